What follows belongs to an exercise in optimizing a design on an open flow for small area, a short achievable clock period and few clock cycles per item; a production flow would make more cautious choices. At most, simulation tests tie the RTL to the original design; equivalence was not proved. Runs are listed by start time; runs that overlapped did not see each other's results, and the first one shown may already differ from the original design. The series may have gaps, and a smaller design here may also do less where the tests do not look. Only the layout flow was run in run 2; the RTL was not checked for function there. No activity file was given, so power comes from the tool's default toggle rates.

`config.mk`:
```
export PLATFORM = sky130hd
export DESIGN_NAME = pcode_dec
export DESIGN_NICKNAME = pcode_dec
export VERILOG_FILES = /design/flow/design.v
export SDC_FILE = /design/flow/constraint.sdc
export NUM_CORES = 4
export LEC_CHECK = 0
export CAP_MARGIN = 20
export CORE_MARGIN = 2
export CORE_UTILIZATION = 35
export GPL_ROUTABILITY_DRIVEN = 1
export PLACE_DENSITY = 0.45
export SLEW_MARGIN = 20
```
`design.v`:
```
module pc_lane (
    input  wire        clk,
    input  wire        rst,
    input  wire        v,        
    input  wire        f,        
    input  wire        l,        
    input  wire [15:0] d,
    output reg         sbv,      
    output reg         fin,      
    input  wire        ack,      
    output reg         fail,
    output reg  [2:0]  nerr,
    output wire [39:0] pos,      
    output wire [63:0] val       
);
    function [15:0] gfmul(input [15:0] a, input [15:0] b);
        integer i;
        reg [15:0] p, x;
        begin
            p = 16'h0000;
            x = a;
            for (i = 0; i < 16; i = i + 1) begin
                if (b[i]) p = p ^ x;
                x = {x[14:0], 1'b0} ^ (x[15] ? 16'h100B : 16'h0000);
            end
            gfmul = p;
        end
    endfunction
    function [15:0] gfsq(input [15:0] a);
        integer i;
        reg [15:0] p, t;
        begin
            p = 16'h0000;
            t = 16'h0001;
            for (i = 0; i < 16; i = i + 1) begin
                if (a[i]) p = p ^ t;
                t = gfmul(t, 16'h0004);
            end
            gfsq = p;
        end
    endfunction
    localparam [15:0] AI1 = 16'h8805;
    localparam [15:0] AI2 = 16'hCC07;
    localparam [15:0] AI3 = 16'hEE06;
    localparam [15:0] AI4 = 16'h7703;
    localparam [2:0] ST_IDLE  = 3'd0,
                     ST_DELTA = 3'd1,
                     ST_UPD   = 3'd2,
                     ST_OMEGA = 3'd3,
                     ST_WAITC = 3'd4,
                     ST_CHIEN = 3'd5,
                     ST_FORN  = 3'd6;
    reg [2:0]  state;
    reg [15:0] acc [0:7];    
    reg [15:0] sb  [0:7];    
    reg [15:0] lam [0:4];    
    reg [15:0] bp  [0:4];    
    reg [15:0] gam;
    reg [15:0] dlt;
    reg [15:0] tmp;
    reg [3:0]  blen;         
    reg [2:0]  iter;         
    reg [2:0]  idx;          
    reg        ph;           
    reg [1:0]  kk;           
    reg [9:0]  word;         
    reg [2:0]  found;
    reg [1:0]  fslot;
    reg [2:0]  fstep;
    reg [9:0]  c_pos [0:3];
    reg [15:0] c_num [0:3];
    reg [15:0] c_den [0:3];
    genvar g;
    generate
        for (g = 0; g < 4; g = g + 1) begin : slot
            assign pos[10*g +: 10] = c_pos[g];
            assign val[16*g +: 16] = c_num[g];
        end
    endgenerate
    reg  [15:0] ma, mb;
    wire [15:0] mp = gfmul(ma, mb);
    wire [2:0] rmin  = (iter > 3'd4) ? 3'd4 : iter;           
    wire [2:0] umax  = (iter > 3'd3) ? 3'd4 : iter + 3'd1;    
    wire [2:0] sdx   = iter - idx;                            
    wire [2:0] odx   = {1'b0, kk} - idx;                      
    wire       upd   = ({blen, 1'b0} <= {1'b0, iter});        
    wire [15:0] bprev = (idx == 3'd0) ? 16'h0000 : bp[idx - 3'd1];
    wire [15:0] fsq1 = gfsq(gam);
    wire [15:0] fsq3 = gfsq(gfsq(fsq1));
    wire [15:0] fsq7 = gfsq(gfsq(gfsq(gfsq(fsq3))));
    wire [15:0] ev_lam = lam[0] ^ lam[1] ^ lam[2] ^ lam[3] ^ lam[4];
    wire [15:0] ev_odd = lam[1] ^ lam[3];
    wire [15:0] ev_om  = bp[0] ^ bp[1] ^ bp[2] ^ bp[3];
    wire        root   = (ev_lam == 16'h0000);
    wire [1:0]  cslot  = blen[1:0] - 2'd1 - found[1:0];
    always @(*) begin
        ma = 16'h0000;
        mb = 16'h0000;
        case (state)
            ST_DELTA: begin
                ma = lam[idx];
                mb = sb[sdx];
            end
            ST_UPD: begin
                if (!ph) begin
                    ma = lam[idx];
                    mb = gam;
                end else begin
                    ma = dlt;
                    mb = bprev;
                end
            end
            ST_OMEGA: begin
                ma = lam[idx];
                mb = sb[odx];
            end
            ST_FORN: begin
                case (fstep)
                    3'd3, 3'd5: ma = gam;
                    3'd7:       ma = c_num[fslot];
                    default:    ma = c_den[fslot];
                endcase
                case (fstep)
                    3'd3:    mb = fsq3;
                    3'd5:    mb = fsq7;
                    default: mb = fsq1;
                endcase
            end
            default: ;
        endcase
    end
    integer j;
    always @(posedge clk) begin
        if (v) begin
            for (j = 0; j < 8; j = j + 1)
                acc[j] <= f ? d : (gfmul(acc[j], 16'h0001 << j) ^ d);
        end
        if (v && l) begin
            for (j = 0; j < 8; j = j + 1)
                sb[j] <= gfmul(acc[j], 16'h0001 << j) ^ d;
        end
        if (rst) begin
            state <= ST_IDLE;
            sbv   <= 1'b0;
            fin   <= 1'b0;
        end else begin
            if (v && l)
                sbv <= 1'b1;
            if (ack)
                fin <= 1'b0;
            case (state)
                ST_IDLE: begin
                    if (sbv) begin
                        lam[0] <= 16'h0001;
                        bp[0]  <= 16'h0001;
                        for (j = 1; j < 5; j = j + 1) begin
                            lam[j] <= 16'h0000;
                            bp[j]  <= 16'h0000;
                        end
                        gam   <= 16'h0001;
                        blen  <= 4'd0;
                        iter  <= 3'd0;
                        idx   <= 3'd0;
                        state <= ST_DELTA;
                    end
                end
                ST_DELTA: begin
                    dlt <= ((idx == 3'd0) ? 16'h0000 : dlt) ^ mp;
                    if (idx == rmin) begin
                        idx   <= umax;
                        ph    <= 1'b0;
                        state <= ST_UPD;
                    end else begin
                        idx <= idx + 3'd1;
                    end
                end
                ST_UPD: begin
                    if (!ph && dlt == 16'h0000) begin
                        for (j = 1; j < 5; j = j + 1)
                            bp[j] <= bp[j-1];
                        bp[0] <= 16'h0000;
                        idx   <= 3'd0;
                        iter  <= iter + 3'd1;
                        if (iter == 3'd7) begin
                            kk    <= 2'd0;
                            state <= ST_OMEGA;
                        end else begin
                            state <= ST_DELTA;
                        end
                    end else if (!ph) begin
                        tmp <= mp;
                        ph  <= 1'b1;
                    end else begin
                        lam[idx] <= tmp ^ mp;
                        bp[idx]  <= upd ? lam[idx] : bprev;
                        ph       <= 1'b0;
                        if (idx == 3'd0) begin
                            if (upd) begin
                                blen <= {1'b0, iter} + 4'd1 - blen;
                                gam  <= dlt;
                            end
                            iter <= iter + 3'd1;
                            if (iter == 3'd7) begin
                                kk    <= 2'd0;
                                state <= ST_OMEGA;
                            end else begin
                                state <= ST_DELTA;
                            end
                        end else begin
                            idx <= idx - 3'd1;
                        end
                    end
                end
                ST_OMEGA: begin
                    if (blen == 4'd0 || blen > 4'd4) begin
                        sbv   <= 1'b0;
                        state <= ST_WAITC;
                    end else begin
                        if ({2'b00, kk} >= blen) begin
                            bp[kk] <= 16'h0000;
                        end else begin
                            bp[kk] <= ((idx == 3'd0) ? 16'h0000 : bp[kk]) ^ mp;
                        end
                        if (idx[1:0] == kk || {2'b00, kk} >= blen) begin
                            idx <= 3'd0;
                            kk  <= kk + 2'd1;
                            if (kk == 2'd3) begin
                                sbv   <= 1'b0;
                                state <= ST_WAITC;
                            end
                        end else begin
                            idx <= idx + 3'd1;
                        end
                    end
                end
                ST_WAITC: begin
                    if (!fin) begin
                        for (j = 0; j < 4; j = j + 1) begin
                            c_pos[j] <= 10'd0;
                            c_num[j] <= 16'h0000;
                        end
                        word  <= 10'd519;
                        found <= 3'd0;
                        if (blen == 4'd0 || blen > 4'd4) begin
                            fail  <= (blen != 4'd0);
                            nerr  <= 3'd0;
                            fin   <= 1'b1;
                            state <= ST_IDLE;
                        end else begin
                            state <= ST_CHIEN;
                        end
                    end
                end
                ST_CHIEN: begin
                    if (root) begin
                        c_pos[cslot] <= word;
                        c_num[cslot] <= ev_om;
                        c_den[cslot] <= ev_odd;
                        found <= found + 3'd1;
                    end
                    lam[1] <= gfmul(lam[1], AI1);
                    lam[2] <= gfmul(lam[2], AI2);
                    lam[3] <= gfmul(lam[3], AI3);
                    lam[4] <= gfmul(lam[4], AI4);
                    bp[1]  <= gfmul(bp[1], AI1);
                    bp[2]  <= gfmul(bp[2], AI2);
                    bp[3]  <= gfmul(bp[3], AI3);
                    word   <= word - 10'd1;
                    if (root && ({1'b0, found} + 4'd1 == blen)) begin
                        fslot <= 2'd0;
                        fstep <= 3'd0;
                        state <= ST_FORN;
                    end else if (word == 10'd0) begin
                        for (j = 0; j < 4; j = j + 1) begin
                            c_pos[j] <= 10'd0;
                            c_num[j] <= 16'h0000;
                        end
                        fail  <= 1'b1;
                        nerr  <= 3'd0;
                        fin   <= 1'b1;
                        state <= ST_IDLE;
                    end
                end
                ST_FORN: begin
                    fstep <= fstep + 3'd1;
                    if (fstep == 3'd0)
                        gam <= c_den[fslot];
                    else if (fstep != 3'd7)
                        gam <= mp;
                    else begin
                        c_num[fslot] <= mp;
                        fslot <= fslot + 2'd1;
                        if ({2'b00, fslot} + 4'd1 == blen) begin
                            fail  <= 1'b0;
                            nerr  <= blen[2:0];
                            fin   <= 1'b1;
                            state <= ST_IDLE;
                        end
                    end
                end
                default: state <= ST_IDLE;
            endcase
        end
    end
endmodule
module pcode_dec (
    input  wire         clk,
    input  wire         rst,
    input  wire         in_valid,
    output wire         in_ready,
    input  wire [63:0]  in_data,
    output reg          done,
    output wire [3:0]   fail,      
    output wire [11:0]  nerr,      
    output wire [159:0] err_pos,   
    output wire [255:0] err_val    
);
    reg  [9:0]  count;
    reg         v_r, f_r, l_r;
    reg  [63:0] d_r;
    wire [3:0]  sbv;
    wire [3:0]  fin;
    assign in_ready = !((count == 10'd519) && (sbv != 4'd0));
    wire take = in_valid && in_ready;
    always @(posedge clk) begin
        d_r <= in_data;
        if (rst) begin
            count <= 10'd0;
            v_r   <= 1'b0;
            f_r   <= 1'b0;
            l_r   <= 1'b0;
            done  <= 1'b0;
        end else begin
            v_r <= take;
            f_r <= (count == 10'd0);
            l_r <= (count == 10'd519);
            if (take)
                count <= (count == 10'd519) ? 10'd0 : count + 10'd1;
            done <= (fin == 4'hF) && !done;
        end
    end
    genvar l;
    generate
        for (l = 0; l < 4; l = l + 1) begin : lane
            pc_lane u_lane (
                .clk   (clk),
                .rst   (rst),
                .v     (v_r),
                .f     (f_r),
                .l     (l_r),
                .d     (d_r[16*l +: 16]),
                .sbv   (sbv[l]),
                .fin   (fin[l]),
                .ack   (done),
                .fail  (fail[l]),
                .nerr  (nerr[3*l +: 3]),
                .pos   (err_pos[40*l +: 40]),
                .val   (err_val[64*l +: 64])
            );
        end
    endgenerate
endmodule
```
`constraint.sdc`:
```
create_clock -name core_clock -period 10.0 [get_ports {clk}]
set_input_delay 2.0000 -clock core_clock [delete_from_list [all_inputs] [get_ports {clk}]]
set_output_delay 2.0000 -clock core_clock [all_outputs]
set_load 0.01 [all_outputs]
```
`run.sh`:
```
#!/bin/bash
# synth_recipe.tcl (not shown) runs the flow's synth.tcl, then flattens the netlist and writes it again
# the make line also repeats each setting of config.mk as NAME=value (left out here)
make -C /OpenROAD-flow-scripts/flow DESIGN_CONFIG=/design/flow/config.mk WORK_HOME=/design/flow/orfs CLKGATE_MAP_FILE= SYNTH_SCRIPT=/design/flow/synth_recipe.tcl finish
```
==> run notes, run 1 <==
YS warnings=4; outcome=complete, no violations; CTS resizes=0; share of cells above drive strength 1=12.0%; initial core utilization=35.2%; commonest cells after routing, fill and taps aside=edfxtp_1 (3,052), xnor2_1 (2,510), nor2_1 (1,587), nand2_1 (1,364), xor2_1 (1,102); Clock Tree Root=clkbuf_16; final period utilization=82.3%; WL per Instance=30.0 µm; via/cell ratio=5.52; # setup viols final=0; row cnt=270; Slew HR=21.7%; die area=550,000 µm²; worst-path fanout max=16; PD cells=248 nW/µm²; initial DRC count=14,900; CTS tree=built; Vert. Die Dim=742 µm; placed insts=23,400; HP Class=flop to flop; Global Route met2 Usage=40.2%; nets=16,800; CP Capture Type=flop; GR Layer Usage met1=36.7%; worst clock skew=65.8 ps; grt ovf=0; Worst VDD drop=1.12 mV; # hold bufs at CTS=0; global-route usage over all layers=25.5%; Setup TNS=0 ps; first-pass GRT wire length=1,020,000 µm; CP Data Required Time=10,740 ps; Finished Core Util=40.2%; synth-to-layout area growth=14.4%; drt total wl=724,000 µm; Vias=133,000; DRT Pass-1 Iters=7; largest net degree at the start of global routing=158; EDFF count, synth=3,052; max-cap violations=0; gr busiest metal=met2; Die W=742 µm; final total power=54.1 mW; fin crit period=8230 ps; cell count after synthesis=16,300; Pleak=75.9 nW; ys async rst share=0%; Post-DP HPWL=521,000 µm; Post-CTS Setup Bufs=0; Worst-Skew Late Latency=1050 ps; commonest non-fill, non-tap cell in the layout=edfxtp_1; initial antenna violation count=22; count of non-filler cells in the finished layout=24,200; TritonCTS Buffers=382; CTS H-tree lvls=5; Final Hold Vio Count=0; IO Port Bufs=500; Clock Path Buffers=4; post-synthesis sequential element count=3,178; Fmax=122 MHz; GR Layer Usage met3=3.21%; # DRC=0; unique cell type count in the Yosys netlist=96; Final ANT Viol Nets=0; core footprint=542,000 µm²; CTS clk-pin slew, worst paths=60 ps; RSZ-0062 raised after global routing=no; Ports=501; Max Slew Vio Count=0; Slew @ Worst Pin=1160 ps; dominant synthesized flop cell=edfxtp_1; CP Class=flop to flop; CTS Sinks=3,178; Post-Syn Area=190,000 µm²; Critical Path Start Type=flop; sequential element share of the synthesized area=49.4%; vias in the first global route=130,000; Synth Area per Inst=11.7 µm²; critical path arrival=8970 ps; Syn Nets=16,400; routability cong.=0.919
area by class of cell:
class | count | area (µm²)
diodes | 22 | 55.1
clock buffers | 493 | 10100
clock inverters | 209 | 2240
fillers | 52000 | 324000
inverters | 357 | 1340
multi-input cells | 11600 | 91500
flip-flops and latches | 3178 | 94200
well taps | 7208 | 9020
repair buffers | 1086 | 9470
cell usage after synthesis, types with 56 or more instances:
master	instances	area share, %
nor3_1	144	0.38
buf_1	136	0.27
a22oi_1	239	0.94
a31oi_1	62	0.20
nor2b_1	149	0.49
mux4_2	462	5.5
xnor2_1	2516	12
and3_1	74	0.24
mux2i_1	293	1.5
a22o_1	91	0.42
inv_1	346	0.68
xor2_1	1110	5.1
nor4_1	56	0.18
and2_1	170	0.56
o21ai_0	619	1.6
dfxtp_1	126	1.3
mux2_2	212	1.3
buf_2	79	0.21
a211oi_1	75	0.30
a21oi_1	439	1.2
o22ai_1	204	0.67
nand3_1	205	0.54
xnor3_1	263	3.1
nand2_1	1365	2.7
nand2b_1	381	1.3
edfxtp_1	3052	48
clkbuf_1	878	1.7
a221oi_1	87	0.40
ha_1	114	0.75
nor2_1	1602	3.2
path summary, 6_finish.rpt:
path / start / to / slack [ps] / cells past startpoint
min: count[9]$_SDFFE_PP0P_ / count[9]$_SDFFE_PP0P_ / 500 / 2
max reg2reg: lane[3].u_lane.idx[1]$_DFFE_PP_ / lane[3].u_lane.lam[3][1]$_DFFE_PP_ / 1770 / 16
max: lane[3].u_lane.idx[1]$_DFFE_PP_ / lane[3].u_lane.lam[3][1]$_DFFE_PP_ / 1770 / 16
min reg2reg: count[9]$_SDFFE_PP0P_ / count[9]$_SDFFE_PP0P_ / 500 / 2
state kept, by name (all words and copies together) (netlist names), 10 cells and up, named ones only:
signal             cells
count                 10
d_r                   64
lane.u_lane.acc      512
lane.u_lane.blen      16
lane.u_lane.bp       512
lane.u_lane.c_den    256
lane.u_lane.c_num    256
lane.u_lane.c_pos    160
lane.u_lane.dlt       64
lane.u_lane.found     12
lane.u_lane.fstep     12
lane.u_lane.gam       64
lane.u_lane.idx       12
lane.u_lane.iter      12
lane.u_lane.lam      512
lane.u_lane.nerr      12
lane.u_lane.sb       512
lane.u_lane.state     12
lane.u_lane.tmp       64
lane.u_lane.word      40
stage by stage:
stage | setup slack (ps) | hold slack, ps | area (µm²)
after global routing | 1380 | 524 | 218000
final | 1770 | 503 | 218000
after floorplan | 1590 | 442 | 190000
after global placement | 1990 | 490 | 205000
after detailed placement | 1940 | 497 | 205000
after CTS | 1880 | 506 | 218000
kinds of logic (layout without fill, tap and decap cells):
| kind of cell | after synthesis | in the layout | synth area share, % |
|---|---|---|---|
| AND/OR/NAND/NOR | 4284 | 4284 | 9.99 |
| XOR/XNOR | 3970 | 3970 | 20.7 |
| flip-flops | 3178 | 3178 | 49.4 |
| AO/OA/AOI/OAI | 2266 | 2266 | 7.77 |
| buffers and inverters | 1462 | 2145 | 2.96 |
| multiplexers | 967 | 967 | 8.26 |
| adder cells (fa/ha/maj) | 126 | 126 | 0.875 |
| other | 0 | 22 | 0 |
power breakdown:
group	internal (mW)	switching, mW
sequential	15.1	0.456
clock	8.08	6.04
combinational	11.8	12.6
metal layers:
layer  vias to the layer above  part of all wire [%]  routed length [µm]
met2                      5360                    46              330000
met5                         -                0.0084                  61
met1                     68400                    45              324000
li1                      58600                     -                   -
met4                        10                   3.3               24100
met3                       977                   6.4               46400
worst max-delay path, cell delays in order (launching register included):
cell	delay [ps]
edfxtp_1	720
clkinv_1	760
ha_1	1140
buf_4	310
mux4_2	320
mux2_2	360
a32o_1	300
a211oi_1	650
nand3_1	690
nand2_1	230
xor2_1	210
xnor3_1	350
xnor2_1	150
xnor3_1	510
xor2_1	380
xor2_1	630
o22ai_1	200
Testbench counts, summed over its fixed seeds: cycles 87,319, pages 160.
==> run 2, diff against run 1 <==
--- a/design.v
+++ b/design.v
@@ -5,7 +5,7 @@
     input  wire        f,        
     input  wire        l,        
     input  wire [15:0] d,
-    output reg         sbv,      
+    output wire        busy,     
     output reg         fin,      
     input  wire        ack,      
     output reg         fail,
@@ -47,12 +47,10 @@
                      ST_DELTA = 3'd1,
                      ST_UPD   = 3'd2,
                      ST_OMEGA = 3'd3,
-                     ST_WAITC = 3'd4,
-                     ST_CHIEN = 3'd5,
-                     ST_FORN  = 3'd6;
+                     ST_CHIEN = 3'd4,
+                     ST_FORN  = 3'd5;
     reg [2:0]  state;
     reg [15:0] acc [0:7];    
-    reg [15:0] sb  [0:7];    
     reg [15:0] lam [0:4];    
     reg [15:0] bp  [0:4];    
     reg [15:0] gam;
@@ -65,41 +63,41 @@
     reg [1:0]  kk;           
     reg [9:0]  word;         
     reg [2:0]  found;
-    reg [1:0]  fslot;
     reg [2:0]  fstep;
-    reg [9:0]  c_pos [0:3];
-    reg [15:0] c_num [0:3];
-    reg [15:0] c_den [0:3];
-    genvar g;
-    generate
-        for (g = 0; g < 4; g = g + 1) begin : slot
-            assign pos[10*g +: 10] = c_pos[g];
-            assign val[16*g +: 16] = c_num[g];
-        end
-    endgenerate
+    reg [39:0] cpos;
+    reg [63:0] cval;
+    reg [23:0] sx;
+    wire [127:0] sbf = {sx, cpos, cval};
+    assign pos  = cpos;
+    assign val  = cval;
+    assign busy = (state != ST_IDLE) || fin;
     reg  [15:0] ma, mb;
     wire [15:0] mp = gfmul(ma, mb);
-    wire [2:0] rmin  = (iter > 3'd4) ? 3'd4 : iter;           
-    wire [2:0] umax  = (iter > 3'd3) ? 3'd4 : iter + 3'd1;    
+    wire [2:0] lmin  = (blen > 4'd4) ? 3'd4 : blen[2:0];
+    wire [2:0] rmin  = (iter < lmin) ? iter : lmin;           
+    wire       upd   = ({blen, 1'b0} <= {1'b0, iter});        
+    wire [3:0] nlen  = upd ? ({1'b0, iter} + 4'd1 - blen) : blen;
+    wire [2:0] umax  = (nlen > 4'd4) ? 3'd4 : nlen[2:0];       
     wire [2:0] sdx   = iter - idx;                            
     wire [2:0] odx   = {1'b0, kk} - idx;                      
-    wire       upd   = ({blen, 1'b0} <= {1'b0, iter});        
     wire [15:0] bprev = (idx == 3'd0) ? 16'h0000 : bp[idx - 3'd1];
-    wire [15:0] fsq1 = gfsq(gam);
-    wire [15:0] fsq3 = gfsq(gfsq(fsq1));
-    wire [15:0] fsq7 = gfsq(gfsq(gfsq(gfsq(fsq3))));
+    wire [15:0] syn_d = sbf[16*sdx +: 16];
+    wire [15:0] syn_o = sbf[16*odx +: 16];
     wire [15:0] ev_lam = lam[0] ^ lam[1] ^ lam[2] ^ lam[3] ^ lam[4];
     wire [15:0] ev_odd = lam[1] ^ lam[3];
     wire [15:0] ev_om  = bp[0] ^ bp[1] ^ bp[2] ^ bp[3];
     wire        root   = (ev_lam == 16'h0000);
     wire [1:0]  cslot  = blen[1:0] - 2'd1 - found[1:0];
+    wire [15:0] fsq1 = gfsq((fstep == 3'd1) ? ev_odd : gam);
+    wire [15:0] fsq3 = gfsq(gfsq(gfsq(gam)));
+    wire [15:0] fsq7 = gfsq(gfsq(gfsq(gfsq(fsq3))));
     always @(*) begin
         ma = 16'h0000;
         mb = 16'h0000;
         case (state)
             ST_DELTA: begin
                 ma = lam[idx];
-                mb = sb[sdx];
+                mb = syn_d;
             end
             ST_UPD: begin
                 if (!ph) begin
@@ -112,13 +110,13 @@
             end
             ST_OMEGA: begin
                 ma = lam[idx];
-                mb = sb[odx];
+                mb = syn_o;
             end
             ST_FORN: begin
                 case (fstep)
                     3'd3, 3'd5: ma = gam;
-                    3'd7:       ma = c_num[fslot];
-                    default:    ma = c_den[fslot];
+                    3'd7:       ma = ev_om;
+                    default:    ma = ev_odd;
                 endcase
                 case (fstep)
                     3'd3:    mb = fsq3;
@@ -130,27 +128,28 @@
         endcase
     end
     integer j;
+    reg [15:0] an [0:7];
+    always @(*) begin
+        for (j = 0; j < 8; j = j + 1)
+            an[j] = gfmul(acc[j], 16'h0001 << j) ^ d;
+    end
     always @(posedge clk) begin
         if (v) begin
             for (j = 0; j < 8; j = j + 1)
-                acc[j] <= f ? d : (gfmul(acc[j], 16'h0001 << j) ^ d);
-        end
-        if (v && l) begin
-            for (j = 0; j < 8; j = j + 1)
-                sb[j] <= gfmul(acc[j], 16'h0001 << j) ^ d;
+                acc[j] <= f ? d : an[j];
         end
         if (rst) begin
             state <= ST_IDLE;
-            sbv   <= 1'b0;
             fin   <= 1'b0;
         end else begin
-            if (v && l)
-                sbv <= 1'b1;
             if (ack)
                 fin <= 1'b0;
             case (state)
                 ST_IDLE: begin
-                    if (sbv) begin
+                    if (v && l) begin
+                        cval <= {an[3], an[2], an[1], an[0]};
+                        cpos <= {an[6][7:0], an[5], an[4]};
+                        sx   <= {an[7], an[6][15:8]};
                         lam[0] <= 16'h0001;
                         bp[0]  <= 16'h0001;
                         for (j = 1; j < 5; j = j + 1) begin
@@ -190,17 +189,22 @@
                     end else if (!ph) begin
                         tmp <= mp;
                         ph  <= 1'b1;
+                        if (idx == umax) begin
+                            for (j = 1; j < 5; j = j + 1)
+                                if (j > umax)
+                                    bp[j] <= upd ? 16'h0000 : bp[j-1];
+                        end
                     end else begin
                         lam[idx] <= tmp ^ mp;
                         bp[idx]  <= upd ? lam[idx] : bprev;
                         ph       <= 1'b0;
                         if (idx == 3'd0) begin
                             if (upd) begin
-                                blen <= {1'b0, iter} + 4'd1 - blen;
+                                blen <= nlen;
                                 gam  <= dlt;
                             end
                             iter <= iter + 3'd1;
-                            if (iter == 3'd7) begin
+                            if (iter == 3'd7 || nlen > 4'd4) begin
                                 kk    <= 2'd0;
                                 state <= ST_OMEGA;
                             end else begin
@@ -213,8 +217,12 @@
                 end
                 ST_OMEGA: begin
                     if (blen == 4'd0 || blen > 4'd4) begin
-                        sbv   <= 1'b0;
-                        state <= ST_WAITC;
+                        cpos  <= 40'd0;
+                        cval  <= 64'd0;
+                        fail  <= (blen != 4'd0);
+                        nerr  <= 3'd0;
+                        fin   <= 1'b1;
+                        state <= ST_IDLE;
                     end else begin
                         if ({2'b00, kk} >= blen) begin
                             bp[kk] <= 16'h0000;
@@ -225,76 +233,72 @@
                             idx <= 3'd0;
                             kk  <= kk + 2'd1;
                             if (kk == 2'd3) begin
-                                sbv   <= 1'b0;
-                                state <= ST_WAITC;
+                                cpos  <= 40'd0;
+                                cval  <= 64'd0;
+                                word  <= 10'd519;
+                                found <= 3'd0;
+                                state <= ST_CHIEN;
                             end
                         end else begin
                             idx <= idx + 3'd1;
                         end
                     end
                 end
-                ST_WAITC: begin
-                    if (!fin) begin
-                        for (j = 0; j < 4; j = j + 1) begin
-                            c_pos[j] <= 10'd0;
-                            c_num[j] <= 16'h0000;
-                        end
-                        word  <= 10'd519;
-                        found <= 3'd0;
-                        if (blen == 4'd0 || blen > 4'd4) begin
-                            fail  <= (blen != 4'd0);
-                            nerr  <= 3'd0;
-                            fin   <= 1'b1;
-                            state <= ST_IDLE;
-                        end else begin
-                            state <= ST_CHIEN;
-                        end
-                    end
-                end
                 ST_CHIEN: begin
                     if (root) begin
-                        c_pos[cslot] <= word;
-                        c_num[cslot] <= ev_om;
-                        c_den[cslot] <= ev_odd;
-                        found <= found + 3'd1;
-                    end
-                    lam[1] <= gfmul(lam[1], AI1);
-                    lam[2] <= gfmul(lam[2], AI2);
-                    lam[3] <= gfmul(lam[3], AI3);
-                    lam[4] <= gfmul(lam[4], AI4);
-                    bp[1]  <= gfmul(bp[1], AI1);
-                    bp[2]  <= gfmul(bp[2], AI2);
-                    bp[3]  <= gfmul(bp[3], AI3);
-                    word   <= word - 10'd1;
-                    if (root && ({1'b0, found} + 4'd1 == blen)) begin
-                        fslot <= 2'd0;
-                        fstep <= 3'd0;
+                        fstep <= 3'd1;
                         state <= ST_FORN;
-                    end else if (word == 10'd0) begin
-                        for (j = 0; j < 4; j = j + 1) begin
-                            c_pos[j] <= 10'd0;
-                            c_num[j] <= 16'h0000;
+                    end else begin
+                        lam[1] <= gfmul(lam[1], AI1);
+                        lam[2] <= gfmul(lam[2], AI2);
+                        lam[3] <= gfmul(lam[3], AI3);
+                        lam[4] <= gfmul(lam[4], AI4);
+                        bp[1]  <= gfmul(bp[1], AI1);
+                        bp[2]  <= gfmul(bp[2], AI2);
+                        bp[3]  <= gfmul(bp[3], AI3);
+                        word   <= word - 10'd1;
+                        if (word == 10'd0) begin
+                            cpos  <= 40'd0;
+                            cval  <= 64'd0;
+                            fail  <= 1'b1;
+                            nerr  <= 3'd0;
+                            fin   <= 1'b1;
+                            state <= ST_IDLE;
                         end
-                        fail  <= 1'b1;
-                        nerr  <= 3'd0;
-                        fin   <= 1'b1;
-                        state <= ST_IDLE;
                     end
                 end
                 ST_FORN: begin
                     fstep <= fstep + 3'd1;
-                    if (fstep == 3'd0)
-                        gam <= c_den[fslot];
-                    else if (fstep != 3'd7)
+                    if (fstep != 3'd7) begin
                         gam <= mp;
-                    else begin
-                        c_num[fslot] <= mp;
-                        fslot <= fslot + 2'd1;
-                        if ({2'b00, fslot} + 4'd1 == blen) begin
+                    end else begin
+                        cpos[10*cslot +: 10] <= word;
+                        cval[16*cslot +: 16] <= mp;
+                        found <= found + 3'd1;
+                        if ({1'b0, found} + 4'd1 == blen) begin
                             fail  <= 1'b0;
                             nerr  <= blen[2:0];
                             fin   <= 1'b1;
                             state <= ST_IDLE;
+                        end else begin
+                            lam[1] <= gfmul(lam[1], AI1);
+                            lam[2] <= gfmul(lam[2], AI2);
+                            lam[3] <= gfmul(lam[3], AI3);
+                            lam[4] <= gfmul(lam[4], AI4);
+                            bp[1]  <= gfmul(bp[1], AI1);
+                            bp[2]  <= gfmul(bp[2], AI2);
+                            bp[3]  <= gfmul(bp[3], AI3);
+                            word   <= word - 10'd1;
+                            if (word == 10'd0) begin
+                                cpos  <= 40'd0;
+                                cval  <= 64'd0;
+                                fail  <= 1'b1;
+                                nerr  <= 3'd0;
+                                fin   <= 1'b1;
+                                state <= ST_IDLE;
+                            end
+                            else
+                                state <= ST_CHIEN;
                         end
                     end
                 end
@@ -318,9 +322,9 @@
     reg  [9:0]  count;
     reg         v_r, f_r, l_r;
     reg  [63:0] d_r;
-    wire [3:0]  sbv;
+    wire [3:0]  busy;
     wire [3:0]  fin;
-    assign in_ready = !((count == 10'd519) && (sbv != 4'd0));
+    assign in_ready = !((count == 10'd519) && (busy != 4'd0));
     wire take = in_valid && in_ready;
     always @(posedge clk) begin
         d_r <= in_data;
@@ -349,7 +353,7 @@
                 .f     (f_r),
                 .l     (l_r),
                 .d     (d_r[16*l +: 16]),
-                .sbv   (sbv[l]),
+                .busy  (busy[l]),
                 .fin   (fin[l]),
                 .ack   (done),
                 .fail  (fail[l]),
--- a/config.mk
+++ b/config.mk
@@ -10,4 +10,5 @@
 export CORE_UTILIZATION = 35
 export GPL_ROUTABILITY_DRIVEN = 1
 export PLACE_DENSITY = 0.45
+export SETUP_SLACK_MARGIN = 4
 export SLEW_MARGIN = 20
==> run 2 against run 1 <==
- non-clock buffer count is 458 higher
- still clean on timing, DRC and antenna
- critical path depth rose by 3
- cell count decreased by 3.9%
- combinational power up 110%
- core utilization rose by 1.0 points
- critical endpoint is now lane[3].u_lane.bp[0][0]$_DFFE_PP_
- power grew 41%
==> run notes, run 2 <==
outcome=complete, no violations; Top Family by Delay on Critical Path=XOR/XNOR gates; drt total wl=745,000 µm; final total power=76.2 mW; Post-Syn Area=174,000 µm²; R2R setup slack=3990 ps; EDFF count, synth=2,372; # DRC=0; most frequent CP cell=xnor3_2; Fmax=166 MHz; synth-to-layout area growth=17.5%; Critical Path Start Type=flop; CP Class=flop to flop; initial core utilization=35.1%; Ports=501; CTS clk-pin slew, worst paths=70 ps; placed insts=22,200; vias in the first global route=128,000; Post-synth top cells=edfxtp_1 (2,372), xnor2_1 (2,321), nand2_1 (1,425), xor2_1 (1,223), nor2_1 (1,165); cell count after synthesis=15,900; Final ANT Viol Nets=0; Synth Area per Inst=10.9 µm²; DRT Pass-1 Iters=12; core footprint=497,000 µm²; Yosys top cell by area=edfxtp_1; IO Port Bufs=500; Slew HR=16.1%; Max Slew Vio Count=0; Clock Path Buffers=4; initial antenna violation count=24; share of cells above drive strength 1=17.4%; Vert. Die Dim=710 µm; YS warnings=4; largest net degree at the start of global routing=179; Syn Nets=16,100; row cnt=259; count of non-filler cells in the finished layout=23,200; Worst VDD drop=1.54 mV; CTS H-tree lvls=5; Setup TNS=0 ps; die area=504,000 µm²; Vias=133,000; worst-path fanout max=6; grt ovf=0; Slew @ Worst Pin=1260 ps; Largest regs=lane.u_lane.acc: 512 flops, lane.u_lane.bp: 512 flops, lane.u_lane.lam: 512 flops; post-synthesis sequential element count=2,486; CTS tree=built; CTS Sinks=2,486; Final Hold Vio Count=0; CP Data Required Time=10,750 ps; PD cells=372 nW/µm²; Post-DP HPWL=529,000 µm; via/cell ratio=5.72; top-count cell post-synth=edfxtp_1; unique cell type count in the Yosys netlist=104; final period utilization=60.1%; global-route usage over all layers=28.3%; CP Capture Type=flop; nets=16,500; routability cong.=0.928; initial DRC count=15,800; sequential element share of the synthesized area=42.2%; Die W=710 µm; fill cell count=48,000; Pleak=73.3 nW; commonest non-fill, non-tap cell in the layout=edfxtp_1; critical path arrival=6760 ps; Finished Core Util=41.3%; Worst path max stage delay=650 ps; fin crit period=6010 ps; # setup viols final=0; # hold bufs at CTS=0; largest cells by area after synthesis=edfxtp_1 (41%), xnor2_1 (12%), xor2_1 (6.1%); post-synth top area share=40.8%; first-pass GRT wire length=1,030,000 µm; WL per Instance=32.1 µm; commonest cells after routing, fill and taps aside=edfxtp_1 (2,372), xnor2_1 (2,148), nand2_1 (1,415), xor2_1 (1,141), nor2_1 (1,120); dominant synthesized flop cell=edfxtp_1; CP max-delay cell=xnor3_4; worst clock skew=104 ps; worst-path cell chain=xnor3_2 > buf_4 > xnor3_2 > xnor3_2 > buf_6 > xnor3_2 > xnor3_2 > xnor3_2 > o221ai_4 > buf_4 > buf_6 > nand2_1 > xnor2_2 > xnor2_2 > xnor2_1 > xnor3_4 > xor2_4 > o22ai_4 > mux2_4; TritonCTS Buffers=320; Clock Tree Root=clkbuf_16; Worst-Skew Late Latency=1040 ps; ys async rst share=0%; HP Class=flop to flop; max-cap violations=0; CP bufs+invs=4; RSZ-0062 raised after global routing=yes
==> run 2: cell types whose count changed after synthesis, sizes merged, moves of 70 or more <==
cell    change
nor2      -436
mux2       -70
xnor3      +71
o22ai     +172
xnor2     -184
and2       -87
edfxtp    -680
a222oi    +151
xor2      +122
buf       +437
==> run 2: where the power goes <==
group          switching, mW  total (mW)  internal, mW
logic                   27.1        50.1          23.0
registers               1.22        14.5          13.3
clock network           5.09        11.6          6.54
==> run 2: worst paths after layout <==
check / start / endpoint / cells past startpoint
worst max register to register: lane[3].u_lane.gam[11]$_DFFE_PP_ / lane[3].u_lane.bp[0][0]$_DFFE_PP_ / 19
worst max-delay path: lane[3].u_lane.gam[11]$_DFFE_PP_ / lane[3].u_lane.bp[0][0]$_DFFE_PP_ / 19
worst min-delay path: lane[2].u_lane.fin$_SDFF_PP0_ / done$_SDFF_PP0_ / 2
worst min register to register: lane[2].u_lane.fin$_SDFF_PP0_ / done$_SDFF_PP0_ / 2
==> run 2: cell families (layout without fill, tap and decap cells) <==
family,count (synthesis),count (layout),share of synthesized area [%]
buf+inv,1918,2547,5.14
other cells,0,9,0
flops,2486,2486,42.2
fa+ha+maj,130,130,0.967
xor+xnor,3979,3979,23.3
simple gates,3883,3885,10.0
mux,854,855,7.85
compound gates,2687,2689,10.5
==> run 2: cell type report <==
| cell class | count | area, µm² | area share (%) |
|---|---|---|---|
| Clock inverter | 185 | 1770 | 0.863 |
| Inverter | 411 | 1590 | 0.775 |
| Sequential cell | 2486 | 73600 | 35.9 |
| Clock buffer | 407 | 8530 | 4.16 |
| Multi-Input combinational cell | 11500 | 96900 | 47.3 |
| Antenna cell | 9 | 22.5 | 0.0110 |
| Timing Repair Buffer | 1544 | 14200 | 6.93 |
| Tap cell | 6655 | 8330 | 4.06 |
==> run 2: per-layer routing <==
layer / vias up / share of wire, % / wire (µm) / GRT usage, %
met4: 20 / 4.5 / 33700 / 10.7
met5: - / 0.019 / 143 / 0
met3: 1178 / 7.6 / 56900 / 4.40
met1: 68200 / 42 / 316000 / 39.3
li1: 57400 / - / - / -
met2: 6189 / 45 / 338000 / 44.6
==> run 2: tightest hold or removal path: stages (launching register included) <==
cell,delay (ps)
dfxtp_1,310
nand2b_1,90
nor2_1,50
==> run 2: timing repair <==
action | in CTS | in global routing
resized for setup | 540 | 354
setup endpoints to repair | 1411 | 977
setup buffers | 255 | 201
cloned | 2 | 9
pin swaps | 90 | 128
==> run 2: metrics by stage <==
step	setup WS (ps)	hold WS [ps]	area, µm²
after global routing	3880	575	205000
after floorplan	925	453	174000
final	3990	538	205000
after CTS	3930	542	201000
after detailed placement	1680	488	185000
after global placement	1750	492	185000
==> run 3, diff against run 2 <==
==> design.v (replaced) <==
module pc_lane (
    input  wire        clk,
    input  wire        rst,
    input  wire        v,        
    input  wire        f,        
    input  wire        l,        
    input  wire [15:0] d,
    output wire        busy,     
    output reg         fin,      
    input  wire        ack,      
    output reg         fail,
    output reg  [2:0]  nerr,
    output wire [39:0] pos,      
    output wire [63:0] val       
);
    function [15:0] gfmul(input [15:0] a, input [15:0] b);
        integer i;
        reg [15:0] p, x;
        begin
            p = 16'h0000;
            x = a;
            for (i = 0; i < 16; i = i + 1) begin
                if (b[i]) p = p ^ x;
                x = {x[14:0], 1'b0} ^ (x[15] ? 16'h100B : 16'h0000);
            end
            gfmul = p;
        end
    endfunction
    function [15:0] gfsq(input [15:0] a);
        integer i;
        reg [15:0] p, t;
        begin
            p = 16'h0000;
            t = 16'h0001;
            for (i = 0; i < 16; i = i + 1) begin
                if (a[i]) p = p ^ t;
                t = gfmul(t, 16'h0004);
            end
            gfsq = p;
        end
    endfunction
    localparam [15:0] AI1 = 16'h8805;
    localparam [15:0] AI2 = 16'hCC07;
    localparam [15:0] AI3 = 16'hEE06;
    localparam [15:0] AI4 = 16'h7703;
    localparam [3:0] ST_IDLE  = 4'd0,
                     ST_DELTA = 4'd1,    
                     ST_DW    = 4'd2,    
                     ST_DD    = 4'd3,    
                     ST_UPD   = 4'd4,    
                     ST_OMS   = 4'd5,    
                     ST_OMEGA = 4'd6,    
                     ST_OMW   = 4'd7,    
                     ST_CHIEN = 4'd8,
                     ST_FORN  = 4'd9;
    localparam [2:0] T_NONE = 3'd0,
                     T_DACC = 3'd1,      
                     T_TMP  = 3'd2,      
                     T_LAM  = 3'd3,      
                     T_OM   = 3'd4,      
                     T_GAM  = 3'd5,      
                     T_VAL  = 3'd6;      
    reg [3:0]  state;
    reg [15:0] acc [0:7];    
    reg [15:0] lam [0:4];    
    reg [15:0] bp  [0:4];    
    reg [15:0] gam;
    reg [15:0] dlt;          
    reg [15:0] tmp;          
    reg [3:0]  blen;         
    reg [2:0]  iter;         
    reg [2:0]  idx;          
    reg [2:0]  sdx;          
    reg        ph;           
    reg        upd_r;        
    reg [1:0]  kk;           
    reg [9:0]  word;         
    reg        rr;           
    reg [2:0]  found;
    reg [4:0]  fcnt;
    reg [15:0] ma, mb;       
    reg [2:0]  tag;
    reg [2:0]  tj;
    reg        tfirst;
    reg [39:0] cpos;
    reg [63:0] cval;
    reg [23:0] sx;
    wire [127:0] sbf = {sx, cpos, cval};
    assign pos  = cpos;
    assign val  = cval;
    assign busy = (state != ST_IDLE) || fin;
    wire [15:0] mp = gfmul(ma, mb);
    wire [2:0] lmin  = (blen > 4'd4) ? 3'd4 : blen[2:0];
    wire [2:0] rmin  = (iter < lmin) ? iter : lmin;           
    wire       upd   = ({blen, 1'b0} <= {1'b0, iter});        
    wire [3:0] nlen  = upd ? ({1'b0, iter} + 4'd1 - blen) : blen;
    wire [2:0] umax  = (nlen > 4'd4) ? 3'd4 : nlen[2:0];       
    wire [2:0] nmin  = (nlen > 4'd4) ? 3'd4 : nlen[2:0];
    wire [2:0] rnu   = ((iter + 3'd1) < nmin) ? iter + 3'd1 : nmin;
    wire [2:0] rns   = ((iter + 3'd1) < lmin) ? iter + 3'd1 : lmin;
    wire [15:0] bprev = (idx > 3'd4) ? 16'h0000 : bp[idx];
    wire [15:0] syn   = sbf[16*sdx +: 16];
    wire [15:0] ev_lam = lam[0] ^ lam[1] ^ lam[2] ^ lam[3] ^ lam[4];
    wire [15:0] ev_odd = lam[1] ^ lam[3];
    wire [15:0] ev_om  = bp[0] ^ bp[1] ^ bp[2] ^ bp[3];
    wire        root   = (ev_lam == 16'h0000);
    wire [1:0]  cslot  = blen[1:0] - 2'd1 - found[1:0];
    wire [15:0] fsq1 = gfsq((fcnt == 5'd0) ? dlt : gam);
    wire        f_iss = (fcnt == 5'd0) || (fcnt == 5'd2) || (fcnt == 5'd6) ||
                        (fcnt == 5'd8) || (fcnt == 5'd16) || (fcnt == 5'd18) ||
                        (fcnt == 5'd20);
    wire        f_sq  = (fcnt == 5'd4) || (fcnt == 5'd5) ||
                        (fcnt >= 5'd10 && fcnt <= 5'd15);
    integer j;
    reg [15:0] an [0:7];
    reg [15:0] bsh [0:4];    
    always @(*) begin
        bsh[0] = 16'h0000;
        for (j = 1; j < 5; j = j + 1)
            bsh[j] = bp[j-1];
    end
    reg [15:0] ma_n, mb_n;
    always @(*) begin
        ma_n = lam[idx];
        mb_n = syn;
        case (state)
            ST_DW: mb_n = gam;
            ST_DD: begin
                ma_n = dlt;
                mb_n = bprev;
            end
            ST_UPD: begin
                if (!ph) begin
                    mb_n = gam;
                end else begin
                    ma_n = dlt;
                    mb_n = bprev;
                end
            end
            ST_FORN: begin
                case (fcnt)
                    5'd0, 5'd2, 5'd8, 5'd18: ma_n = dlt;
                    5'd4, 5'd10:             ma_n = gam;
                    5'd20:                   ma_n = tmp;
                    default:                 ma_n = ma;
                endcase
                mb_n = fsq1;
            end
            default: ;
        endcase
    end
    always @(*) begin
        for (j = 0; j < 8; j = j + 1)
            an[j] = (f ? 16'h0000 : gfmul(acc[j], 16'h0001 << j)) ^ d;
    end
    always @(posedge clk) begin
        if (v) begin
            for (j = 0; j < 8; j = j + 1)
                acc[j] <= an[j];
        end
        case (tag)
            T_DACC: dlt <= (tfirst ? 16'h0000 : dlt) ^ mp;
            T_TMP:  tmp <= mp;
            T_LAM: begin
                for (j = 0; j < 5; j = j + 1)
                    if (tj == j) begin
                        lam[j] <= tmp ^ mp;
                        bp[j]  <= upd_r ? lam[j] : bsh[j];
                    end
            end
            T_OM: begin
                for (j = 0; j < 4; j = j + 1)
                    if (tj == j)
                        bp[j] <= (tfirst ? 16'h0000 : bp[j]) ^ mp;
            end
            T_GAM:  gam <= mp;
            T_VAL:  cval[16*tj[1:0] +: 16] <= mp;
            default: ;
        endcase
        tag <= T_NONE;
        ma  <= ma_n;
        mb  <= mb_n;
        begin
            if (ack)
                fin <= 1'b0;
            case (state)
                ST_IDLE: begin
                    if (v && l) begin
                        cval <= {an[3], an[2], an[1], an[0]};
                        cpos <= {an[6][7:0], an[5], an[4]};
                        sx   <= {an[7], an[6][15:8]};
                        lam[0] <= 16'h0001;
                        bp[0]  <= 16'h0001;
                        for (j = 1; j < 5; j = j + 1) begin
                            lam[j] <= 16'h0000;
                            bp[j]  <= 16'h0000;
                        end
                        gam   <= 16'h0001;
                        blen  <= 4'd0;
                        iter  <= 3'd0;
                        idx   <= 3'd0;
                        sdx   <= 3'd0;
                        state <= ST_DELTA;
                    end
                end
                ST_DELTA: begin
                    tag    <= T_DACC;
                    tfirst <= (idx == rmin);
                    sdx    <= sdx + 3'd1;
                    if (idx == 3'd0) begin
                        idx   <= umax;
                        state <= ST_DW;
                    end else begin
                        idx <= idx - 3'd1;
                    end
                end
                ST_DW: begin
                    tag   <= T_TMP;
                    idx   <= idx - 3'd1;
                    state <= ST_DD;
                end
                ST_DD: begin
                    if (dlt == 16'h0000) begin
                        for (j = 1; j < 5; j = j + 1)
                            bp[j] <= bp[j-1];
                        bp[0] <= 16'h0000;
                        iter  <= iter + 3'd1;
                        idx   <= rns;
                        sdx   <= iter + 3'd1 - rns;
                        state <= (iter == 3'd7) ? ST_OMS : ST_DELTA;
                    end else begin
                        upd_r <= upd;
                        for (j = 1; j < 5; j = j + 1)
                            if (j > umax)
                                bp[j] <= upd ? 16'h0000 : bp[j-1];
                        tag <= T_LAM;
                        tj  <= idx + 3'd1;
                        ph  <= 1'b0;
                        if (idx == 3'd7) begin
                            if (upd) begin
                                blen <= nlen;
                                gam  <= dlt;
                            end
                            iter  <= iter + 3'd1;
                            idx   <= rnu;
                            sdx   <= iter + 3'd1 - rnu;
                            state <= (iter == 3'd7 || nlen > 4'd4) ? ST_OMS : ST_DELTA;
                        end else begin
                            state <= ST_UPD;
                        end
                    end
                end
                ST_UPD: begin
                    if (!ph) begin
                        tag <= T_TMP;
                        idx <= idx - 3'd1;
                        ph  <= 1'b1;
                    end else begin
                        tag <= T_LAM;
                        tj  <= idx + 3'd1;
                        ph  <= 1'b0;
                        if (idx == 3'd7) begin
                            if (upd) begin
                                blen <= nlen;
                                gam  <= dlt;
                            end
                            iter  <= iter + 3'd1;
                            idx   <= rnu;
                            sdx   <= iter + 3'd1 - rnu;
                            state <= (iter == 3'd7 || nlen > 4'd4) ? ST_OMS : ST_DELTA;
                        end
                    end
                end
                ST_OMS: begin
                    if (blen == 4'd0 || blen > 4'd4) begin
                        cpos  <= 40'd0;
                        cval  <= 64'd0;
                        fail  <= (blen != 4'd0);
                        nerr  <= 3'd0;
                        fin   <= 1'b1;
                        state <= ST_IDLE;
                    end else begin
                        for (j = 1; j < 5; j = j + 1)
                            if (j >= blen)
                                bp[j] <= 16'h0000;
                        kk    <= 2'd0;
                        idx   <= 3'd0;
                        sdx   <= 3'd0;
                        state <= ST_OMEGA;
                    end
                end
                ST_OMEGA: begin
                    tag    <= T_OM;
                    tj     <= {1'b0, kk};
                    tfirst <= (idx == 3'd0);
                    if (idx[1:0] == kk) begin
                        idx <= 3'd0;
                        sdx <= {1'b0, kk} + 3'd1;
                        kk  <= kk + 2'd1;
                        if ({2'b00, kk} + 4'd1 == blen)
                            state <= ST_OMW;
                    end else begin
                        idx <= idx + 3'd1;
                        sdx <= sdx - 3'd1;
                    end
                end
                ST_OMW: begin
                    cpos  <= 40'd0;
                    cval  <= 64'd0;
                    word  <= 10'd520;
                    rr    <= 1'b0;
                    found <= 3'd0;
                    state <= ST_CHIEN;
                end
                ST_CHIEN: begin
                    if (rr) begin
                        fcnt  <= 5'd0;
                        state <= ST_FORN;
                    end else if (word == 10'd0) begin
                        cpos  <= 40'd0;
                        cval  <= 64'd0;
                        fail  <= 1'b1;
                        nerr  <= 3'd0;
                        fin   <= 1'b1;
                        state <= ST_IDLE;
                    end else begin
                        rr     <= root;
                        dlt    <= ev_odd;
                        tmp    <= ev_om;
                        word   <= word - 10'd1;
                        lam[1] <= gfmul(lam[1], AI1);
                        lam[2] <= gfmul(lam[2], AI2);
                        lam[3] <= gfmul(lam[3], AI3);
                        lam[4] <= gfmul(lam[4], AI4);
                        bp[1]  <= gfmul(bp[1], AI1);
                        bp[2]  <= gfmul(bp[2], AI2);
                        bp[3]  <= gfmul(bp[3], AI3);
                    end
                end
                ST_FORN: begin
                    fcnt <= fcnt + 5'd1;
                    if (f_sq)
                        gam <= fsq1;
                    if (f_iss) begin
                        tag <= (fcnt == 5'd20) ? T_VAL : T_GAM;
                        tj  <= {1'b0, cslot};
                        if (fcnt == 5'd20)
                            cpos[10*cslot +: 10] <= word;
                    end else if (fcnt == 5'd21) begin
                        found <= found + 3'd1;
                        if ({1'b0, found} + 4'd1 == blen) begin
                            fail  <= 1'b0;
                            nerr  <= blen[2:0];
                            fin   <= 1'b1;
                            state <= ST_IDLE;
                        end else begin
                            rr    <= 1'b0;
                            state <= ST_CHIEN;
                        end
                    end
                end
                default: state <= ST_IDLE;
            endcase
        end
        if (rst) begin
            state <= ST_IDLE;
            fin   <= 1'b0;
            tag   <= T_NONE;
        end
    end
endmodule
module pcode_dec (
    input  wire         clk,
    input  wire         rst,
    input  wire         in_valid,
    output reg          in_ready,
    input  wire [63:0]  in_data,
    output reg          done,
    output wire [3:0]   fail,      
    output wire [11:0]  nerr,      
    output wire [159:0] err_pos,   
    output wire [255:0] err_val    
);
    reg  [9:0]  count;
    reg         v_r, f_r, l_r;
    reg  [63:0] d_r;
    wire [3:0]  busy;
    wire [3:0]  fin;
    wire       take   = in_valid && in_ready;
    wire [9:0] count_n = !take ? count : (count == 10'd519) ? 10'd0 : count + 10'd1;
    always @(posedge clk) begin
        d_r <= in_data;
        f_r <= (count == 10'd0);
        l_r <= (count == 10'd519);
        if (rst) begin
            count <= 10'd0;
            in_ready <= 1'b0;
            v_r   <= 1'b0;
            done  <= 1'b0;
        end else begin
            v_r <= take;
            count <= count_n;
            in_ready <= !((count_n == 10'd519) && (busy != 4'd0));
            done <= (fin == 4'hF) && !done;
        end
    end
    genvar l;
    generate
        for (l = 0; l < 4; l = l + 1) begin : lane
            pc_lane u_lane (
                .clk   (clk),
                .rst   (rst),
                .v     (v_r),
                .f     (f_r),
                .l     (l_r),
                .d     (d_r[16*l +: 16]),
                .busy  (busy[l]),
                .fin   (fin[l]),
                .ack   (done),
                .fail  (fail[l]),
                .nerr  (nerr[3*l +: 3]),
                .pos   (err_pos[40*l +: 40]),
                .val   (err_val[64*l +: 64])
            );
        end
    endgenerate
endmodule
--- a/config.mk
+++ b/config.mk
@@ -10,5 +10,5 @@
 export CORE_UTILIZATION = 35
 export GPL_ROUTABILITY_DRIVEN = 1
 export PLACE_DENSITY = 0.45
-export SETUP_SLACK_MARGIN = 4
+export SETUP_SLACK_MARGIN = 5
 export SLEW_MARGIN = 20
==> run 3 against run 2 <==
- synthesized cell count increased by 21%
- non-clock buffer count decreased by 538
- die area decreased by 7.0%
- design area decreased by 12%
- core utilization decreased by 2.1 points
- register-to-register slack improved by 1200 ps
- worst setup slack improved by 1200 ps
- sequential power decreased by 4%
==> run notes, run 3 <==
worst-path fanout max=36; fill cell count=47,000; ys async rst share=0%; Largest regs=lane.u_lane.acc: 512 flops, lane.u_lane.bp: 320 flops, lane.u_lane.lam: 320 flops; placed insts=24,300; Net Sw Frac=51.2%; CP Capture Type=flop; IO Port Bufs=500; Vias=147,000; share of cells above drive strength 1=7.92%; Post-DP HPWL=540,000 µm; combinational group share of total power=55.9%; Top Metal Used=met5; # setup viols final=0; Worst-Skew Late Latency=1000 ps; cell count after synthesis=19,400; dominant synthesized flop cell=dfxtp_1; global-route usage over all layers=31.2%; Yosys top cell by area=edfxtp_1; max reg flops=512; Die W=685 µm; P_int=28.2 mW; routability cong.=0.983; YS warnings=7; largest net degree at the start of global routing=129; CTS clk-pin slew, worst paths=60 ps; Clock Tree Root=clkbuf_16; commonest non-fill, non-tap cell in the layout=nand2_1; Worst VDD drop=0.471 mV; Finished Core Util=39.1%; via/cell ratio=5.88; worst clock skew=65.2 ps; Clk network pwr share=20.0%; WL met3=64,000 µm; final period utilization=47.7%; CTS Sinks=2,271; sequential element share of the synthesized area=34.3%; HP Class=flop to flop; synth-to-layout area growth=11.1%; Fmax=210 MHz; DRT Pass-1 Iters=10; top-count cell post-synth=nand2_1; Syn Nets=19,600; grt ovf=0; met1 wire length=322,000 µm; post-synth top area share=18.7%; # DRC=0; Setup TNS=0 ps; CTS tree=built; outcome=complete, no violations; WL per Instance=30.7 µm; Clock Path Buffers=4; die area=469,000 µm²; largest cells by area after synthesis=edfxtp_1 (19%), dfxtp_1 (16%), xnor2_1 (9.7%); area share of and/or/nand/nor cells after synthesis=15.5%; first-pass GRT wire length=1,070,000 µm; RSZ-0062 raised after global routing=yes; initial antenna violation count=62; PD cells=320 nW/µm²; fin crit period=4770 ps; largest family of logic cells by synthesized area=compound AO/OA/AOI/OAI gates; Flop pwr share=24.1%; commonest cells after routing, fill and taps aside=nand2_1 (2,443), nor2_1 (1,866), xnor2_1 (1,776), a21oi_1 (1,558), o21ai_0 (1,365); Slew @ Worst Pin=1300 ps; initial DRC count=18,100; CTS H-tree lvls=5; vias in the first global route=136,000; mux cell area share after synthesis=5.05%; dpl cell area=169,000 µm²; final instance area=180,000 µm²; Adder-Cell Fraction of Synth Area=1.71%; row cnt=249; nets=18,800; Synth Area per Inst=8.37 µm²; Critical Path Start Type=flop; NetSw=29.6 mW; Slew HR=12.8%; drt total wl=765,000 µm; EDFF count, synth=1,008; count of non-filler cells in the finished layout=25,000; Post-Syn Area=162,000 µm²; max-cap violations=0; Ports=501; initial core utilization=35.2%; compound-cell area share of the yosys netlist=19.2%; post-synthesis sequential element count=2,271; critical path arrival=5640 ps; unique cell type count in the Yosys netlist=94; Vert. Die Dim=685 µm; core footprint=460,000 µm²; CP Class=flop to flop; CP Data Required Time=10,870 ps; pre-CTS worst setup slack=4600 ps; Max Slew Vio Count=0; Final Hold Vio Count=0; TritonCTS Buffers=302; Final ANT Viol Nets=0; Pleak=62.4 nW; post-synthesis xor/xnor area fraction=17.5%; largest register by flop count=lane.u_lane.acc; Post-synth top cells=nand2_1 (2,468), nor2_1 (1,891), xnor2_1 (1,799), a21oi_1 (1,586), clkbuf_1 (1,486); met2 routed WL=332,000 µm; Setup WS post-layout=5230 ps
==> run 3: changes by cell type after synthesis, sizes merged, moves of 186 or more <==
| cell | before | now |
|---|---|---|
| edfxtp | 2372 | 1008 |
| dfxtp | 114 | 1263 |
| a21oi | 468 | 1586 |
| nand2 | 1425 | 2468 |
| o21ai | 614 | 1465 |
| nor2 | 1166 | 1891 |
| clkbuf | 843 | 1486 |
| xnor2 | 2356 | 1833 |
| xor2 | 1233 | 854 |
| nand3 | 144 | 437 |
| a22oi | 262 | 552 |
| mux4 | 396 | 134 |
| o22ai | 376 | 184 |
| xnor3 | 340 | 154 |
==> run 3: power by group through the flow <==
| stage | sequential [mW] | combinational, mW | clock [mW] |
|---|---|---|---|
| 5_1_grt | 13.9 | 33.8 | 12.0 |
| 2_1_floorplan | 12.1 | 19.9 | 0 |
| 4_1_cts | 13.9 | 31.7 | 11.7 |
| 3_5_place_dp | 14.1 | 31.5 | 0 |
| 3_3_place_gp | 14.1 | 31.6 | 0 |
| 6_report | 13.9 | 32.3 | 11.5 |
==> run 3: path summary, 6_finish.rpt <==
check,start,to,slack (ps),cells past startpoint
hold reg to reg,lane[3].u_lane.fin$_SDFF_PP0_,done$_SDFF_PP0_,460,2
setup reg to reg,lane[2].u_lane.word[0]$_SDFFCE_PN0P_,lane[2].u_lane.bp[1][4]$_DFF_P_,5230,13
hold / removal,lane[3].u_lane.fin$_SDFF_PP0_,done$_SDFF_PP0_,460,2
setup / recovery,lane[2].u_lane.word[0]$_SDFFCE_PN0P_,lane[2].u_lane.bp[1][4]$_DFF_P_,5230,13
==> run 3: what timing repair did <==
action,CTS,global route
endpoints found under the hold margin,0,0
setup buffers,3,43
endpoints found under the setup margin,9,40
resized for setup,4,11
hold buffers,0,0
==> run 3: final cells by class <==
| type | count | area, µm² | share of cell area, % |
|---|---|---|---|
| multi-input cells | 14600 | 96600 | 53.6 |
| diodes | 61 | 153 | 0.0847 |
| clock buffers | 435 | 8770 | 4.87 |
| well taps | 6149 | 7690 | 4.27 |
| repair buffers | 1006 | 8850 | 4.91 |
| flip-flops and latches | 2271 | 55600 | 30.8 |
| inverters | 279 | 1070 | 0.592 |
| clock inverters | 120 | 1460 | 0.809 |
==> run 3: critical path: stages (launching register included) <==
cell and delay (ps):
edfxtp_1 520, inv_1 130, ha_1 220, nand3b_1 130, or3_1 390, nor3_1 540, or2_2 790, nor2_4 10
buf_4 310, o21a_1 320, nand3_1 720, a21oi_1 100, or3_1 400, o311ai_0 80
==> run 3: per-layer routing <==
layer  global-route usage, %  vias to the layer above
met5                       0                        -
met4                    16.3                       32
met3                    5.27                     1579
met2                    47.4                     7402
met1                    42.4                    72100
li1                        -                    65500
==> run 3: per-stage QoR <==
stage / total power, mW / hold WS, ps
after floorplan: 32.0 / 424
after global placement: 45.6 / 451
after detailed placement: 45.6 / 454
after CTS: 57.3 / 462
after global routing: 59.8 / 498
final: 57.7 / 459
==> run 3: logic make-up after synthesis <==
family / count (synthesis)
muxes: 645
adders and majority gates: 214
and+or+nand+nor: 5835
xor gates and xnor gates: 2879
DFF: 2271
AOI/OAI and AO/OA: 5057
buffers and inverters: 2460
Testbench counts for the RTL of run 3, summed over its fixed seeds: cycles 93,047, pages 160.
==> run 4, diff against run 3 <==
--- a/design.v
+++ b/design.v
@@ -63,7 +63,7 @@
     reg [3:0]  state;
     reg [15:0] acc [0:7];    
     reg [15:0] lam [0:4];    
-    reg [15:0] bp  [0:4];    
+    reg [15:0] bp  [0:3];    
     reg [15:0] gam;
     reg [15:0] dlt;          
     reg [15:0] tmp;          
@@ -76,7 +76,11 @@
     reg [1:0]  kk;           
     reg [9:0]  word;         
     reg        rr;           
-    reg [2:0]  found;
+    reg [1:0]  cslot;        
+    reg [2:0]  rns_r, sds_r, ums_r, rnu_r, sdu_r, umu_r;
+    reg [3:0]  nlen_r;
+    reg [2:0]  umax_r;       
+    reg        dfirst;       
     reg [4:0]  fcnt;
     reg [15:0] ma, mb;       
     reg [2:0]  tag;
@@ -90,21 +94,32 @@
     assign val  = cval;
     assign busy = (state != ST_IDLE) || fin;
     wire [15:0] mp = gfmul(ma, mb);
-    wire [2:0] lmin  = (blen > 4'd4) ? 3'd4 : blen[2:0];
-    wire [2:0] rmin  = (iter < lmin) ? iter : lmin;           
+    function [3:0] newlen(input [3:0] b, input [2:0] r);
+        newlen = ({b, 1'b0} <= {1'b0, r}) ? ({1'b0, r} + 4'd1 - b) : b;
+    endfunction
+    function [2:0] min4(input [3:0] x);
+        min4 = (x > 4'd4) ? 3'd4 : x[2:0];
+    endfunction
     wire       upd   = ({blen, 1'b0} <= {1'b0, iter});        
-    wire [3:0] nlen  = upd ? ({1'b0, iter} + 4'd1 - blen) : blen;
-    wire [2:0] umax  = (nlen > 4'd4) ? 3'd4 : nlen[2:0];       
-    wire [2:0] nmin  = (nlen > 4'd4) ? 3'd4 : nlen[2:0];
-    wire [2:0] rnu   = ((iter + 3'd1) < nmin) ? iter + 3'd1 : nmin;
-    wire [2:0] rns   = ((iter + 3'd1) < lmin) ? iter + 3'd1 : lmin;
-    wire [15:0] bprev = (idx > 3'd4) ? 16'h0000 : bp[idx];
+    wire [3:0] nlen  = newlen(blen, iter);
+    wire [3:0] nxr   = {1'b0, iter} + 4'd1;                   
+    wire [3:0] rns   = (nxr < {1'b0, min4(blen)}) ? nxr : {1'b0, min4(blen)};
+    wire [3:0] rnu   = (nxr < {1'b0, min4(nlen)}) ? nxr : {1'b0, min4(nlen)};
+    always @(posedge clk) begin
+        nlen_r <= nlen;
+        rns_r  <= rns[2:0];
+        sds_r  <= nxr[2:0] - rns[2:0];
+        ums_r  <= min4(newlen(blen, nxr[2:0]));
+        rnu_r  <= rnu[2:0];
+        sdu_r  <= nxr[2:0] - rnu[2:0];
+        umu_r  <= min4(newlen(nlen, nxr[2:0]));
+    end
+    wire [15:0] bprev = (idx > 3'd3) ? 16'h0000 : bp[idx];
     wire [15:0] syn   = sbf[16*sdx +: 16];
     wire [15:0] ev_lam = lam[0] ^ lam[1] ^ lam[2] ^ lam[3] ^ lam[4];
     wire [15:0] ev_odd = lam[1] ^ lam[3];
     wire [15:0] ev_om  = bp[0] ^ bp[1] ^ bp[2] ^ bp[3];
     wire        root   = (ev_lam == 16'h0000);
-    wire [1:0]  cslot  = blen[1:0] - 2'd1 - found[1:0];
     wire [15:0] fsq1 = gfsq((fcnt == 5'd0) ? dlt : gam);
     wire        f_iss = (fcnt == 5'd0) || (fcnt == 5'd2) || (fcnt == 5'd6) ||
                         (fcnt == 5'd8) || (fcnt == 5'd16) || (fcnt == 5'd18) ||
@@ -113,10 +128,10 @@
                         (fcnt >= 5'd10 && fcnt <= 5'd15);
     integer j;
     reg [15:0] an [0:7];
-    reg [15:0] bsh [0:4];    
+    reg [15:0] bsh [0:3];    
     always @(*) begin
         bsh[0] = 16'h0000;
-        for (j = 1; j < 5; j = j + 1)
+        for (j = 1; j < 4; j = j + 1)
             bsh[j] = bp[j-1];
     end
     reg [15:0] ma_n, mb_n;
@@ -165,7 +180,8 @@
                 for (j = 0; j < 5; j = j + 1)
                     if (tj == j) begin
                         lam[j] <= tmp ^ mp;
-                        bp[j]  <= upd_r ? lam[j] : bsh[j];
+                        if (j < 4)
+                            bp[j] <= upd_r ? lam[j] : bsh[j];
                     end
             end
             T_OM: begin
@@ -191,24 +207,27 @@
                         sx   <= {an[7], an[6][15:8]};
                         lam[0] <= 16'h0001;
                         bp[0]  <= 16'h0001;
-                        for (j = 1; j < 5; j = j + 1) begin
+                        for (j = 1; j < 5; j = j + 1)
                             lam[j] <= 16'h0000;
+                        for (j = 1; j < 4; j = j + 1)
                             bp[j]  <= 16'h0000;
-                        end
                         gam   <= 16'h0001;
                         blen  <= 4'd0;
                         iter  <= 3'd0;
                         idx   <= 3'd0;
                         sdx   <= 3'd0;
+                        umax_r <= 3'd1;
+                        dfirst <= 1'b1;
                         state <= ST_DELTA;
                     end
                 end
                 ST_DELTA: begin
                     tag    <= T_DACC;
-                    tfirst <= (idx == rmin);
+                    tfirst <= dfirst;
+                    dfirst <= 1'b0;
                     sdx    <= sdx + 3'd1;
                     if (idx == 3'd0) begin
-                        idx   <= umax;
+                        idx   <= umax_r;
                         state <= ST_DW;
                     end else begin
                         idx <= idx - 3'd1;
@@ -221,30 +240,33 @@
                 end
                 ST_DD: begin
                     if (dlt == 16'h0000) begin
-                        for (j = 1; j < 5; j = j + 1)
+                        for (j = 1; j < 4; j = j + 1)
                             bp[j] <= bp[j-1];
                         bp[0] <= 16'h0000;
                         iter  <= iter + 3'd1;
-                        idx   <= rns;
-                        sdx   <= iter + 3'd1 - rns;
+                        idx   <= rns_r;
+                        sdx   <= sds_r;
+                        umax_r <= ums_r;
+                        dfirst <= 1'b1;
                         state <= (iter == 3'd7) ? ST_OMS : ST_DELTA;
                     end else begin
                         upd_r <= upd;
-                        for (j = 1; j < 5; j = j + 1)
-                            if (j > umax)
+                        for (j = 1; j < 4; j = j + 1)
+                            if (j > umax_r)
                                 bp[j] <= upd ? 16'h0000 : bp[j-1];
                         tag <= T_LAM;
                         tj  <= idx + 3'd1;
                         ph  <= 1'b0;
                         if (idx == 3'd7) begin
-                            if (upd) begin
-                                blen <= nlen;
-                                gam  <= dlt;
-                            end
+                            if (upd)
+                                gam <= dlt;
+                            blen  <= nlen_r;
                             iter  <= iter + 3'd1;
-                            idx   <= rnu;
-                            sdx   <= iter + 3'd1 - rnu;
-                            state <= (iter == 3'd7 || nlen > 4'd4) ? ST_OMS : ST_DELTA;
+                            idx   <= rnu_r;
+                            sdx   <= sdu_r;
+                            umax_r <= umu_r;
+                            dfirst <= 1'b1;
+                            state <= (iter == 3'd7 || nlen_r > 4'd4) ? ST_OMS : ST_DELTA;
                         end else begin
                             state <= ST_UPD;
                         end
@@ -260,14 +282,15 @@
                         tj  <= idx + 3'd1;
                         ph  <= 1'b0;
                         if (idx == 3'd7) begin
-                            if (upd) begin
-                                blen <= nlen;
-                                gam  <= dlt;
-                            end
+                            if (upd_r)
+                                gam <= dlt;
+                            blen  <= nlen_r;
                             iter  <= iter + 3'd1;
-                            idx   <= rnu;
-                            sdx   <= iter + 3'd1 - rnu;
-                            state <= (iter == 3'd7 || nlen > 4'd4) ? ST_OMS : ST_DELTA;
+                            idx   <= rnu_r;
+                            sdx   <= sdu_r;
+                            umax_r <= umu_r;
+                            dfirst <= 1'b1;
+                            state <= (iter == 3'd7 || nlen_r > 4'd4) ? ST_OMS : ST_DELTA;
                         end
                     end
                 end
@@ -280,7 +303,7 @@
                         fin   <= 1'b1;
                         state <= ST_IDLE;
                     end else begin
-                        for (j = 1; j < 5; j = j + 1)
+                        for (j = 1; j < 4; j = j + 1)
                             if (j >= blen)
                                 bp[j] <= 16'h0000;
                         kk    <= 2'd0;
@@ -309,7 +332,7 @@
                     cval  <= 64'd0;
                     word  <= 10'd520;
                     rr    <= 1'b0;
-                    found <= 3'd0;
+                    cslot <= blen[1:0] - 2'd1;
                     state <= ST_CHIEN;
                 end
                 ST_CHIEN: begin
@@ -347,8 +370,8 @@
                         if (fcnt == 5'd20)
                             cpos[10*cslot +: 10] <= word;
                     end else if (fcnt == 5'd21) begin
-                        found <= found + 3'd1;
-                        if ({1'b0, found} + 4'd1 == blen) begin
+                        cslot <= cslot - 2'd1;
+                        if (cslot == 2'd0) begin
                             fail  <= 1'b0;
                             nerr  <= blen[2:0];
                             fin   <= 1'b1;
@@ -382,23 +405,21 @@
     output wire [255:0] err_val    
 );
     reg  [9:0]  count;
-    reg         v_r, f_r, l_r;
-    reg  [63:0] d_r;
+    reg         f_r, l_r;    
     wire [3:0]  busy;
     wire [3:0]  fin;
     wire       take   = in_valid && in_ready;
     wire [9:0] count_n = !take ? count : (count == 10'd519) ? 10'd0 : count + 10'd1;
     always @(posedge clk) begin
-        d_r <= in_data;
-        f_r <= (count == 10'd0);
-        l_r <= (count == 10'd519);
+        f_r <= (count_n == 10'd0);
+        l_r <= (count_n == 10'd519);
         if (rst) begin
             count <= 10'd0;
+            f_r   <= 1'b1;
+            l_r   <= 1'b0;
             in_ready <= 1'b0;
-            v_r   <= 1'b0;
             done  <= 1'b0;
         end else begin
-            v_r <= take;
             count <= count_n;
             in_ready <= !((count_n == 10'd519) && (busy != 4'd0));
             done <= (fin == 4'hF) && !done;
@@ -410,10 +431,10 @@
             pc_lane u_lane (
                 .clk   (clk),
                 .rst   (rst),
-                .v     (v_r),
+                .v     (take),
                 .f     (f_r),
                 .l     (l_r),
-                .d     (d_r[16*l +: 16]),
+                .d     (in_data[16*l +: 16]),
                 .busy  (busy[l]),
                 .fin   (fin[l]),
                 .ack   (done),
==> flow/run.sh (new file) <==
#!/bin/bash
set -euo pipefail
bash standard.sh SETUP_SLACK_MARGIN=6.5 finish > flow.log 2>&1
==> standard.sh (new file) <==
#!/bin/bash
# synth_recipe.tcl (not shown) runs the flow's synth.tcl, then flattens the netlist and writes it again
# the make line also repeats each setting of config.mk as NAME=value (left out here)
make -C /OpenROAD-flow-scripts/flow DESIGN_CONFIG=/design/flow/config.mk WORK_HOME=/design/flow/orfs CLKGATE_MAP_FILE= SYNTH_SCRIPT=/design/flow/synth_recipe.tcl "${@:-finish}"
--- a/config.mk
+++ b/config.mk
@@ -10,5 +10,4 @@
 export CORE_UTILIZATION = 35
 export GPL_ROUTABILITY_DRIVEN = 1
 export PLACE_DENSITY = 0.45
-export SETUP_SLACK_MARGIN = 5
 export SLEW_MARGIN = 20
removed: run.sh
==> run 4 against run 3 <==
- still clean
- sequential share of layout area fell by 3.9 points
- count of clock-buffer cells in the layout down 40
- cell count up 5.3%
- non-clock buffer count is 1607 higher
- maximum frequency is 17% higher
- critical path depth increased by 8
- design area increased by 15%
- combinational power decreased by 48%
- largest power group unchanged
==> run notes, run 4 <==
vias in the first global route=142,000; outcome=complete, no violations; Worst-Skew Late Latency=1000 ps; # hold bufs at CTS=0; initial DRC count=20,100; first-pass GRT wire length=1,120,000 µm; r2r worst-path depth=21; max reg flops=512; Post-Syn Area=161,000 µm²; post-synth top area share=19.0%; Hold WS=478 ps; Vias=156,000; Reg-to-Reg Start=lane[0].u_lane.iter[1]$_DFFE_PP_; nets=20,200; commonest cells after routing, fill and taps aside=nand2_1 (2,043), nor2_1 (1,667), xnor2_1 (1,533), buf_4 (1,350), a21oi_1 (1,235); Largest regs=lane.u_lane.acc: 512 flops, lane.u_lane.lam: 320 flops; Worst VDD drop=0.365 mV; RSZ-0062 raised after global routing=yes; initial core utilization=35.1%; worst-path fanout max=4; dominant synthesized flop cell=dfxtp_1; met1 wire length=335,000 µm; Post-DP HPWL=541,000 µm; Flop pwr share=28.3%; largest register by flop count=lane.u_lane.acc; Clk network pwr share=28.6%; critical path arrival=4930 ps; count of non-filler cells in the finished layout=26,300; R2R setup slack=5930 ps; CTS clk-pin slew, worst paths=70 ps; Setup TNS=0 ps; via/cell ratio=5.94; largest net degree at the start of global routing=185; WHS Path Cells=2; post-synthesis sequential element count=2,242; Fmax=246 MHz; hold_sp=lane[1].u_lane.fin$_SDFF_PP0_; combinational group share of total power=43.1%; initial antenna violation count=68; routability cong.=0.979; Top Metal Used=met5; Yosys top cell by area=edfxtp_1; WL per Instance=31.0 µm; Clock Path Buffers=4; max-cap violations=0; CP Data Required Time=10,860 ps; P_int=24.3 mW; CP Capture Type=flop; ys async rst share=0%; Ports=501; synth-to-layout area growth=28.6%; IO Port Bufs=500; WL met3=79,900 µm; Net Sw Frac=37.2%; Vert. Die Dim=683 µm; Final ANT Viol Nets=0; worst clock skew=64.3 ps; drt total wl=813,000 µm; top-count cell post-synth=nand2_1; unique cell type count in the Yosys netlist=90; largest cells by area after synthesis=edfxtp_1 (19%), dfxtp_1 (15%), xnor2_1 (9.4%); global-route usage over all layers=32.5%; NetSw=14.4 mW; Synth Area per Inst=8.46 µm²; CP Class=flop to flop; row cnt=249; EDFF count, synth=1,020; TritonCTS Buffers=292; hold endpoint=done$_SDFF_PP0_; YS warnings=7; placed insts=24,100; Syn Nets=19,400; CTS Sinks=2,242; fin crit period=4070 ps; Slew HR=6.29%; Clock Tree Root=clkbuf_16; commonest non-fill, non-tap cell in the layout=nand2_1; grt ovf=0; share of cells above drive strength 1=26.4%; CTS H-tree lvls=5; # DRC=0; cell count after synthesis=19,100; Final Hold Vio Count=0; Critical Path Start Type=flop; Die W=683 µm; core footprint=460,000 µm²; PD cells=187 nW/µm²; HP Class=flop to flop; met2 routed WL=343,000 µm; final period utilization=40.7%; reg2reg end=lane[0].u_lane.sdu_r[2]$_DFF_P_; Pleak=81.0 nW; DRT Pass-1 Iters=9; # setup viols final=0; Max Slew Vio Count=0; CTS tree=built; Slew @ Worst Pin=1400 ps; Post-synth top cells=nand2_1 (2,242), nor2_1 (1,902), xnor2_1 (1,729), a21oi_1 (1,524), clkbuf_1 (1,465); die area=467,000 µm²; sequential element share of the synthesized area=34.1%
==> run 4: cell count changes in the layout (fill, tap and decap cells not counted), sizes merged, moves of 39 or more <==
cell / delta
a21oi: -60
o21ai: +46
nor3: +69
xnor2: -88
clkdlybuf4s50: -437
a222oi: +63
buf: +2014
nand2: -226
o221ai: -66
dfxtp: -41
o211ai: -45
a211oi: +44
xnor3: +39
nand3: -56
==> run 4: how the worst max path moves through the flow <==
stage               cells past startpoint                             start                         endpoint
floorplan                              13                          in_valid              in_ready$_SDFF_PP0_
global placement                        5                          in_valid  lane[0].u_lane.sx[12]$_DFFE_PP_
detailed placement                      5                          in_valid   lane[0].u_lane.sx[4]$_DFFE_PP_
CTS                                    19  lane[0].u_lane.iter[1]$_DFFE_PP_  lane[0].u_lane.sdu_r[2]$_DFF_P_
global route                           21  lane[0].u_lane.iter[1]$_DFFE_PP_  lane[0].u_lane.sdu_r[2]$_DFF_P_
finish                                 21  lane[0].u_lane.iter[1]$_DFFE_PP_  lane[0].u_lane.sdu_r[2]$_DFF_P_
==> run 4: cell type report <==
class,count,area [µm²]
sequential,2242,55900
timing repair inverter,3,48.8
clock inverter,138,1560
multi-input combinational,14400,107000
fill,44600,252000
clock buffer,395,8160
tap,6149,7690
inverter,273,1130
antenna,33,82.6
timing repair buffer,2613,26200
==> run 4: stage by stage <==
stage | setup slack [ps] | total power [mW] | util [%] | instance area [µm²]
floorplan | 5490 | 16.1 | - | 162000
global placement | 4100 | 20.0 | 36.8 | 169000
detailed placement | 4020 | 20.0 | 36.8 | 169000
CTS | 6010 | 34.8 | 42.5 | 195000
global route | 5780 | 39.6 | 45.2 | 208000
finish | 5930 | 38.8 | 45.2 | 208000
==> run 4: cells by family (layout without fill, tap and decap cells) <==
family          after synthesis  after routing  synth area share (%)
mux                         628            628                  4.95
compound gates             5136           5137                  19.8
flops                      2242           2242                  34.1
fa+ha+maj                   233            233                  1.90
other cells                   0             33                     0
xor+xnor                   2875           2878                  17.9
simple gates               5548           5550                  14.7
buf+inv                    2417           3422                  6.65
==> run 4: worst max-delay path, cell delays in order, from the launching register on <==
cell      delay [ps]
edfxtp_1         480
buf_6            170
ha_4             290
inv_6             40
ha_4             200
nor2b_4          110
o21ai_1          110
nand2b_1         100
xnor2_2          160
a2111o_1         490
inv_2             80
nand2_2           70
ha_4             280
o31ai_2           50
nand2b_1          70
a21o_1           210
nor2_4            60
o32ai_4          290
ha_4             180
inv_2             30
fa_2             340
xnor2_1          120
==> run 4: power by group through the flow <==
stage | Sequential (mW) | Combinational, mW | Clock, mW
floorplan | 10.5 | 5.57 | 0
global placement | 11.2 | 8.81 | 0
detailed placement | 11.2 | 8.82 | 0
CTS | 10.9 | 12.7 | 11.2
global route | 11.0 | 17.0 | 11.6
finish | 11.0 | 16.7 | 11.1
==> run 4: what timing repair did <==
| item | CTS | global route |
|---|---|---|
| pin swaps | 533 | 1004 |
| setup buffers | 1129 | 474 |
| endpoints found under the setup margin | 2290 | 1436 |
| gates cloned | 20 | 18 |
| gates resized for setup | 3926 | 2008 |
==> run 4: per-layer routing <==
metal  vias to the layer above  global-route usage [%]
li1                      68400                       -
met1                     77300                    44.4
met2                      8562                    48.3
met3                      1826                    6.52
met4                        26                    17.5
met5                         -                       0
Testbench counts for the RTL of run 4, summed over its fixed seeds: cycles 92,965, pages 160.
==> run 5, diff against run 4 <==
--- a/design.v
+++ b/design.v
@@ -5,6 +5,11 @@
     input  wire        f,        
     input  wire        l,        
     input  wire [15:0] d,
+    output reg  [15:0] ma_n,     
+    output reg  [15:0] mb_n,
+    output wire        req,      
+    input  wire        slot,     
+    input  wire [15:0] mp,       
     output wire        busy,     
     output reg         fin,      
     input  wire        ack,      
@@ -82,7 +87,6 @@
     reg [2:0]  umax_r;       
     reg        dfirst;       
     reg [4:0]  fcnt;
-    reg [15:0] ma, mb;       
     reg [2:0]  tag;
     reg [2:0]  tj;
     reg        tfirst;
@@ -93,7 +97,9 @@
     assign pos  = cpos;
     assign val  = cval;
     assign busy = (state != ST_IDLE) || fin;
-    wire [15:0] mp = gfmul(ma, mb);
+    assign req  = (state == ST_DELTA) || (state == ST_DW) || (state == ST_UPD) ||
+                  (state == ST_OMEGA) || (state == ST_DD && dlt != 16'h0000) ||
+                  (state == ST_FORN && !fcnt[0]);
     function [3:0] newlen(input [3:0] b, input [2:0] r);
         newlen = ({b, 1'b0} <= {1'b0, r}) ? ({1'b0, r} + 4'd1 - b) : b;
     endfunction
@@ -121,11 +127,6 @@
     wire [15:0] ev_om  = bp[0] ^ bp[1] ^ bp[2] ^ bp[3];
     wire        root   = (ev_lam == 16'h0000);
     wire [15:0] fsq1 = gfsq((fcnt == 5'd0) ? dlt : gam);
-    wire        f_iss = (fcnt == 5'd0) || (fcnt == 5'd2) || (fcnt == 5'd6) ||
-                        (fcnt == 5'd8) || (fcnt == 5'd16) || (fcnt == 5'd18) ||
-                        (fcnt == 5'd20);
-    wire        f_sq  = (fcnt == 5'd4) || (fcnt == 5'd5) ||
-                        (fcnt >= 5'd10 && fcnt <= 5'd15);
     integer j;
     reg [15:0] an [0:7];
     reg [15:0] bsh [0:3];    
@@ -134,7 +135,6 @@
         for (j = 1; j < 4; j = j + 1)
             bsh[j] = bp[j-1];
     end
-    reg [15:0] ma_n, mb_n;
     always @(*) begin
         ma_n = lam[idx];
         mb_n = syn;
@@ -153,12 +153,7 @@
                 end
             end
             ST_FORN: begin
-                case (fcnt)
-                    5'd0, 5'd2, 5'd8, 5'd18: ma_n = dlt;
-                    5'd4, 5'd10:             ma_n = gam;
-                    5'd20:                   ma_n = tmp;
-                    default:                 ma_n = ma;
-                endcase
+                ma_n = (fcnt == 5'd28) ? tmp : dlt;
                 mb_n = fsq1;
             end
             default: ;
@@ -194,8 +189,6 @@
             default: ;
         endcase
         tag <= T_NONE;
-        ma  <= ma_n;
-        mb  <= mb_n;
         begin
             if (ack)
                 fin <= 1'b0;
@@ -222,21 +215,25 @@
                     end
                 end
                 ST_DELTA: begin
-                    tag    <= T_DACC;
-                    tfirst <= dfirst;
-                    dfirst <= 1'b0;
-                    sdx    <= sdx + 3'd1;
-                    if (idx == 3'd0) begin
-                        idx   <= umax_r;
-                        state <= ST_DW;
-                    end else begin
-                        idx <= idx - 3'd1;
+                    if (slot) begin
+                        tag    <= T_DACC;
+                        tfirst <= dfirst;
+                        dfirst <= 1'b0;
+                        sdx    <= sdx + 3'd1;
+                        if (idx == 3'd0) begin
+                            idx   <= umax_r;
+                            state <= ST_DW;
+                        end else begin
+                            idx <= idx - 3'd1;
+                        end
                     end
                 end
                 ST_DW: begin
-                    tag   <= T_TMP;
-                    idx   <= idx - 3'd1;
-                    state <= ST_DD;
+                    if (slot) begin
+                        tag   <= T_TMP;
+                        idx   <= idx - 3'd1;
+                        state <= ST_DD;
+                    end
                 end
                 ST_DD: begin
                     if (dlt == 16'h0000) begin
@@ -249,7 +246,7 @@
                         umax_r <= ums_r;
                         dfirst <= 1'b1;
                         state <= (iter == 3'd7) ? ST_OMS : ST_DELTA;
-                    end else begin
+                    end else if (slot) begin
                         upd_r <= upd;
                         for (j = 1; j < 4; j = j + 1)
                             if (j > umax_r)
@@ -273,24 +270,26 @@
                     end
                 end
                 ST_UPD: begin
-                    if (!ph) begin
-                        tag <= T_TMP;
-                        idx <= idx - 3'd1;
-                        ph  <= 1'b1;
-                    end else begin
-                        tag <= T_LAM;
-                        tj  <= idx + 3'd1;
-                        ph  <= 1'b0;
-                        if (idx == 3'd7) begin
-                            if (upd_r)
-                                gam <= dlt;
-                            blen  <= nlen_r;
-                            iter  <= iter + 3'd1;
-                            idx   <= rnu_r;
-                            sdx   <= sdu_r;
-                            umax_r <= umu_r;
-                            dfirst <= 1'b1;
-                            state <= (iter == 3'd7 || nlen_r > 4'd4) ? ST_OMS : ST_DELTA;
+                    if (slot) begin
+                        if (!ph) begin
+                            tag <= T_TMP;
+                            idx <= idx - 3'd1;
+                            ph  <= 1'b1;
+                        end else begin
+                            tag <= T_LAM;
+                            tj  <= idx + 3'd1;
+                            ph  <= 1'b0;
+                            if (idx == 3'd7) begin
+                                if (upd_r)
+                                    gam <= dlt;
+                                blen  <= nlen_r;
+                                iter  <= iter + 3'd1;
+                                idx   <= rnu_r;
+                                sdx   <= sdu_r;
+                                umax_r <= umu_r;
+                                dfirst <= 1'b1;
+                                state <= (iter == 3'd7 || nlen_r > 4'd4) ? ST_OMS : ST_DELTA;
+                            end
                         end
                     end
                 end
@@ -313,18 +312,20 @@
                     end
                 end
                 ST_OMEGA: begin
-                    tag    <= T_OM;
-                    tj     <= {1'b0, kk};
-                    tfirst <= (idx == 3'd0);
-                    if (idx[1:0] == kk) begin
-                        idx <= 3'd0;
-                        sdx <= {1'b0, kk} + 3'd1;
-                        kk  <= kk + 2'd1;
-                        if ({2'b00, kk} + 4'd1 == blen)
-                            state <= ST_OMW;
-                    end else begin
-                        idx <= idx + 3'd1;
-                        sdx <= sdx - 3'd1;
+                    if (slot) begin
+                        tag    <= T_OM;
+                        tj     <= {1'b0, kk};
+                        tfirst <= (idx == 3'd0);
+                        if (idx[1:0] == kk) begin
+                            idx <= 3'd0;
+                            sdx <= {1'b0, kk} + 3'd1;
+                            kk  <= kk + 2'd1;
+                            if ({2'b00, kk} + 4'd1 == blen)
+                                state <= ST_OMW;
+                        end else begin
+                            idx <= idx + 3'd1;
+                            sdx <= sdx - 3'd1;
+                        end
                     end
                 end
                 ST_OMW: begin
@@ -361,15 +362,14 @@
                     end
                 end
                 ST_FORN: begin
-                    fcnt <= fcnt + 5'd1;
-                    if (f_sq)
-                        gam <= fsq1;
-                    if (f_iss) begin
-                        tag <= (fcnt == 5'd20) ? T_VAL : T_GAM;
+                    if (fcnt[0] || slot)
+                        fcnt <= fcnt + 5'd1;
+                    if (!fcnt[0] && slot) begin
+                        tag <= (fcnt == 5'd28) ? T_VAL : T_GAM;
                         tj  <= {1'b0, cslot};
-                        if (fcnt == 5'd20)
+                        if (fcnt == 5'd28)
                             cpos[10*cslot +: 10] <= word;
-                    end else if (fcnt == 5'd21) begin
+                    end else if (fcnt == 5'd29) begin
                         cslot <= cslot - 2'd1;
                         if (cslot == 2'd0) begin
                             fail  <= 1'b0;
@@ -408,6 +408,43 @@
     reg         f_r, l_r;    
     wire [3:0]  busy;
     wire [3:0]  fin;
+    function [15:0] gfmul(input [15:0] a, input [15:0] b);
+        integer i;
+        reg [15:0] p, x;
+        begin
+            p = 16'h0000;
+            x = a;
+            for (i = 0; i < 16; i = i + 1) begin
+                if (b[i]) p = p ^ x;
+                x = {x[14:0], 1'b0} ^ (x[15] ? 16'h100B : 16'h0000);
+            end
+            gfmul = p;
+        end
+    endfunction
+    wire [3:0]  req;
+    reg  [1:0]  prio;        
+    wire [3:0]  grant;
+    wire [15:0] ma_n [0:3];
+    wire [15:0] mb_n [0:3];
+    reg  [15:0] ma [0:1];
+    reg  [15:0] mb [0:1];
+    wire [15:0] mp [0:1];
+    genvar m;
+    generate
+        for (m = 0; m < 2; m = m + 1) begin : mul
+            assign grant[2*m]   = req[2*m] && !(req[2*m+1] && prio[m]);
+            assign grant[2*m+1] = req[2*m+1] && !(req[2*m] && !prio[m]);
+            always @(posedge clk) begin
+                ma[m] <= grant[2*m+1] ? ma_n[2*m+1] : ma_n[2*m];
+                mb[m] <= grant[2*m+1] ? mb_n[2*m+1] : mb_n[2*m];
+                if (rst)
+                    prio[m] <= 1'b0;
+                else if (req[2*m] && req[2*m+1])
+                    prio[m] <= !prio[m];
+            end
+            assign mp[m] = gfmul(ma[m], mb[m]);
+        end
+    endgenerate
     wire       take   = in_valid && in_ready;
     wire [9:0] count_n = !take ? count : (count == 10'd519) ? 10'd0 : count + 10'd1;
     always @(posedge clk) begin
@@ -435,6 +472,11 @@
                 .f     (f_r),
                 .l     (l_r),
                 .d     (in_data[16*l +: 16]),
+                .ma_n  (ma_n[l]),
+                .mb_n  (mb_n[l]),
+                .req   (req[l]),
+                .slot  (grant[l]),
+                .mp    (mp[l/2]),
                 .busy  (busy[l]),
                 .fin   (fin[l]),
                 .ack   (done),
==> flow/run.sh (replaced) <==
#!/bin/bash
set -euo pipefail
bash standard.sh SETUP_SLACK_MARGIN=6.1 finish > flow.log 2>&1
--- a/config.mk
+++ b/config.mk
@@ -7,7 +7,7 @@
 export LEC_CHECK = 0
 export CAP_MARGIN = 20
 export CORE_MARGIN = 2
-export CORE_UTILIZATION = 35
+export CORE_UTILIZATION = 55
 export GPL_ROUTABILITY_DRIVEN = 1
-export PLACE_DENSITY = 0.45
+export PLACE_DENSITY = 0.65
 export SLEW_MARGIN = 20
==> run 5 against run 4 <==
- critical path depth decreased by 11
- clock skew decreased by 12 ps
- worst setup slack improved by 150 ps
- global-route usage increased by 12 points
- first-iteration DRC count increased by 18%
- worst hold slack improved by 23 ps
- flip-flop and latch count decreased by 62
- maximum frequency increased by 3.8%
==> run notes, run 5 <==
outcome=complete, no violations; via/cell ratio=6.71; Setup TNS=0 ps; CTS tree=built; IO Port Bufs=500; Post-synth top cells=nand2_1 (1,798), nor2_1 (1,686), xnor2_1 (1,515), o21ai_0 (1,343), clkbuf_1 (1,296); die area=270,000 µm²; post-synthesis sequential element count=2,180; cell count after synthesis=17,000; Clock Path Buffers=4; synth-to-layout area growth=12.2%; top-count cell post-synth=nand2_1; Final ANT Viol Nets=0; final period utilization=39.2%; Worst path max stage delay=830 ps; Final Hold Vio Count=0; Syn Nets=17,300; largest register by flop count=lane.u_lane.acc; Vias=136,000; CP Capture Type=flop; CTS H-tree lvls=4; Multi-input gate area=86,000 µm²; commonest non-fill, non-tap cell in the layout=nand2_1; post-synth top area share=19.6%; # setup viols final=0; drt total wl=638,000 µm; hold_sp=lane[1].u_lane.fin$_SDFF_PP0_; ys async rst share=0%; area share of and/or/nand/nor cells after synthesis=14.2%; Die W=520 µm; compound-cell area share of the yosys netlist=19.7%; vias in the first global route=123,000; TritonCTS Buffers=243; routability cong.=1.07; critical path arrival=4790 ps; YS warnings=11; Critical Path Start Type=flop; initial antenna violation count=53; Vert. Die Dim=520 µm; max-cap violations=0; initial core utilization=55.2%; Worst-Skew Late Latency=970 ps; # hold bufs at CTS=0; Setup WS post-layout=6080 ps; commonest cells after routing, fill and taps aside=nand2_1 (1,778), nor2_1 (1,661), xnor2_1 (1,449), o21ai_0 (1,319), a21oi_1 (1,169); fill cell count=23,000; fin crit period=3920 ps; largest net degree at the start of global routing=175; Clock Tree Root=clkbuf_16; CP max-delay cell=and3_1; global-route usage over all layers=45.0%; share of cells above drive strength 1=11.8%; Slew @ Worst Pin=1220 ps; nets=16,800; Yosys top cell by area=edfxtp_1; Fmax=255 MHz; row cnt=189; Reg-to-Reg Start=lane[2].u_lane.dlt[8]$_DFF_P_; HP Class=flop to flop; worst-path fanout max=17; Post-DP HPWL=443,000 µm; WL per Instance=31.4 µm; post-synthesis xor/xnor area fraction=15.6%; Top Family by Delay on Critical Path=simple AND/OR/NAND/NOR gates; largest cells by area after synthesis=edfxtp_1 (20%), dfxtp_1 (17%), xnor2_1 (9.1%); core footprint=265,000 µm²; CP Data Required Time=10,880 ps; Largest regs=lane.u_lane.acc: 512 flops, lane.u_lane.lam: 320 flops; Slew HR=18.1%; CTS clk-pin slew, worst paths=70 ps; DRT Pass-1 Iters=11; sequential element share of the synthesized area=36.4%; Synth Area per Inst=8.62 µm²; dominant synthesized flop cell=dfxtp_1; largest family of logic cells by synthesized area=compound AO/OA/AOI/OAI gates; EDFF count, synth=956; CP bufs+invs=2; # DRC=0; pre-CTS worst setup slack=4290 ps; initial DRC count=23,700; grt ovf=0; Post-Syn Area=146,000 µm²; CTS Sinks=2,180; max reg flops=512; Ports=501; first-pass GRT wire length=902,000 µm; unique cell type count in the Yosys netlist=104; worst-path cell chain=nor4_2 > a41oi_1 > buf_4 > a311oi_4 > or2_4 > nor2b_4 > buf_4 > and3_1 > o21ai_0 > o21ai_0; Adder-Cell Fraction of Synth Area=2.03%; Max Slew Vio Count=0; RSZ-0062 raised after global routing=yes; FF/Latch Area=53,500 µm²; worst clock skew=51.9 ps; CP Class=flop to flop; mux cell area share after synthesis=5.38%; crit path launch=lane[2].u_lane.dlt[8]$_DFF_P_
-- run 5: changes by cell type after synthesis, moves of 108 or more --
cell	before	now
clkbuf_1	1465	1296
a21oi_1	1524	1193
nand2_1	2242	1798
xor2_1	872	721
nor2_1	1902	1686
nand3_1	381	210
xnor3_1	192	84
xnor2_1	1729	1515
-- run 5: worst reg2reg max path: stages, from the launching register on --
cell and delay (ps):
dfxtp_1 470, nor4_2 440, a41oi_1 220, buf_4 250, a311oi_4 410, or2_4 340
nor2b_4 330, buf_4 190, and3_1 830, o21ai_0 250, o21ai_0 110
-- run 5: final timing paths --
kind / to / slack, ps / cells after the start
worst max-delay path: lane[3].u_lane.gam[2]$_DFF_P_ / 6080 / 10
worst min-delay path: done$_SDFF_PP0_ / 500 / 1
worst max register to register: lane[3].u_lane.gam[2]$_DFF_P_ / 6080 / 10
worst min register to register: done$_SDFF_PP0_ / 500 / 1
-- run 5: cells by family (layout without fill, tap and decap cells) --
logic type      count (synthesis)  count (layout)
xor+xnor                     2385            2385
buf+inv                      2182            1921
compound gates               4633            4633
simple gates                 4746            4747
fa+ha+maj                     225             225
flops                        2180            2180
mux                           617             617
other cells                     0              53
-- run 5: per-layer routing --
metal | track usage, % | part of all wire, % | wire, µm | up-vias
met2 | 63.8 | 41 | 261000 | 10400
li1 | - | - | - | 58500
met3 | 13.9 | 14 | 91700 | 2111
met5 | 0.211 | 0.022 | 143 | -
met1 | 60.1 | 37 | 238000 | 65200
met4 | 26.6 | 7.4 | 47100 | 22
-- run 5: what timing repair did --
item | 4_1_cts | 5_1_grt
pin swaps | 41 | 77
hold endpoints to repair | 0 | 0
cloned | 3 | 5
setup endpoints to repair | 1927 | 919
setup buffers | 266 | 122
gates resized for setup | 903 | 218
-- run 5: through the flow --
stage	hold WS (ps)	cell area (µm²)	std cells	utilization, %
final	501	164000	20300	61.9
after global routing	524	164000	20300	61.9
after CTS	509	162000	20100	61.1
after detailed placement	494	150000	19400	56.6
after global placement	472	150000	19400	56.6
after floorplan	462	147000	17000	-
-- run 5: area by class of cell --
| cell class | count | area share (%) |
|---|---|---|
| Tap cell | 3533 | 2.69 |
| Timing Repair inverter | 3 | 0.0267 |
| Multi-Input combinational cell | 12600 | 52.4 |
| Antenna cell | 53 | 0.0808 |
| Sequential cell | 2180 | 32.6 |
| Clock inverter | 88 | 0.611 |
| Clock buffer | 362 | 4.36 |
| Timing Repair Buffer | 1253 | 6.63 |
| Inverter | 215 | 0.543 |
Testbench counts for the RTL of run 5, summed over its fixed seeds: cycles 98,153, pages 160.
Power of run 5 is not shown: default switching activity piles up to over one toggle a cycle in this logic, so the estimate is an artifact.
==> run 6, diff against run 5 <==
==> design.v: back to that of run 4 <==
==> run 6 against run 5 <==
- still clean on timing, DRC and antenna
- flip-flop and latch count up 62
- clock skew is 4.1 ps higher
- area after synthesis rose by 10%
- highest routed layer unchanged
==> run notes, run 6 <==
NetSw=11.7 mW; Worst VDD drop=1.17 mV; Slew @ Worst Pin=1300 ps; ys async rst share=0%; Max Slew Vio Count=0; Ports=501; Final ANT Viol Nets=0; CTS clk-pin slew, worst paths=60 ps; PD cells=172 nW/µm²; WL per Instance=30.9 µm; Post-synth top cells=nand2_1 (2,242), nor2_1 (1,902), xnor2_1 (1,729), a21oi_1 (1,524), clkbuf_1 (1,465); final total power=31.5 mW; CP Capture Type=flop; Finished Core Util=62.6%; Clock Path Buffers=4; final period utilization=40.9%; critical path arrival=4880 ps; Reg-to-Reg Start=lane[1].u_lane.ma[13]$_DFFE_PP_; HP Class=flop to flop; worst clock skew=56.0 ps; commonest non-fill, non-tap cell in the layout=nand2_1; reg2reg end=lane[1].u_lane.bp[3][13]$_DFF_P_; largest net degree at the start of global routing=170; max-cap violations=0; crit path launch=lane[1].u_lane.ma[13]$_DFFE_PP_; synth-to-layout area growth=13.1%; DRT Pass-1 Iters=13; outcome=complete, no violations; Critical Path Start Type=flop; Slew HR=13.2%; Pleak=71.6 nW; via/cell ratio=6.70; die area=298,000 µm²; r2r worst-path depth=13; final instance area=183,000 µm²; Hold WS=503 ps; post-synth top area share=19.0%; grt ovf=0; vias in the first global route=137,000; largest cells by area after synthesis=edfxtp_1 (19%), dfxtp_1 (15%), xnor2_1 (9.4%); RSZ-0062 raised after global routing=yes; largest register by flop count=lane.u_lane.acc; routability cong.=1.04; hold_sp=lane[3].u_lane.rns_r[2]$_DFF_P_; # setup viols final=0; fin crit period=4090 ps; TritonCTS Buffers=267; Post-Syn Area=161,000 µm²; Fmax=244 MHz; IO Port Bufs=500; sequential element share of the synthesized area=34.1%; dominant synthesized flop cell=dfxtp_1; hold endpoint=lane[3].u_lane.idx[2]$_DFFE_PP_; commonest cells after routing, fill and taps aside=nand2_1 (2,205), nor2_1 (1,871), xnor2_1 (1,646), a21oi_1 (1,490), o21ai_0 (1,240); top-count cell post-synth=nand2_1; Flop pwr share=34.9%; Die W=546 µm; Final Hold Vio Count=0; drt total wl=704,000 µm; YS warnings=7; Worst-Skew Late Latency=960 ps; initial DRC count=26,000; CTS tree=built; P_int=19.7 mW; Largest regs=lane.u_lane.acc: 512 flops, lane.u_lane.lam: 320 flops; CTS Sinks=2,242; first-pass GRT wire length=995,000 µm; combinational group share of total power=32.5%; initial antenna violation count=52; worst-path fanout max=13; Vert. Die Dim=546 µm; Post-DP HPWL=483,000 µm; core footprint=292,000 µm²; share of cells above drive strength 1=12.2%; Yosys top cell by area=edfxtp_1; Clock Tree Root=clkbuf_16; Vias=153,000; row cnt=198; global-route usage over all layers=44.7%; EDFF count, synth=1,020; CP Data Required Time=10,790 ps; nets=18,900; max reg flops=512; FF/Latch Area=55,200 µm²; fill cell count=25,300; WHS Path Cells=2; initial core utilization=55.4%; CP Class=flop to flop; dpl cell area=166,000 µm²; cell count after synthesis=19,100; post-synthesis sequential element count=2,242; # hold bufs at CTS=0; Clk network pwr share=32.6%; Syn Nets=19,400; Synth Area per Inst=8.46 µm²; Multi-input gate area=99,600 µm²; Net Sw Frac=37.3%; Setup TNS=0 ps; CTS H-tree lvls=5; # DRC=0; R2R setup slack=5910 ps; unique cell type count in the Yosys netlist=90
-- run 6: cell types whose count changed in the layout (fill, tap and decap cells not counted), sizes merged, moves of 171 or more --
| cell | previous run | this run |
|---|---|---|
| nand2 | 1798 | 2242 |
| a21oi | 1194 | 1526 |
| nor2 | 1689 | 1903 |
| xnor2 | 1544 | 1745 |
| buf | 746 | 928 |
| nand3 | 210 | 381 |
-- run 6: area by class of cell --
type,instances,area share (%)
Timing Repair inverter,3,0.0240
Multi-Input combinational cell,14400,54.5
Sequential cell,2242,30.3
Clock buffer,368,4.16
Timing Repair Buffer,1436,6.97
Antenna cell,30,0.0411
Clock inverter,111,0.722
Inverter,273,0.616
Tap cell,3900,2.67
-- run 6: kinds of logic (layout without fill, tap and decap cells) --
| group | after synthesis | count (layout) | synth area share [%] |
|---|---|---|---|
| compound gates | 5136 | 5137 | 19.8 |
| flops | 2242 | 2242 | 34.1 |
| fa+ha+maj | 233 | 233 | 1.90 |
| xor+xnor | 2875 | 2876 | 17.9 |
| simple gates | 5548 | 5550 | 14.7 |
| other cells | 0 | 30 | 0 |
| mux | 628 | 628 | 4.95 |
| buf+inv | 2417 | 2191 | 6.65 |
-- run 6: through the flow --
step,instances,setup WS [ps]
finish,22800,5910
global route,22800,5840
CTS,22600,6050
detailed placement,21800,4110
global placement,21800,4070
floorplan,19100,5490
-- run 6: timing repair --
action / in CTS / in global routing
setup buffers: 330 / 177
gates resized for setup: 813 / 309
cloned: 10 / 7
pin swaps: 51 / 121
endpoints found under the setup margin: 1686 / 846
endpoints found under the hold margin: 0 / 0
-- run 6: critical path: stages (launching register included) --
cell	delay (ps)
edfxtp_1	400
buf_4	180
buf_4	190
or3b_2	210
a21oi_1	60
a311o_1	330
a311oi_1	900
xor2_1	260
xnor3_2	440
buf_4	280
mux2i_1	130
o21ai_0	310
o21a_1	180
o21ai_1	60
-- run 6: worst max path at each step --
stage / slack [ps] / depth (start not counted) / end
after floorplan: 5490 / 13 / in_ready$_SDFF_PP0_
after global placement: 4070 / 9 / lane[2].u_lane.lam[2][0]$_DFF_P_
after detailed placement: 4110 / 9 / lane[2].u_lane.lam[2][0]$_DFF_P_
after CTS: 6050 / 13 / lane[1].u_lane.lam[0][7]$_DFF_P_
after global routing: 5840 / 13 / lane[1].u_lane.lam[4][13]$_DFF_P_
final: 5910 / 13 / lane[1].u_lane.bp[3][13]$_DFF_P_
-- run 6: layer usage --
metal  vias to the layer above  part of all wire [%]  wire, µm  track usage (%)
li1                      65800                     -         -                -
met1                     73100                    38    267000             60.8
met2                     11500                    41    287000             63.6
met3                      2229                    14     99600             13.0
met4                        24                   7.0     49400             24.6
met5                         -                 0.024       166                0
-- run 6: power by group through the flow --
stage	combinational [mW]	sequential, mW	clock (mW)
final	10.2	11.0	10.2
after global routing	10.4	11.0	10.6
after CTS	9.22	10.9	10.2
after detailed placement	8.52	11.2	0
after global placement	8.47	11.2	0
after floorplan	5.57	10.5	0
Testbench counts for the RTL of run 6, summed over its fixed seeds: cycles 92,965, pages 160.

## static timing again, ports no longer ideal
No port has a modelled driver above. Below, the same layouts with a new extraction and two added sets of constraints.
Step 1 sets driving cells, clkbuf_16 on the clock port and buf_2 on the other inputs (assumed; they add their load-dependent delay and slew).
Step 2, shift: input delay + t, output delay - t, t = (earliest + latest rising clock arrival at the registers) / 2. This alone moves slack from input paths to output paths.
Slacks: no drivers / after step 1 / after step 2; pairs: no drivers / after step 1.
run	shift t [ns]	slack for setup (ns)	hold WS [ns]	worst register clock-pin slew, ns	cell pins on the clock port's net
run 1	1.138	1.775 / 1.775 / 1.775	0.503 / 0.503 / 0.503	0.07 / 0.07	1
run 2	1.092	3.989 / 3.989 / 3.969	0.538 / 0.538 / 0.538	0.07 / 0.07	1
run 3	1.087	5.232 / 5.232 / 5.232	0.459 / 0.459 / 0.459	0.07 / 0.07	1
run 4	1.081	5.935 / 5.935 / 5.434	0.478 / 0.478 / 0.478	0.07 / 0.07	1
run 5	1.051	6.083 / 5.982 / 5.331	0.501 / 0.501 / 0.501	0.07 / 0.07	1
run 6	1.055	5.905 / 5.905 / 4.990	0.503 / 0.503 / 0.503	0.07 / 0.07	1
After both steps setup and hold are still met in every run listed. For run 6, which loses most, drivers alone change the setup slack by 0.000 ns; drivers and shift together by -0.915 ns.
